What follows belongs to an exercise in optimizing a design on an open flow for small area, a short achievable clock period and few clock cycles; a production flow would make more cautious choices.
Only simulation tests tie the RTL to the original design; equivalence was not proved.
The runs stand in the order in which they began. Some may have run side by side, so a run need not build on the results above it, and the first need not be the original design.
The series may have gaps, and a smaller design here may also do less where the tests do not look.

## flow/run.sh

```bash
#!/bin/bash
# synth_recipe.tcl (not shown) runs the flow's synth.tcl, then flattens the netlist and writes it again
# the make line also repeats each setting of config.mk as NAME=value (left out here)
make -C /OpenROAD-flow-scripts/flow DESIGN_CONFIG=/design/flow/config.mk WORK_HOME=/design/flow/orfs CLKGATE_MAP_FILE= SYNTH_SCRIPT=/design/flow/synth_recipe.tcl finish
```

## flow/config.mk

```make
export PLATFORM = sky130hd
export DESIGN_NAME = hge_fig
export DESIGN_NICKNAME = hge_fig
export VERILOG_FILES = /design/flow/design.v
export SDC_FILE = /design/flow/constraint.sdc
export NUM_CORES = 4
export LEC_CHECK = 0
export CAP_MARGIN = 20
export CORE_MARGIN = 2
export CORE_UTILIZATION = 40
export SLEW_MARGIN = 20
```

## flow/constraint.sdc

```tcl
create_clock -name core_clock -period 25.0 [get_ports {clk}]
set_input_delay 5.0000 -clock core_clock [delete_from_list [all_inputs] [get_ports {clk}]]
set_output_delay 5.0000 -clock core_clock [all_outputs]
set_load 0.01 [all_outputs]
```

## flow/design.v

```verilog
module hge_fig (
    input  wire        clk,
    input  wire        rst,           
    input  wire        start,
    output wire        ready,
    output reg         done,
    input  wire [15:0] in_c_lo,       
    input  wire [15:0] in_c_mid,      
    input  wire [15:0] in_c_hi,       
    input  wire        in_lo_in,      
    input  wire        in_hi_in,      
    input  wire [23:0] in_anum,       
    input  wire [8:0]  in_d,          
    input  wire [7:0]  in_floor16,    
    input  wire [7:0]  in_k16,        
    input  wire [15:0] in_start,      
    input  wire [13:0] in_bin,        
    input  wire [1:0]  in_bw,         
    input  wire [15:0] in_zero,       
    output reg  [5:0]  out_delta16,   
    output reg  [11:0] out_height,
    output reg  [7:0]  out_quality,
    output reg  [27:0] out_range      
);
    localparam [2:0] S_IDLE  = 3'd0,
                     S_PREP  = 3'd1,
                     S_DDIV  = 3'd2,
                     S_HDIV  = 3'd3,
                     S_RPREP = 3'd4,
                     S_RDIV  = 3'd5,
                     S_QUAL  = 3'd6;
    reg [2:0] state;
    assign ready = (state == S_IDLE);
    reg [15:0] c_lo, c_mid, c_hi;
    reg        lo_in, hi_in;
    reg [23:0] anum;
    reg [8:0]  d;
    reg [7:0]  floor16, k16;
    reg [15:0] t_start;
    reg [13:0] bin;
    reg [1:0]  bw;
    reg [15:0] zero;
    wire        [24:0] dc_lo  = d * c_lo;
    wire        [24:0] dc_mid = d * c_mid;
    wire        [24:0] dc_hi  = d * c_hi;
    wire signed [26:0] m_lo  = lo_in ? $signed({2'b0, dc_lo})  - $signed({3'b0, anum}) : 27'sd0;
    wire signed [26:0] m_mid =         $signed({2'b0, dc_mid}) - $signed({3'b0, anum});
    wire signed [26:0] m_hi  = hi_in ? $signed({2'b0, dc_hi})  - $signed({3'b0, anum}) : 27'sd0;
    wire        [25:0] p_lo  = m_lo[26]  ? 26'd0 : m_lo[25:0];
    wire        [25:0] p_mid = m_mid[26] ? 26'd0 : m_mid[25:0];
    wire        [25:0] p_hi  = m_hi[26]  ? 26'd0 : m_hi[25:0];
    wire        [27:0] tot_w = p_lo + p_mid + p_hi;
    wire        [25:0] x_abs = m_mid[26] ? -m_mid[25:0] : m_mid[25:0];
    wire [32:0] d_anum = d * anum;
    wire [36:0] mq_a = {d_anum, 4'b0};
    wire [36:0] mq_f = floor16 * d * d;
    wire [36:0] mq_w = (mq_a > mq_f) ? mq_a : mq_f;
    reg [27:0] tot;
    reg        dneg;                  
    reg [69:0] qn;                    
    reg [52:0] qd;                    
    reg signed [5:0]  delta;
    reg  [57:0] dv_q;                 
    reg  [29:0] dv_den;
    reg  [30:0] dv_rem;
    reg  [5:0]  dv_cnt;
    wire [30:0] dv_sh  = {dv_rem[29:0], dv_q[57]};
    wire [30:0] dv_sub = dv_sh - {1'b0, dv_den};
    wire        dv_ok  = ~dv_sub[30];
    wire [57:0] dv_quot = {dv_q[56:0], dv_ok};    
    wire [29:0] dnum_w = (p_hi < p_lo) ? {(p_lo - p_hi), 4'b0} : {(p_hi - p_lo), 4'b0};
    reg  [7:0]  q;
    reg  [2:0]  q_bit;
    wire [7:0]  q_try = q | (8'd1 << q_bit);
    wire [15:0] q_sq  = q_try * q_try;
    wire [68:0] q_lhs = q_sq * qd;
    wire [16:0] bw_steps = 17'd8 << bw;
    wire signed [28:0] tp16 = $signed({13'b0, t_start} * 29'd1280)
                            + ($signed({11'b0, bin, 4'b0}) + 29'sd8 + delta) * $signed({12'b0, bw_steps})
                            - $signed({9'b0, zero, 4'b0});
    always @(posedge clk) begin
        done <= 1'b0;
        if (rst) begin
            state <= S_IDLE;
        end else begin
            case (state)
            S_IDLE: if (start) begin
                c_lo <= in_c_lo; c_mid <= in_c_mid; c_hi <= in_c_hi;
                lo_in <= in_lo_in; hi_in <= in_hi_in;
                anum <= in_anum; d <= in_d; floor16 <= in_floor16; k16 <= in_k16;
                t_start <= in_start; bin <= in_bin; bw <= in_bw; zero <= in_zero;
                state <= S_PREP;
            end
            S_PREP: begin
                tot  <= tot_w;
                dneg <= p_hi < p_lo;
                qn   <= {x_abs, 10'b0} * {x_abs, 10'b0};
                qd   <= (k16 * k16) * mq_w;
                dv_q   <= {27'd0, dnum_w, 1'b0} + {30'd0, tot_w};
                dv_den <= {1'b0, tot_w, 1'b0};
                dv_rem <= 31'd0;
                dv_cnt <= 6'd0;
                state  <= S_DDIV;
            end
            S_DDIV, S_HDIV, S_RDIV: begin
                dv_rem <= dv_ok ? dv_sub : dv_sh;
                dv_q   <= {dv_q[56:0], dv_ok};
                dv_cnt <= dv_cnt + 6'd1;
                if (dv_cnt == 6'd57) begin
                    dv_rem <= 31'd0;
                    dv_cnt <= 6'd0;
                    if (state == S_DDIV) begin
                        if (tot == 28'd0)  delta <= 6'sd0;
                        else if (dneg)     delta <= -$signed(dv_quot[5:0]);
                        else               delta <=  $signed(dv_quot[5:0]);
                        dv_q   <= {29'd0, tot, 1'b0} + {49'd0, d};
                        dv_den <= {20'd0, d, 1'b0};
                        state  <= S_HDIV;
                    end else if (state == S_HDIV) begin
                        out_height <= (dv_quot > 58'd4095) ? 12'd4095 : dv_quot[11:0];
                        state <= S_RPREP;
                    end else begin
                        out_range <= dv_quot[27:0];
                        q     <= 8'd0;
                        q_bit <= 3'd7;
                        state <= S_QUAL;
                    end
                end
            end
            S_RPREP: begin
                dv_q   <= (tp16 > 0) ? ({29'd0, tp16} * 58'd599584916 + 58'd256000000) : 58'd0;
                dv_den <= 30'd512000000;
                state  <= S_RDIV;
            end
            S_QUAL: begin
                if ({1'b0, q_lhs} <= qn) q <= q_try;
                q_bit <= q_bit - 3'd1;
                if (q_bit == 3'd0) begin
                    out_quality <= ({1'b0, q_lhs} <= qn) ? q_try : q;
                    out_delta16 <= delta;
                    done  <= 1'b1;
                    state <= S_IDLE;
                end
            end
            default: state <= S_IDLE;
            endcase
        end
    end
endmodule
```

==> results.txt, run 1 <==
Worst Path Arrival=20610 ps; initial antenna violation count=18; layout cell share with drive strength beyond 1=2.84%; Top FF cell, synth=edfxtp_1; cell mode on critical path=fa_1; flop2flop setup slack=~4900 ps; setup TNS=0 ps; Max Slew Vio Count=0; Placer Congestion=about 0.92; IO Port Bufs=a little over 200; Critical Path Max Stage Delay=approximately 940 ps; routed wire length=390 mm; FFs w/ async S/R, synth=0%; Synth Cell Area=between 100000 and 150000 um2; Final period util=80.5%; CP startpoint=d[3]; CTS root buffer=clkbuf_16; synth warn=1; Area Overhead vs Synth=7.17%; Die H=slightly below 600 um; first-pass GRT wire length=about 610 mm; Startpoint Class=flop; CTS tree=built; Non-Filler Instances=19700; Critical Path End Type=flop; Syn Area/Cell=around 9.2 um2; commonest cells after routing, fill and taps aside=inv_1, fa_1, nand2_1; post-DP HPWL=315 mm; Reg-to-Reg Start=d[3]; Worst setup endpoint=qd[49]; status=no timing/DRC/antenna violations; Ports=206; clock slew at reported path FFs=roughly 60 ps; GRT overflow=0; Max Clk Rate=0.0497 GHz; Worst Hold Class=reg2reg; WL/cell=between 15 and 20 um; Worst R2R Path Depth=68; Reg-to-Reg End=qd[49]; placed insts=just under 20000; FP Rows=about 220; RSZ-0062 raised after global routing=no; total CTS buffers=72; Post-synth EDFFs=470; DRC violations left=0; Pre-antenna DRT Iters=8; Gates resized, CTS repair=0; Worst-Skew Late Latency=840 ps; Die Wd=593 um; number of H-tree levels=3; core box area=346000 um2; largest net degree at the start of global routing=74; initial core utilization=between 40% and 50%; worst hold path depth=0; CP max FO=40; Final Hold Fails=0; Vias=between 100k and 150k; die area=between 300000 and 400000 um2; hold slack=525 ps; worst clock skew=119 ps; GRT Util Overall=approximately 23%; Setup Fix Bufs, Post-CTS=0; Worst Path Class, Setup=reg2reg; Slew HR=around 17%; Tmin final=20140 ps; register bit total from synthesis=approximately 470; Final ANT Viol Nets=0; post-synthesis cell count=between 15000 and 20000; register area share after synthesis=about 10%; CP required=around 25000 ps; clock buffer depth=4; Clock Sinks=474; Yosys cell types=96; Vias per Instance=around 5.2; cts hold-fix bufs=0; DRT iter0 DRCs=roughly 7000; worst slew pin tran=~1200 ps; vias in the first global route=approximately 110k; Critical-path top delay cell=edfxtp_1; Final Net Count=between 15000 and 20000; commonest non-fill, non-tap cell in the layout=inv_1; setup violators final=0; MaxCap Viol Count=0
cell type report:
class	count	area, um2
Fill cell	34100	197000
Multi-Input combinational cell	10800	110000
Sequential cell	474	14200
Inverter	3384	12700
Tap cell	4578	5730
Timing Repair Buffer	379	3360
Clock buffer	81	1860
Clock inverter	40	453
Antenna cell	19	47.5
worst min path at each step:
| stage | start | to | slack, ps |
|---|---|---|---|
| 3_3_place_gp | dv_q[43] | dv_q[44] | 530 |
| 3_5_place_dp | dv_q[13] | out_range[14] | 550 |
| 6_report | dv_q[11] | out_range[12] | 520 |
| 5_1_grt | dv_q[11] | out_range[12] | 520 |
| 2_1_floorplan | dv_q[9] | out_range[10] | 440 |
| 4_1_cts | dv_q[11] | out_range[12] | 510 |
critical path: cells and delay by family (launching register included):
family | cells | cell delay (ps)
fa+ha+maj | 18 | 8000
compound gates | 28 | 6950
buf+inv | 12 | 1630
simple gates | 7 | 1070
flops | 1 | 940
mux | 1 | 900
xor+xnor | 2 | 370
state kept, by name, summed over array words and instances (netlist names), 9 cells and up:
| name | flops |
|---|---|
| c_lo | 16 |
| out_height | 12 |
| c_hi | 16 |
| zero | 16 |
| d | 9 |
| qd | 53 |
| dv_rem | 30 |
| out_range | 28 |
| bin | 14 |
| anum | 24 |
| t_start | 16 |
| dv_q | 58 |
| c_mid | 16 |
| tot | 27 |
| qn | 49 |
| dv_den | 28 |
synth_stat cells (69+ instances only):
library cell | instances | area [um2]
a21o_1 | 264 | 1980
a21oi_1 | 466 | 2330
and2_1 | 953 | 5960
and3_1 | 75 | 469
buf_1 | 69 | 259
clkbuf_1 | 425 | 1600
edfxtp_1 | 470 | 14100
fa_1 | 2716 | 54400
ha_1 | 1532 | 19200
inv_1 | 3375 | 12700
nand2_1 | 1611 | 6050
nand2b_1 | 153 | 957
nand3_1 | 112 | 561
nor2_1 | 856 | 3210
nor2b_1 | 123 | 769
nor3_1 | 123 | 616
o21ai_0 | 304 | 1520
o21bai_1 | 71 | 533
xnor2_1 | 370 | 3240
xor2_1 | 184 | 1610
per-stage QoR:
step	worst slack, ps	instance area, um2	util, %
floorplan	7470	139000	-
global placement	5210	146000	42.3
detailed placement	5070	146000	42.3
CTS	4990	149000	43.0
global route	3450	149000	43.0
finish	4860	149000	43.0
routing by layer:
| layer | up-vias | part of all wire (%) | track usage (%) |
|---|---|---|---|
| li1 | 46600 | - | - |
| met1 | 51900 | 45 | 32.4 |
| met2 | 2979 | 45 | 36.1 |
| met3 | 423 | 6.9 | 3.17 |
| met4 | 2 | 2.6 | 5.35 |
| met5 | - | 0.0033 | 0 |
cells by family (layout without fill, tap and decap cells):
| kind of cell | Yosys count | in the layout | synth area share [%] |
|---|---|---|---|
| simple gates | 4279 | 4279 | 14.8 |
| fa+ha+maj | 4248 | 4248 | 53.0 |
| buf+inv | 3906 | 3884 | 10.6 |
| compound gates | 1612 | 1612 | 7.50 |
| xor+xnor | 556 | 556 | 3.52 |
| flops | 474 | 474 | 10.2 |
| mux | 57 | 57 | 0.424 |
| other cells | 2 | 38 | 0.00541 |
Testbench counts, summed over its fixed seeds: cycles 592,000.
Power of run 1 is not shown: default switching activity piles up to over one toggle a cycle in this logic, so the estimate is an artifact.
==> run 2, diff against run 1 <==
==> flow/design.v (replaced) <==
module hge_fig (
    input  wire        clk,
    input  wire        rst,           
    input  wire        start,
    output wire        ready,
    output wire        done,
    input  wire [15:0] in_c_lo,       
    input  wire [15:0] in_c_mid,      
    input  wire [15:0] in_c_hi,       
    input  wire        in_lo_in,      
    input  wire        in_hi_in,      
    input  wire [23:0] in_anum,       
    input  wire [8:0]  in_d,          
    input  wire [7:0]  in_floor16,    
    input  wire [7:0]  in_k16,        
    input  wire [15:0] in_start,      
    input  wire [13:0] in_bin,        
    input  wire [1:0]  in_bw,         
    input  wire [15:0] in_zero,       
    output reg  [5:0]  out_delta16,   
    output reg  [11:0] out_height,
    output reg  [7:0]  out_quality,
    output reg  [27:0] out_range      
);
    reg [3:0] cyc;                    
    assign ready = (cyc == 4'd0) | (cyc == 4'd8);
    assign done  = (cyc == 4'd8);
    wire go = start & ready;
    always @(posedge clk) begin
        if (rst)                  cyc <= 4'd0;
        else if (go)              cyc <= 4'd1;
        else if (cyc == 4'd8)     cyc <= 4'd0;
        else if (cyc != 4'd0)     cyc <= cyc + 4'd1;
    end
    reg [15:0] c_lo, c_mid, c_hi;
    reg        lo_in, hi_in;
    reg [23:0] anum;
    reg [8:0]  d;
    reg [7:0]  floor16, k16;
    reg [15:0] t_start;
    reg [13:0] bin;
    reg [1:0]  bw;
    reg [15:0] zero;
    always @(posedge clk) if (go) begin
        c_lo <= in_c_lo; c_mid <= in_c_mid; c_hi <= in_c_hi;
        lo_in <= in_lo_in; hi_in <= in_hi_in;
        anum <= in_anum; d <= in_d; floor16 <= in_floor16; k16 <= in_k16;
        t_start <= in_start; bin <= in_bin; bw <= in_bw; zero <= in_zero;
    end
    wire [24:0] dc_lo  = d * c_lo;
    wire [24:0] dc_mid = d * c_mid;
    wire [24:0] dc_hi  = d * c_hi;
    wire signed [25:0] m_lo_w  = lo_in ? $signed({1'b0, dc_lo})  - $signed({2'b0, anum}) : 26'sd0;
    wire signed [25:0] m_mid_w =         $signed({1'b0, dc_mid}) - $signed({2'b0, anum});
    wire signed [25:0] m_hi_w  = hi_in ? $signed({1'b0, dc_hi})  - $signed({2'b0, anum}) : 26'sd0;
    wire [27:0] a16  = {anum, 4'b0};
    wire [16:0] fd   = floor16 * d;
    wire [27:0] mp_w = (a16 > {11'd0, fd}) ? a16 : {11'd0, fd};    
    wire [15:0] kk_w = k16 * k16;
    wire [17:0] bwm  = {3'b0, bin, 1'b1} << bw;                    
    wire signed [29:0] tp0_w = $signed({1'b0, t_start, 10'b0}) + $signed({3'b0, t_start, 8'b0})
                             + $signed({6'b0, bwm, 6'b0}) - $signed({10'b0, zero, 4'b0});
    reg signed [25:0] m_lo, m_mid, m_hi;
    reg [27:0] mp;
    reg [15:0] kk;
    reg signed [29:0] tp0;
    always @(posedge clk) begin
        m_lo <= m_lo_w; m_mid <= m_mid_w; m_hi <= m_hi_w;
        mp <= mp_w; kk <= kk_w; tp0 <= tp0_w;
    end
    wire [23:0] p_lo  = m_lo[25]  ? 24'd0 : m_lo[23:0];
    wire [23:0] p_mid = m_mid[25] ? 24'd0 : m_mid[23:0];
    wire [23:0] p_hi  = m_hi[25]  ? 24'd0 : m_hi[23:0];
    wire [25:0] tot_w = p_lo + p_mid + p_hi;
    wire [26:0] nh_w  = {p_lo, 1'b0} + {p_mid, 1'b0} + {p_hi, 1'b0} + d;
    wire        dneg_w = p_hi < p_lo;
    wire [23:0] adiff_w = dneg_w ? p_lo - p_hi : p_hi - p_lo;
    wire signed [51:0] msq = m_mid * m_mid;
    wire [51:0] t0_w  = {msq[47:0], 4'b0};
    wire [35:0] s_w   = d * mp;
    reg [25:0] tot;
    reg [26:0] nh;
    reg        dneg;
    reg [23:0] adiff;
    reg [51:0] t0;
    reg [35:0] smq;
    always @(posedge clk) begin
        tot <= tot_w; nh <= nh_w; dneg <= dneg_w; adiff <= adiff_w;
        t0 <= t0_w; smq <= s_w;
    end
    reg [51:0] dq;
    always @(posedge clk) dq <= kk * smq;
    reg  [29:0] dn;                   
    reg  [4:0]  dqt;                  
    wire [29:0] dn0   = {adiff, 5'b0} + tot;
    wire [29:0] dn_in = (cyc == 4'd3) ? dn0 : dn;
    wire [2:0]  db0   = (cyc == 4'd3) ? 3'd4 : (cyc == 4'd4) ? 3'd2 : 3'd0;   
    wire [31:0] dx0   = {tot, 1'b0} << db0;
    wire [31:0] dx1   = {tot, 1'b0} << (db0 - 3'd1);
    wire [32:0] ds0   = {3'b0, dn_in} - {1'b0, dx0};
    wire        dt0   = ~ds0[32];
    wire [29:0] dn1   = dt0 ? ds0[29:0] : dn_in;
    wire [32:0] ds1   = {3'b0, dn1} - {1'b0, dx1};
    wire        dt1   = ~ds1[32];
    wire [29:0] dn2   = dt1 ? ds1[29:0] : dn1;
    always @(posedge clk) begin
        dn  <= dn2;
        if (cyc == 4'd3)      dqt <= {dt0, dt1, 3'b0};
        else if (cyc == 4'd4) dqt <= {dqt[4:3], dt0, dt1, 1'b0};
    end
    wire [4:0]  dq5   = {dqt[4:1], dt0};                        
    wire signed [5:0] delta_w = (tot == 26'd0) ? 6'sd0 : dneg ? -$signed({1'b0, dq5}) : $signed({1'b0, dq5});
    wire signed [29:0] dw = $signed({{21{delta_w[5]}}, delta_w, 3'b0}) <<< bw;
    wire signed [29:0] tp_w = tp0 + dw;
    reg  signed [29:0] tp;
    always @(posedge clk) if (cyc == 4'd5) begin
        tp <= tp_w;
        out_delta16 <= delta_w;
    end
    localparam [52:0] RK = 53'd2637002347924385;
    reg  [79:0] rp;
    always @(posedge clk) rp <= (tp[29] ? 80'd0 : {53'd0, tp[26:0]} * {27'd0, RK}) + 80'd1125899906842624;
    always @(posedge clk) if (cyc == 4'd7) out_range <= rp[78:51];
    wire [9:0]  dd2   = {d, 1'b0};
    wire        hsat_w = nh[26:12] >= {5'd0, dd2};
    reg         hsat;
    reg  [9:0]  hr;
    reg  [11:0] hq;
    wire [9:0]  hr_in = (cyc == 4'd3) ? nh[21:12] : hr;
    wire [3:0]  hb0   = (cyc == 4'd3) ? 4'd11 : (cyc == 4'd4) ? 4'd7 : 4'd3;
    wire [10:0] hx0 = {hr_in, nh[hb0]};
    wire [11:0] hs0 = {1'b0, hx0} - {2'b0, dd2};
    wire [9:0]  hr1 = hs0[11] ? hx0[9:0] : hs0[9:0];
    wire [10:0] hx1 = {hr1, nh[hb0 - 4'd1]};
    wire [11:0] hs1 = {1'b0, hx1} - {2'b0, dd2};
    wire [9:0]  hr2 = hs1[11] ? hx1[9:0] : hs1[9:0];
    wire [10:0] hx2 = {hr2, nh[hb0 - 4'd2]};
    wire [11:0] hs2 = {1'b0, hx2} - {2'b0, dd2};
    wire [9:0]  hr3 = hs2[11] ? hx2[9:0] : hs2[9:0];
    wire [10:0] hx3 = {hr3, nh[hb0 - 4'd3]};
    wire [11:0] hs3 = {1'b0, hx3} - {2'b0, dd2};
    wire [9:0]  hr4 = hs3[11] ? hx3[9:0] : hs3[9:0];
    wire [3:0]  hbits = {~hs0[11], ~hs1[11], ~hs2[11], ~hs3[11]};
    always @(posedge clk) begin
        hr <= hr4;
        if (cyc == 4'd3) begin hsat <= hsat_w; hq <= {hbits, 8'd0}; end
        else if (cyc == 4'd4) hq <= {hq[11:8], hbits, 4'd0};
        else if (cyc == 4'd5) out_height <= hsat ? 12'd4095 : {hq[11:4], hbits};
    end
    reg  [60:0] qr;
    reg  [59:0] qy;
    reg  [7:0]  qq;
    reg         qsat;
    wire [60:0] r_in = (cyc == 4'd4) ? {9'd0, t0} : qr;
    wire [59:0] y_in = (cyc == 4'd4) ? 60'd0 : qy;
    wire signed [66:0] rr  = $signed({6'd0, r_in});
    wire signed [66:0] yy  = $signed({7'd0, y_in});
    wire signed [66:0] dd  = $signed({15'd0, dq});
    wire signed [66:0] sa  = (rr <<< 2) - (yy <<< 2) - dd;
    wire signed [66:0] sb0 = (rr <<< 4) - (yy <<< 3) - dd;
    wire signed [66:0] sb1 = (rr <<< 4) - (yy <<< 4) - (yy <<< 3) - (dd <<< 3) - dd;
    wire ta = ~sa[66];
    wire tb = ta ? ~sb1[66] : ~sb0[66];
    wire signed [66:0] rn = ta ? (tb ? sb1 : (sa <<< 2)) : (tb ? sb0 : (rr <<< 4));
    wire [59:0] yn = {y_in[57:0], 2'b0} + ({ta, tb} == 2'd0 ? 60'd0 :
                                           {ta, tb} == 2'd1 ? {8'd0, dq} :
                                           {ta, tb} == 2'd2 ? {7'd0, dq, 1'b0} :
                                                              {8'd0, dq} + {7'd0, dq, 1'b0});
    always @(posedge clk) begin
        qr <= rn[60:0];
        qy <= yn;
        if (cyc == 4'd4) begin qq <= {6'd0, ta, tb}; qsat <= (t0 >= dq); end
        else             qq <= {qq[5:0], ta, tb};
        if (cyc == 4'd7) out_quality <= qsat ? 8'd255 : {qq[5:0], ta, tb};
    end
endmodule
==> results.txt, run 2 <==
CTS tree=built (unchanged); placed insts=20700 (was 19600); Vias per Instance=5.33 (was 5.17); Worst Path Arrival=15590 ps (was 20610 ps); FFs w/ async S/R, synth=0% (unchanged); Filler cells=35800 (was 34100); status=no timing/DRC/antenna violations (unchanged); first-pass GRT wire length=691 mm (was 615 mm); register bit total from synthesis=795 (was 474); Top FF cell, synth=dfxtp_1 (was edfxtp_1); Reg-to-Reg Start=cyc[0] (was d[3]); post-synth top area cell=fa_1 (unchanged); cell mode on critical path=a21oi_1 (was fa_1); cts hold-fix bufs=0 (unchanged); Final Net Count=20100 (was 19500); Yosys cell types=118 (was 96); total CTS buffers=107 (was 72); vias in the first global route=115000 (was 106000); initial core utilization=40.2% (was 40.1%); clock slew at reported path FFs=70 ps (was 60 ps); MaxCap Viol Count=0 (unchanged); GRT Util Overall=24.4% (was 22.6%); largest net degree at the start of global routing=148 (was 74); Critical Path Max Stage Delay=630 ps (was 940 ps); CP max FO=72 (was 40); Pre-antenna DRT Iters=5 (was 8); Worst-Skew Late Latency=920 ps (was 840 ps); Worst setup endpoint=qy[58] (was qd[49]); multi-input logic area=115000 um2 (was 110000 um2); die area=368000 um2 (was 352000 um2); DRC violations left=0 (unchanged); Non-Filler Instances=20900 (was 19700); Die Wd=607 um (was 593 um); Vias=111000 (was 102000); initial antenna violation count=12 (was 18); layout cell share with drive strength beyond 1=3.51% (was 2.84%); Final Hold Fails=0 (unchanged); Final ANT Viol Nets=0 (unchanged); most frequent cell after synthesis=inv_1 (unchanged); GRT overflow=0 (unchanged); Tmin final=14920 ps (was 20140 ps); largest registers=qr: 61 flops, qy: 60 flops, dq: 52 flops (was dv_q: 58 flops, qd: 53 flops, qn: 49 flops); FP Rows=221 (was 216); Worst R2R Path Depth=52 (was 68); setup violators final=0 (unchanged); Worst Hold Class=reg2reg (unchanged); Max Clk Rate=0.0670 GHz (was 0.0497 GHz); routed wire length=444 mm (was 390 mm); post-synthesis cell count=16100 (was 15100); CTS root buffer=clkbuf_16 (unchanged); commonest non-fill, non-tap cell in the layout=inv_1 (unchanged); Max Slew Vio Count=0 (unchanged); Worst Path Class, Setup=reg2reg (unchanged); Syn Area/Cell=9.05 um2 (was 9.18 um2); register area=18300 um2 (was 14200 um2); RSZ-0062 raised after global routing=no (unchanged); Critical Path End Type=flop (unchanged); Finished Core Util=43.1% (was 43.0%); Clock Sinks=795 (was 474); setup TNS=0 ps (unchanged); CP required=25670 ps (was 25470 ps); worst clock skew=132 ps (was 119 ps); Die H=607 um (was 593 um); IO Port Bufs=205 (unchanged); Placer Congestion=0.999 (was 0.921); Gates resized, CTS repair=0 (unchanged); flop2flop setup slack=10080 ps (was 4860 ps); Reg-to-Reg End=qy[58] (was qd[49]); CP startpoint=cyc[0] (was d[3]); Setup Fix Bufs, Post-CTS=0 (unchanged); top cell type's share of synthesized area=31.5% (was 39.2%); WL/cell=21.3 um (was 19.8 um); Ports=206 (unchanged); core box area=362000 um2 (was 346000 um2); max reg flops=61 (was 58); top cells by area, synth=fa_1, ha_1, dfxtp_1 (was fa_1, ha_1, edfxtp_1); post-DP HPWL=362 mm (was 315 mm); Slew HR=16.1% (was 17.5%); largest register by flop count=qr (was dv_q); Startpoint Class=flop (unchanged); register area share after synthesis=12.6% (was 10.2%); top cells by count, synth=inv_1, fa_1, ha_1, nand2_1, and2_1 (was inv_1, fa_1, nand2_1, ha_1, and2_1); Post-synth EDFFs=234 (was 470); pre-CTS setup slack=10610 ps (was 5070 ps); Critical-path top delay cell=or4_4 (was edfxtp_1); Area Overhead vs Synth=7.33% (was 7.17%); worst slew pin tran=1250 ps (was 1240 ps); Final period util=59.7% (was 80.5%); number of H-tree levels=3 (unchanged); clock buffer depth=4 (unchanged); Final WS setup=10080 ps (was 4860 ps); Synth Cell Area=145000 um2 (was 139000 um2); DRT iter0 DRCs=6966 (was 6979); synth warn=1 (unchanged); commonest cells after routing, fill and taps aside=inv_1, fa_1, ha_1 (was inv_1, fa_1, nand2_1)
-- run 2: changes by cell type in the layout (fill, tap and decap cells not counted), sizes merged, moves of 102 or more --
cell / delta
inv: -583
fa: -427
ha: +138
a21oi: +308
dfxtp: +557
a21o: +162
nor2: -236
o21bai: +102
o21ai: +248
xnor2: +191
edfxtp: -236
and2: -114
-- run 2: layer usage --
| metal | GRT usage (%) | up-vias | share of wire [%] | routed length [um] |
|---|---|---|---|---|
| met5 | 0 | - | 0.0050 | 22 |
| met3 | 2.61 | 660 | 5.3 | 23600 |
| met1 | 32.4 | 55600 | 43 | 192000 |
| met4 | 8.35 | 4 | 4.1 | 18300 |
| li1 | - | 51700 | - | - |
| met2 | 41.3 | 3092 | 47 | 211000 |
-- run 2: kinds of logic (layout without fill, tap and decap cells) --
| logic type | Yosys count | after routing | synth area share [%] |
|---|---|---|---|
| and+or+nand+nor | 4179 | 4179 | 14.0 |
| adders and majority gates | 3965 | 3965 | 45.9 |
| buffers and inverters | 3339 | 3334 | 8.74 |
| AOI/OAI and AO/OA | 2755 | 2755 | 12.3 |
| xor gates and xnor gates | 822 | 822 | 4.96 |
| DFF | 795 | 795 | 12.6 |
| muxes | 209 | 209 | 1.56 |
| other | 0 | 2 | 0 |
-- run 2: worst min-delay path by stage --
stage               cells past startpoint       endpoint  slack [ps]     start
floorplan                               0          t0[4]         350  m_mid[0]
CTS                                     0  out_range[10]         410    rp[61]
detailed placement                      0  out_range[10]         390    rp[61]
global placement                        0  out_range[20]         390    rp[71]
global route                            0   out_range[5]         410    rp[56]
finish                                  0  out_range[23]         410    rp[74]
-- run 2: final cells by class --
cell class,instances,share of cell area [%]
tap,4794,3.84
clock inverter,69,0.490
timing repair buffer,348,2.04
antenna,2,0.00321
clock buffer,125,1.81
sequential,795,11.7
inverter,2792,6.72
multi-input combinational,11900,73.4
-- run 2: per-stage QoR --
step | cell area, um2 | hold WS, ps
2_1_floorplan | 145000 | 347
3_3_place_gp | 152000 | 389
3_5_place_dp | 152000 | 391
4_1_cts | 156000 | 405
5_1_grt | 156000 | 413
6_report | 156000 | 405
-- run 2: worst max-delay path: cells and delay by family, from the launching register on --
family | cells | cell delay [ps]
xor+xnor | 2 | 430
buf+inv | 6 | 1870
compound gates | 29 | 7990
flops | 1 | 400
simple gates | 10 | 2300
fa+ha+maj | 5 | 1650
Testbench counts for the RTL of run 2, summed over its fixed seeds: cycles 25,600.
Power of run 2 is left out for the same reason.
## Run 3: large edit since run 2, in outline
flow/design.v: 176 -> 6616 lines; modules unchanged: 0
  hge_fig: edited, 176 -> 202 lines
  hg_dcm: new, 526 lines, not shown
  hg_fd: new, 201 lines
  hg_s: new, 765 lines, not shown
  hg_dq: new, 1969 lines, shown in part
  hg_sq: new, 1113 lines, not shown
  hg_kk: new, 68 lines
  hg_rng: new, 1772 lines, not shown
==> module hge_fig as of run 3 <==
module hge_fig (
    input  wire        clk,
    input  wire        rst,           
    input  wire        start,
    output wire        ready,
    output wire        done,
    input  wire [15:0] in_c_lo,       
    input  wire [15:0] in_c_mid,      
    input  wire [15:0] in_c_hi,       
    input  wire        in_lo_in,      
    input  wire        in_hi_in,      
    input  wire [23:0] in_anum,       
    input  wire [8:0]  in_d,          
    input  wire [7:0]  in_floor16,    
    input  wire [7:0]  in_k16,        
    input  wire [15:0] in_start,      
    input  wire [13:0] in_bin,        
    input  wire [1:0]  in_bw,         
    input  wire [15:0] in_zero,       
    output reg  [5:0]  out_delta16,   
    output reg  [11:0] out_height,
    output reg  [7:0]  out_quality,
    output reg  [27:0] out_range      
);
    reg  [8:1] ph;
    reg        rdy;
    assign ready = rdy;
    assign done  = ph[8];
    wire go = start & rdy;
    always @(posedge clk) begin
        if (rst) begin
            ph  <= 8'd0;
            rdy <= 1'b1;
        end else begin
            ph  <= {ph[7:1], go};
            rdy <= ~(go | (|ph[6:1]));
        end
    end
    reg [15:0] c_lo, c_mid, c_hi;
    reg        lo_in, hi_in;
    reg [23:0] anum;
    reg [8:0]  d;
    reg [7:0]  floor16, k16;
    reg [15:0] t_start;
    reg [13:0] bin;
    reg [1:0]  bw;
    reg [15:0] zero;
    wire idle = ~|ph[7:1];            
    always @(posedge clk) if (idle) begin
        c_lo <= in_c_lo; c_mid <= in_c_mid; c_hi <= in_c_hi;
        lo_in <= in_lo_in; hi_in <= in_hi_in;
        anum <= in_anum; d <= in_d; floor16 <= in_floor16; k16 <= in_k16;
        t_start <= in_start; bin <= in_bin; bw <= in_bw; zero <= in_zero;
    end
    wire [25:0] mlo_s, mlo_c, mmid_s, mmid_c, mhi_s, mhi_c;
    hg_dcm u_mlo  (.a(d), .b(c_lo),  .n(anum), .s(mlo_s),  .c(mlo_c));
    hg_dcm u_mmid (.a(d), .b(c_mid), .n(anum), .s(mmid_s), .c(mmid_c));
    hg_dcm u_mhi  (.a(d), .b(c_hi),  .n(anum), .s(mhi_s),  .c(mhi_c));
    wire [16:0] fd_s, fd_c;
    hg_fd  u_fd   (.a(floor16), .b(d), .s(fd_s), .c(fd_c));
    wire [16:0] fd   = fd_s + fd_c;
    wire [27:0] a16  = {anum, 4'b0};
    wire        agt  = (|anum[23:13]) | ({anum[12:0], 4'b0} > fd);
    wire [27:0] mp_w = agt ? a16 : {11'd0, fd};                    
    wire [15:0] kk_s, kk_c;
    hg_kk  u_kk   (.u(k16), .s(kk_s), .c(kk_c));
    wire [17:0] bwm  = {3'b0, bin, 1'b1} << bw;                    
    wire [29:0] tp0_w = {4'b0, t_start, 10'b0} + {6'b0, t_start, 8'b0}
                      + {6'b0, bwm, 6'b0} - {10'b0, zero, 4'b0};
    reg  [25:0] m_lo, m_mid, m_hi;
    reg  [27:0] mp;
    reg  [15:0] kk;
    reg  [29:0] tp0;
    always @(posedge clk) begin
        m_lo <= mlo_s + mlo_c; m_mid <= mmid_s + mmid_c; m_hi <= mhi_s + mhi_c;
        mp <= mp_w; kk <= kk_s + kk_c; tp0 <= tp0_w;
    end
    wire [23:0] p_lo  = (lo_in & ~m_lo[25]) ? m_lo[23:0] : 24'd0;
    wire [23:0] p_mid = ~m_mid[25]          ? m_mid[23:0] : 24'd0;
    wire [23:0] p_hi  = (hi_in & ~m_hi[25]) ? m_hi[23:0] : 24'd0;
    wire [25:0] tot_w = p_lo + p_mid + p_hi;
    wire [26:0] nh_w  = {p_lo, 1'b0} + {p_mid, 1'b0} + {p_hi, 1'b0} + d;
    wire        dneg_w = p_hi < p_lo;
    wire [29:0] dnp = {p_hi, 5'b0} + p_hi + p_mid - {p_lo, 5'b0} + p_lo;
    wire [29:0] dnn = {p_lo, 5'b0} + p_lo + p_mid - {p_hi, 5'b0} + p_hi;
    wire [29:0] dn0_w = dneg_w ? dnn : dnp;
    wire        mg = m_mid[25];
    wire [47:0] sq_s, sq_c;
    hg_sq  u_sq   (.u(m_mid[23:0] ^ {24{mg}}), .g(mg), .s(sq_s), .c(sq_c));
    wire [35:0] s_s, s_c;
    hg_s   u_s    (.a(d), .b(mp), .s(s_s), .c(s_c));
    reg  [25:0] tot;
    reg         dneg, tz;
    reg  [47:0] t0s, t0c;
    reg  [35:0] smq;
    always @(posedge clk) begin
        tot <= tot_w; dneg <= dneg_w; tz <= (tot_w == 26'd0);
        t0s <= sq_s; t0c <= sq_c; smq <= s_s + s_c;
    end
    wire [51:0] dq_s, dq_c;
    hg_dq  u_dq   (.a(kk), .b(smq), .s(dq_s), .c(dq_c));
    reg  [51:0] da, db;
    always @(posedge clk) begin
        da <= ph[3] ? dq_s : da + db;
        db <= ph[3] ? dq_c : 52'd0;
    end
    reg  [29:0] dn;
    reg  [30:0] dx;
    reg  [3:0]  dqt;
    wire [31:0] e1  = {2'b0, dn} - {1'b0, dx};                  
    wire [31:0] e2  = {2'b0, dn} - {2'b0, dx[30:1]};            
    wire [31:0] e3  = {2'b0, dn} - {1'b0, dx} - {2'b0, dx[30:1]};    
    wire        g1  = ~e1[31] & ~tz;
    wire        g3  = ~e3[31] & ~tz;
    wire        g2  = ~e2[31] & ~tz;
    wire        q1  = g1;
    wire        q0  = g1 ? g3 : g2;
    wire [29:0] dn2 = g1 ? (g3 ? e3[29:0] : e1[29:0]) : (g2 ? e2[29:0] : dn);
    always @(posedge clk) begin
        dn  <= ph[2] ? dn0_w : dn2;
        dx  <= ph[2] ? {tot_w, 5'b0} : {2'b0, dx[30:2]};
        dqt <= {dqt[1:0], q1, q0};
    end
    wire [29:0] wq0 = {11'd0, dqt, 1'b0, 3'b0} << bw;
    wire [29:0] wq1 = {11'd0, dqt, 1'b1, 3'b0} << bw;
    wire [29:0] tpa = dneg ? tp0 - wq0 : tp0 + wq0;
    wire [29:0] tpb = dneg ? tp0 - wq1 : tp0 + wq1;
    wire [4:0]  dq5 = {dqt, g1};
    wire [5:0]  delta_w = dneg ? 6'd0 - {1'b0, dq5} : {1'b0, dq5};
    reg  [29:0] tp;
    always @(posedge clk) if (ph[5]) begin
        tp <= g1 ? tpb : tpa;
        out_delta16 <= delta_w;
    end
    wire [79:0] rg_s, rg_c;
    hg_rng u_rng  (.x(tp[26:0]), .s(rg_s), .c(rg_c));
    reg  [78:0] rgs, rgc;
    reg         rneg;
    always @(posedge clk) begin
        rgs <= rg_s[78:0]; rgc <= rg_c[78:0]; rneg <= tp[29];
    end
    wire [78:0] rg = rgs + rgc;
    always @(posedge clk) if (ph[7]) out_range <= rneg ? 28'd0 : rg[78:51];
    wire [9:0]  hx1 = {d, 1'b0};
    wire [10:0] hx2 = {d, 2'b0};
    wire [11:0] hx3 = {1'b0, d, 2'b0} + {2'b0, d, 1'b0};
    reg         hsat;
    reg  [9:0]  hr;
    reg  [11:0] nhl;
    reg  [7:0]  hq;
    wire [11:0] hu0 = {hr, nhl[11:10]};
    wire [12:0] he01 = {1'b0, hu0} - {3'b0, hx1};
    wire [12:0] he02 = {1'b0, hu0} - {2'b0, hx2};
    wire [12:0] he03 = {1'b0, hu0} - {1'b0, hx3};
    wire [1:0]  hj0 = ~he03[12] ? 2'd3 : ~he02[12] ? 2'd2 : ~he01[12] ? 2'd1 : 2'd0;
    wire [9:0]  hr1 = ~he03[12] ? he03[9:0] : ~he02[12] ? he02[9:0] : ~he01[12] ? he01[9:0] : hu0[9:0];
    wire [11:0] hu1 = {hr1, nhl[9:8]};
    wire [12:0] he11 = {1'b0, hu1} - {3'b0, hx1};
    wire [12:0] he12 = {1'b0, hu1} - {2'b0, hx2};
    wire [12:0] he13 = {1'b0, hu1} - {1'b0, hx3};
    wire [1:0]  hj1 = ~he13[12] ? 2'd3 : ~he12[12] ? 2'd2 : ~he11[12] ? 2'd1 : 2'd0;
    wire [9:0]  hr2 = ~he13[12] ? he13[9:0] : ~he12[12] ? he12[9:0] : ~he11[12] ? he11[9:0] : hu1[9:0];
    always @(posedge clk) begin
        if (ph[2]) begin
            hsat <= nh_w[26:12] >= {5'd0, d, 1'b0};
            hr   <= nh_w[21:12];
            nhl  <= nh_w[11:0];
        end else begin
            hr   <= hr2;
            nhl  <= {nhl[7:0], 4'b0};
        end
        hq <= {hq[3:0], hj0, hj1};
        if (ph[5]) out_height <= hsat ? 12'd4095 : {hq, hj0, hj1};
    end
    reg  [60:0] qr;
    reg  [59:0] qy;
    reg  [5:0]  qq;
    reg         qsat;
    wire [64:0] rr  = {4'd0, qr};
    wire [64:0] yy  = {5'd0, qy};
    wire [64:0] xa  = {13'd0, da};
    wire [64:0] xb  = {13'd0, db};
    wire [64:0] sa  = (rr << 2) - (yy << 2) - xa - xb;
    wire [64:0] sb0 = (rr << 4) - (yy << 3) - xa - xb;
    wire [64:0] sb1 = (rr << 4) - (yy << 4) - (yy << 3) - (xa << 3) - (xb << 3) - xa - xb;
    wire ta = ~sa[64];
    wire tb = ta ? ~sb1[64] : ~sb0[64];
    wire [64:0] rn = ta ? (tb ? sb1 : (sa << 2)) : (tb ? sb0 : (rr << 4));
    wire [59:0] y4   = {qy[57:0], 2'b0};
    wire [59:0] y4d1 = y4 + {8'd0, da} + {8'd0, db};
    wire [59:0] y4d2 = y4 + {7'd0, da, 1'b0} + {7'd0, db, 1'b0};
    wire [59:0] y4d3 = y4 + {8'd0, da} + {8'd0, db} + {7'd0, da, 1'b0} + {7'd0, db, 1'b0};
    wire [59:0] yn   = ta ? (tb ? y4d3 : y4d2) : (tb ? y4d1 : y4);
    wire [61:0] sq0  = {1'b0, qr} - {10'd0, da} - {10'd0, db};
    always @(posedge clk) begin
        qr <= ph[3] ? {9'd0, t0s + t0c, 4'b0} : rn[60:0];
        qy <= ph[3] ? 60'd0 : yn;
        qq <= {qq[3:0], ta, tb};
        if (ph[4]) qsat <= ~sq0[61];
        if (ph[7]) out_quality <= qsat ? 8'd255 : {qq, ta, tb};
    end
endmodule
==> module hg_fd as of run 3 <==
module hg_fd (
    input wire [7:0] a,
    input wire [8:0] b,
    output wire [16:0] s,
    output wire [16:0] c
);
    wire t1;
    wire t2;
    assign t1 = (a[0] & b[6]) ^ (a[1] & b[5]);
    assign t2 = (a[0] & b[6]) & (a[1] & b[5]);
    wire t3;
    wire t4;
    assign t3 = (a[0] & b[7]) ^ (a[1] & b[6]) ^ (a[2] & b[5]);
    assign t4 = ((a[0] & b[7]) & (a[1] & b[6])) | ((a[2] & b[5]) & ((a[0] & b[7]) ^ (a[1] & b[6])));
    wire t5;
    wire t6;
    assign t5 = (a[3] & b[4]) ^ (a[4] & b[3]);
    assign t6 = (a[3] & b[4]) & (a[4] & b[3]);
    wire t7;
    wire t8;
    assign t7 = (a[0] & b[8]) ^ (a[1] & b[7]) ^ (a[2] & b[6]);
    assign t8 = ((a[0] & b[8]) & (a[1] & b[7])) | ((a[2] & b[6]) & ((a[0] & b[8]) ^ (a[1] & b[7])));
    wire t9;
    wire t10;
    assign t9 = (a[3] & b[5]) ^ (a[4] & b[4]) ^ (a[5] & b[3]);
    assign t10 = ((a[3] & b[5]) & (a[4] & b[4])) | ((a[5] & b[3]) & ((a[3] & b[5]) ^ (a[4] & b[4])));
    wire t11;
    wire t12;
    assign t11 = (a[1] & b[8]) ^ (a[2] & b[7]) ^ (a[3] & b[6]);
    assign t12 = ((a[1] & b[8]) & (a[2] & b[7])) | ((a[3] & b[6]) & ((a[1] & b[8]) ^ (a[2] & b[7])));
    wire t13;
    wire t14;
    assign t13 = (a[4] & b[5]) ^ (a[5] & b[4]);
    assign t14 = (a[4] & b[5]) & (a[5] & b[4]);
    wire t15;
    wire t16;
    assign t15 = (a[2] & b[8]) ^ (a[3] & b[7]) ^ (a[4] & b[6]);
    assign t16 = ((a[2] & b[8]) & (a[3] & b[7])) | ((a[4] & b[6]) & ((a[2] & b[8]) ^ (a[3] & b[7])));
    wire t17;
    wire t18;
    assign t17 = (a[0] & b[4]) ^ (a[1] & b[3]);
    assign t18 = (a[0] & b[4]) & (a[1] & b[3]);
    wire t19;
    wire t20;
    assign t19 = (a[0] & b[5]) ^ (a[1] & b[4]) ^ (a[2] & b[3]);
    assign t20 = ((a[0] & b[5]) & (a[1] & b[4])) | ((a[2] & b[3]) & ((a[0] & b[5]) ^ (a[1] & b[4])));
    wire t21;
    wire t22;
    assign t21 = (a[3] & b[2]) ^ (a[4] & b[1]);
    assign t22 = (a[3] & b[2]) & (a[4] & b[1]);
    wire t23;
    wire t24;
    assign t23 = (a[2] & b[4]) ^ (a[3] & b[3]) ^ (a[4] & b[2]);
    assign t24 = ((a[2] & b[4]) & (a[3] & b[3])) | ((a[4] & b[2]) & ((a[2] & b[4]) ^ (a[3] & b[3])));
    wire t25;
    wire t26;
    assign t25 = (a[5] & b[1]) ^ (a[6] & b[0]) ^ t1;
    assign t26 = ((a[5] & b[1]) & (a[6] & b[0])) | (t1 & ((a[5] & b[1]) ^ (a[6] & b[0])));
    wire t27;
    wire t28;
    assign t27 = (a[5] & b[2]) ^ (a[6] & b[1]) ^ (a[7] & b[0]);
    assign t28 = ((a[5] & b[2]) & (a[6] & b[1])) | ((a[7] & b[0]) & ((a[5] & b[2]) ^ (a[6] & b[1])));
    wire t29;
    wire t30;
    assign t29 = t2 ^ t3 ^ t5;
    assign t30 = (t2 & t3) | (t5 & (t2 ^ t3));
    wire t31;
    wire t32;
    assign t31 = (a[6] & b[2]) ^ (a[7] & b[1]) ^ t4;
    assign t32 = ((a[6] & b[2]) & (a[7] & b[1])) | (t4 & ((a[6] & b[2]) ^ (a[7] & b[1])));
    wire t33;
    wire t34;
    assign t33 = t6 ^ t7 ^ t9;
    assign t34 = (t6 & t7) | (t9 & (t6 ^ t7));
    wire t35;
    wire t36;
    assign t35 = (a[6] & b[3]) ^ (a[7] & b[2]) ^ t8;
    assign t36 = ((a[6] & b[3]) & (a[7] & b[2])) | (t8 & ((a[6] & b[3]) ^ (a[7] & b[2])));
    wire t37;
    wire t38;
    assign t37 = t10 ^ t11 ^ t13;
    assign t38 = (t10 & t11) | (t13 & (t10 ^ t11));
    wire t39;
    wire t40;
    assign t39 = (a[5] & b[5]) ^ (a[6] & b[4]) ^ (a[7] & b[3]);
    assign t40 = ((a[5] & b[5]) & (a[6] & b[4])) | ((a[7] & b[3]) & ((a[5] & b[5]) ^ (a[6] & b[4])));
    wire t41;
    wire t42;
    assign t41 = t12 ^ t14 ^ t15;
    assign t42 = (t12 & t14) | (t15 & (t12 ^ t14));
    wire t43;
    wire t44;
    assign t43 = (a[3] & b[8]) ^ (a[4] & b[7]) ^ (a[5] & b[6]);
    assign t44 = ((a[3] & b[8]) & (a[4] & b[7])) | ((a[5] & b[6]) & ((a[3] & b[8]) ^ (a[4] & b[7])));
    wire t45;
    wire t46;
    assign t45 = (a[6] & b[5]) ^ (a[7] & b[4]) ^ t16;
    assign t46 = ((a[6] & b[5]) & (a[7] & b[4])) | (t16 & ((a[6] & b[5]) ^ (a[7] & b[4])));
    wire t47;
    wire t48;
    assign t47 = (a[4] & b[8]) ^ (a[5] & b[7]) ^ (a[6] & b[6]);
    assign t48 = ((a[4] & b[8]) & (a[5] & b[7])) | ((a[6] & b[6]) & ((a[4] & b[8]) ^ (a[5] & b[7])));
    wire t49;
    wire t50;
    assign t49 = (a[0] & b[3]) ^ (a[1] & b[2]);
    assign t50 = (a[0] & b[3]) & (a[1] & b[2]);
    wire t51;
    wire t52;
    assign t51 = (a[2] & b[2]) ^ (a[3] & b[1]) ^ (a[4] & b[0]);
    assign t52 = ((a[2] & b[2]) & (a[3] & b[1])) | ((a[4] & b[0]) & ((a[2] & b[2]) ^ (a[3] & b[1])));
    wire t53;
    wire t54;
    assign t53 = (a[5] & b[0]) ^ t18 ^ t19;
    assign t54 = ((a[5] & b[0]) & t18) | (t19 & ((a[5] & b[0]) ^ t18));
    wire t55;
    wire t56;
    assign t55 = t20 ^ t22 ^ t23;
    assign t56 = (t20 & t22) | (t23 & (t20 ^ t22));
    wire t57;
    wire t58;
    assign t57 = t24 ^ t26 ^ t27;
    assign t58 = (t24 & t26) | (t27 & (t24 ^ t26));
    wire t59;
    wire t60;
    assign t59 = t28 ^ t30 ^ t31;
    assign t60 = (t28 & t30) | (t31 & (t28 ^ t30));
    wire t61;
    wire t62;
    assign t61 = t32 ^ t34 ^ t35;
    assign t62 = (t32 & t34) | (t35 & (t32 ^ t34));
    wire t63;
    wire t64;
    assign t63 = t36 ^ t38 ^ t39;
    assign t64 = (t36 & t38) | (t39 & (t36 ^ t38));
    wire t65;
    wire t66;
    assign t65 = t40 ^ t42 ^ t43;
    assign t66 = (t40 & t42) | (t43 & (t40 ^ t42));
    wire t67;
    wire t68;
    assign t67 = (a[7] & b[5]) ^ t44 ^ t46;
    assign t68 = ((a[7] & b[5]) & t44) | (t46 & ((a[7] & b[5]) ^ t44));
    wire t69;
    wire t70;
    assign t69 = (a[5] & b[8]) ^ (a[6] & b[7]) ^ (a[7] & b[6]);
    assign t70 = ((a[5] & b[8]) & (a[6] & b[7])) | ((a[7] & b[6]) & ((a[5] & b[8]) ^ (a[6] & b[7])));
    wire t71;
    wire t72;
    assign t71 = (a[0] & b[2]) ^ (a[1] & b[1]);
    assign t72 = (a[0] & b[2]) & (a[1] & b[1]);
    wire t73;
    wire t74;
    assign t73 = (a[2] & b[1]) ^ (a[3] & b[0]) ^ t49;
    assign t74 = ((a[2] & b[1]) & (a[3] & b[0])) | (t49 & ((a[2] & b[1]) ^ (a[3] & b[0])));
    wire t75;
    wire t76;
    assign t75 = t17 ^ t50 ^ t51;
    assign t76 = (t17 & t50) | (t51 & (t17 ^ t50));
    wire t77;
    wire t78;
    assign t77 = t21 ^ t52 ^ t53;
    assign t78 = (t21 & t52) | (t53 & (t21 ^ t52));
    wire t79;
    wire t80;
    assign t79 = t25 ^ t54 ^ t55;
    assign t80 = (t25 & t54) | (t55 & (t25 ^ t54));
    wire t81;
    wire t82;
    assign t81 = t29 ^ t56 ^ t57;
    assign t82 = (t29 & t56) | (t57 & (t29 ^ t56));
    wire t83;
    wire t84;
    assign t83 = t33 ^ t58 ^ t59;
    assign t84 = (t33 & t58) | (t59 & (t33 ^ t58));
    wire t85;
    wire t86;
    assign t85 = t37 ^ t60 ^ t61;
    assign t86 = (t37 & t60) | (t61 & (t37 ^ t60));
    wire t87;
    wire t88;
    assign t87 = t41 ^ t62 ^ t63;
    assign t88 = (t41 & t62) | (t63 & (t41 ^ t62));
    wire t89;
    wire t90;
    assign t89 = t45 ^ t64 ^ t65;
    assign t90 = (t45 & t64) | (t65 & (t45 ^ t64));
    wire t91;
    wire t92;
    assign t91 = t47 ^ t66 ^ t67;
    assign t92 = (t47 & t66) | (t67 & (t47 ^ t66));
    wire t93;
    wire t94;
    assign t93 = t48 ^ t68 ^ t69;
    assign t94 = (t48 & t68) | (t69 & (t48 ^ t68));
    wire t95;
    wire t96;
    assign t95 = (a[6] & b[8]) ^ (a[7] & b[7]) ^ t70;
    assign t96 = ((a[6] & b[8]) & (a[7] & b[7])) | (t70 & ((a[6] & b[8]) ^ (a[7] & b[7])));
    assign s = {1'b0, (a[7] & b[8]), t94, t92, t90, t88, t86, t84, t82, t80, t78, t76, t74, t72, (a[2] & b[0]), (a[0] & b[1]), (a[0] & b[0])};
    assign c = {1'b0, t96, t95, t93, t91, t89, t87, t85, t83, t81, t79, t77, t75, t73, t71, (a[1] & b[0]), 1'b0};
endmodule
==> module hg_dq as of run 3, first 45 of 1969 lines <==
module hg_dq (
    input wire [15:0] a,
    input wire [35:0] b,
    output wire [51:0] s,
    output wire [51:0] c
);
    wire t1;
    wire t2;
    assign t1 = (a[0] & b[13]) ^ (a[1] & b[12]);
    assign t2 = (a[0] & b[13]) & (a[1] & b[12]);
    wire t3;
    wire t4;
    assign t3 = (a[0] & b[14]) ^ (a[1] & b[13]) ^ (a[2] & b[12]);
    assign t4 = ((a[0] & b[14]) & (a[1] & b[13])) | ((a[2] & b[12]) & ((a[0] & b[14]) ^ (a[1] & b[13])));
    wire t5;
    wire t6;
    assign t5 = (a[3] & b[11]) ^ (a[4] & b[10]);
    assign t6 = (a[3] & b[11]) & (a[4] & b[10]);
    wire t7;
    wire t8;
    assign t7 = (a[0] & b[15]) ^ (a[1] & b[14]) ^ (a[2] & b[13]);
    assign t8 = ((a[0] & b[15]) & (a[1] & b[14])) | ((a[2] & b[13]) & ((a[0] & b[15]) ^ (a[1] & b[14])));
    wire t9;
    wire t10;
    assign t9 = (a[3] & b[12]) ^ (a[4] & b[11]) ^ (a[5] & b[10]);
    assign t10 = ((a[3] & b[12]) & (a[4] & b[11])) | ((a[5] & b[10]) & ((a[3] & b[12]) ^ (a[4] & b[11])));
    wire t11;
    wire t12;
    assign t11 = (a[6] & b[9]) ^ (a[7] & b[8]);
    assign t12 = (a[6] & b[9]) & (a[7] & b[8]);
    wire t13;
    wire t14;
    assign t13 = (a[0] & b[16]) ^ (a[1] & b[15]) ^ (a[2] & b[14]);
    assign t14 = ((a[0] & b[16]) & (a[1] & b[15])) | ((a[2] & b[14]) & ((a[0] & b[16]) ^ (a[1] & b[15])));
    wire t15;
    wire t16;
    assign t15 = (a[3] & b[13]) ^ (a[4] & b[12]) ^ (a[5] & b[11]);
    assign t16 = ((a[3] & b[13]) & (a[4] & b[12])) | ((a[5] & b[11]) & ((a[3] & b[13]) ^ (a[4] & b[12])));
    wire t17;
    wire t18;
    assign t17 = (a[6] & b[10]) ^ (a[7] & b[9]) ^ (a[8] & b[8]);
    assign t18 = ((a[6] & b[10]) & (a[7] & b[9])) | ((a[8] & b[8]) & ((a[6] & b[10]) ^ (a[7] & b[9])));
    wire t19;
    wire t20;
    assign t19 = (a[0] & b[17]) ^ (a[1] & b[16]) ^ (a[2] & b[15]);
==> module hg_kk as of run 3 <==
module hg_kk (
    input wire [7:0] u,
    output wire [15:0] s,
    output wire [15:0] c
);
    wire t1;
    wire t2;
    assign t1 = (u[0] & u[7]) ^ (u[1] & u[6]);
    assign t2 = (u[0] & u[7]) & (u[1] & u[6]);
    wire t3;
    wire t4;
    assign t3 = (u[0] & u[5]) ^ (u[1] & u[4]);
    assign t4 = (u[0] & u[5]) & (u[1] & u[4]);
    wire t5;
    wire t6;
    assign t5 = (u[0] & u[6]) ^ (u[1] & u[5]);
    assign t6 = (u[0] & u[6]) & (u[1] & u[5]);
    wire t7;
    wire t8;
    assign t7 = (u[2] & u[5]) ^ (u[3] & u[4]) ^ u[4];
    assign t8 = ((u[2] & u[5]) & (u[3] & u[4])) | (u[4] & ((u[2] & u[5]) ^ (u[3] & u[4])));
    wire t9;
    wire t10;
    assign t9 = (u[1] & u[7]) ^ (u[2] & u[6]) ^ (u[3] & u[5]);
    assign t10 = ((u[1] & u[7]) & (u[2] & u[6])) | ((u[3] & u[5]) & ((u[1] & u[7]) ^ (u[2] & u[6])));
    wire t11;
    wire t12;
    assign t11 = (u[2] & u[7]) ^ (u[3] & u[6]) ^ (u[4] & u[5]);
    assign t12 = ((u[2] & u[7]) & (u[3] & u[6])) | ((u[4] & u[5]) & ((u[2] & u[7]) ^ (u[3] & u[6])));
    wire t13;
    wire t14;
    assign t13 = (u[0] & u[3]) ^ (u[1] & u[2]);
    assign t14 = (u[0] & u[3]) & (u[1] & u[2]);
    wire t15;
    wire t16;
    assign t15 = (u[0] & u[4]) ^ (u[1] & u[3]);
    assign t16 = (u[0] & u[4]) & (u[1] & u[3]);
    wire t17;
    wire t18;
    assign t17 = (u[2] & u[3]) ^ u[3] ^ t3;
    assign t18 = ((u[2] & u[3]) & u[3]) | (t3 & ((u[2] & u[3]) ^ u[3]));
    wire t19;
    wire t20;
    assign t19 = (u[2] & u[4]) ^ t4 ^ t5;
    assign t20 = ((u[2] & u[4]) & t4) | (t5 & ((u[2] & u[4]) ^ t4));
    wire t21;
    wire t22;
    assign t21 = t1 ^ t6 ^ t7;
    assign t22 = (t1 & t6) | (t7 & (t1 ^ t6));
    wire t23;
    wire t24;
    assign t23 = t2 ^ t8 ^ t9;
    assign t24 = (t2 & t8) | (t9 & (t2 ^ t8));
    wire t25;
    wire t26;
    assign t25 = u[5] ^ t10 ^ t11;
    assign t26 = (u[5] & t10) | (t11 & (u[5] ^ t10));
    wire t27;
    wire t28;
    assign t27 = (u[3] & u[7]) ^ (u[4] & u[6]) ^ t12;
    assign t28 = ((u[3] & u[7]) & (u[4] & u[6])) | (t12 & ((u[3] & u[7]) ^ (u[4] & u[6])));
    wire t29;
    wire t30;
    assign t29 = (u[4] & u[7]) ^ (u[5] & u[6]) ^ u[6];
    assign t30 = ((u[4] & u[7]) & (u[5] & u[6])) | (u[6] & ((u[4] & u[7]) ^ (u[5] & u[6])));
    assign s = {1'b0, (u[6] & u[7]), (u[5] & u[7]), t28, t26, t24, t22, t20, t18, t16, t14, u[2], (u[0] & u[2]), (u[0] & u[1]), 1'b0, u[0]};
    assign c = {1'b0, u[7], t30, t29, t27, t25, t23, t21, t19, t17, t15, t13, 1'b0, u[1], 1'b0, 1'b0};
endmodule
--- a/flow/config.mk
+++ b/flow/config.mk
@@ -9,3 +9,4 @@
 export CORE_MARGIN = 2
-export CORE_UTILIZATION = 40
+export CORE_UTILIZATION = 65
+export PLACE_DENSITY = 0.75
 export SLEW_MARGIN = 20
==> results.txt, run 3 <==
status=no timing/DRC/antenna violations (unchanged); Synth Cell Area=147000 um2 (was 145000 um2); commonest non-fill, non-tap cell in the layout=inv_1 (unchanged); Reg-to-Reg End=qr[3] (was qy[58]); worst hold path depth=0 (unchanged); Filler cells=17900 (was 35800); Die Wd=479 um (was 607 um); max reg flops=71 (was 61); Reg-to-Reg Start=da[5] (was cyc[0]); setup violators final=0 (unchanged); layout cell share with drive strength beyond 1=3.15% (was 3.51%); Area Overhead vs Synth=6.25% (was 7.33%); Final Net Count=19900 (was 20100); flop2flop setup slack=14970 ps (was 10080 ps); CP required=25660 ps (was 25670 ps); Gates resized, CTS repair=0 (unchanged); post-DP HPWL=341 mm (was 362 mm); top cells by count, synth=inv_1, fa_1, ha_1, nand2_1, nor2_1 (was inv_1, fa_1, ha_1, nand2_1, and2_1); total CTS buffers=118 (was 107); Ports=206 (unchanged); Yosys cell types=95 (was 118); Setup Fix Bufs, Post-CTS=0 (unchanged); xor and xnor area share after synthesis=4.81% (was 4.96%); core box area=224000 um2 (was 362000 um2); top cell type's share of synthesized area=32.6% (was 31.5%); multi-input logic area=113000 um2 (was 115000 um2); number of H-tree levels=3 (unchanged); CTS root buffer=clkbuf_16 (unchanged); Syn Area/Cell=9.23 um2 (was 9.05 um2); top cells by area, synth=fa_1, ha_1, dfxtp_1 (unchanged); setup TNS=0 ps (unchanged); MaxCap Viol Count=0 (unchanged); FP Rows=174 (was 221); compound-gate portion of the synthesized area=12.9% (was 12.3%); initial antenna violation count=21 (was 12); Post-synth EDFFs=260 (was 234); post-synthesis simple-gate area fraction=12.7% (was 14.0%); routed wire length=427 mm (was 444 mm); Pre-antenna DRT Iters=8 (was 5); clock buffer depth=3 (was 4); post-synthesis cell count=15900 (was 16100); cell mode on critical path=fa_1 (was a21oi_1); CP max FO=58 (was 72); Buf/Inv on CP=7 (was 6); Hold Crit Start=hq[2] (was rp[74]); Critical Path Max Stage Delay=880 ps (was 630 ps); clock slew at reported path FFs=60 ps (was 70 ps); DRT iter0 DRCs=10300 (was 6966); pre-CTS setup slack=15330 ps (was 10610 ps); DRC violations left=0 (unchanged); worst slew pin tran=1150 ps (was 1250 ps); Startpoint Class=flop (unchanged); largest net degree at the start of global routing=77 (was 148); post-synthesis mux area share=0.579% (was 1.56%); CP delay by family, top=adder cells (was compound AO/OA/AOI/OAI gates); die area=229000 um2 (was 368000 um2); Worst R2R Path Depth=26 (was 52); Clock Sinks=975 (was 795); initial core utilization=65.3% (was 40.2%); Final ANT Viol Nets=0 (unchanged); WL/cell=22.5 um (was 21.3 um); Critical Path End Type=flop (unchanged); Worst Hold Class=reg2reg (unchanged); largest family of logic cells by synthesized area=adder cells (unchanged); Worst-Skew Late Latency=850 ps (was 920 ps); register area share after synthesis=15.1% (was 12.6%); largest registers=rgc: 71 flops, rgs: 69 flops, qr: 61 flops (was qr: 61 flops, qy: 60 flops, dq: 52 flops); first-pass GRT wire length=671 mm (was 691 mm); Worst Path Class, Setup=reg2reg (unchanged); Critical-path top delay cell=nor3_1 (was or4_4); most frequent cell after synthesis=inv_1 (unchanged); Finished Core Util=69.4% (was 43.1%); synth warn=1 (unchanged); worst clock skew=78.4 ps (was 132 ps); post-synth top area cell=fa_1 (unchanged); register area=22100 um2 (was 18300 um2); Final Hold Fails=0 (unchanged); Slew HR=22.6% (was 16.1%); placed insts=18700 (was 20700); Vias=114000 (was 111000); GRT Util Overall=37.8% (was 24.4%); synthesized-area fraction occupied by adder cells=45.8% (was 45.9%); Placer Congestion=1.02 (was 0.999); Tmin final=10030 ps (was 14920 ps); commonest cells after routing, fill and taps aside=inv_1, fa_1, ha_1 (unchanged); cts hold-fix bufs=0 (unchanged); Max Clk Rate=0.0997 GHz (was 0.0670 GHz); Worst Path Arrival=10690 ps (was 15590 ps); Vias per Instance=6.00 (was 5.33); Non-Filler Instances=18900 (was 20900); CTS tree=built (unchanged); GRT overflow=0 (unchanged); Max Slew Vio Count=0 (unchanged); Final period util=40.1% (was 59.7%); Top FF cell, synth=dfxtp_1 (unchanged); Final WS setup=14970 ps (was 10080 ps); RSZ-0062 raised after global routing=no (unchanged); register bit total from synthesis=975 (was 795); vias in the first global route=117000 (was 115000); Endpoint, Worst Hold=hq[6] (was out_range[23]); largest register by flop count=rgc (was qr); IO Port Bufs=205 (unchanged); FFs w/ async S/R, synth=0% (unchanged); Die H=479 um (was 607 um)
-- run 3: cell count changes after synthesis, sizes merged, moves of 57 or more --
cell,previous run,this run
nor2,620,930
and2,840,607
nand2,1653,1472
inv,2784,2614
dfxtp,561,715
ha,1670,1547
a21oi,775,888
fa,2289,2390
mux2i,133,45
o21ai,561,628
nand2b,192,135
xnor2,562,505
-- run 3: layer usage --
layer	track usage [%]	up-vias	share of wire [%]
met4	12.6	8	3.8
met1	53.1	56500	42
li1	-	51200	-
met5	0	-	0.014
met3	8.29	883	10
met2	58.5	4979	44
-- run 3: worst max-delay path by stage --
stage | startpoint | endpoint | slack, ps | depth (start not counted)
after floorplan | ph[5] | anum[0] | 17080 | 3
after global placement | da[5] | qy[18] | 15480 | 27
after detailed placement | da[5] | qy[18] | 15330 | 27
after CTS | da[9] | qy[18] | 15280 | 27
after global routing | da[9] | qy[18] | 14560 | 27
final | da[5] | qr[3] | 14970 | 26
-- run 3: final cells by class --
class	instances	area share, %
clock inverter	78	0.634
clock buffer	146	2.10
inverter	2615	6.30
multi-input combinational	11800	72.4
antenna	21	0.0337
tap	2992	2.40
sequential	975	14.2
timing repair buffer	331	1.92
-- run 3: kinds of logic (layout without fill, tap and decap cells) --
kind of cell	Yosys count	after routing
flops	975	975
fa+ha+maj	3937	3937
buf+inv	3128	3170
other cells	1	22
simple gates	3988	3988
xor+xnor	805	805
mux	72	72
compound gates	2973	2973
-- run 3: per-stage QoR --
| step | hold WS, ps | instance area, um2 |
|---|---|---|
| global route | 346 | 156000 |
| global placement | 325 | 151000 |
| CTS | 346 | 156000 |
| finish | 343 | 156000 |
| floorplan | 323 | 147000 |
| detailed placement | 332 | 151000 |
Testbench counts for the RTL of run 3, summed over its fixed seeds: cycles 25,600.
Power of run 3 is left out for the same reason.
==> run 4: too many edits to list; what changed since run 3 <==
flow/design.v: 6616 -> 7378 lines; modules unchanged: 4
  hge_fig: edited, 202 -> 200 lines
  hg_kkd: new, 1181 lines, not shown
  hg_dq: edited, 1969 -> 2385 lines, shown in part
  removed: hg_s, hg_kk
==> module hge_fig as of run 4 <==
module hge_fig (
    input  wire        clk,
    input  wire        rst,           
    input  wire        start,
    output wire        ready,
    output wire        done,
    input  wire [15:0] in_c_lo,       
    input  wire [15:0] in_c_mid,      
    input  wire [15:0] in_c_hi,       
    input  wire        in_lo_in,      
    input  wire        in_hi_in,      
    input  wire [23:0] in_anum,       
    input  wire [8:0]  in_d,          
    input  wire [7:0]  in_floor16,    
    input  wire [7:0]  in_k16,        
    input  wire [15:0] in_start,      
    input  wire [13:0] in_bin,        
    input  wire [1:0]  in_bw,         
    input  wire [15:0] in_zero,       
    output reg  [5:0]  out_delta16,   
    output reg  [11:0] out_height,
    output reg  [7:0]  out_quality,
    output reg  [27:0] out_range      
);
    reg  [7:1] ph;
    reg        rdy;
    assign ready = rdy;
    assign done  = ph[7];
    wire go = start & rdy;
    always @(posedge clk) begin
        if (rst) begin
            ph  <= 7'd0;
            rdy <= 1'b1;
        end else begin
            ph  <= {ph[6:1], go};
            rdy <= ~(go | (|ph[5:1]));
        end
    end
    reg [15:0] c_lo, c_mid, c_hi;
    reg        lo_in, hi_in;
    reg [23:0] anum;
    reg [8:0]  d;
    reg [7:0]  floor16, k16;
    reg [15:0] t_start;
    reg [13:0] bin;
    reg [1:0]  bw;
    reg [15:0] zero;
    wire idle = ~|ph[6:1];            
    always @(posedge clk) if (idle) begin
        c_lo <= in_c_lo; c_mid <= in_c_mid; c_hi <= in_c_hi;
        lo_in <= in_lo_in; hi_in <= in_hi_in;
        anum <= in_anum; d <= in_d; floor16 <= in_floor16; k16 <= in_k16;
        t_start <= in_start; bin <= in_bin; bw <= in_bw; zero <= in_zero;
    end
    wire [25:0] mlo_s, mlo_c, mmid_s, mmid_c, mhi_s, mhi_c;
    hg_dcm u_mlo  (.a(d), .b(c_lo),  .n(anum), .s(mlo_s),  .c(mlo_c));
    hg_dcm u_mmid (.a(d), .b(c_mid), .n(anum), .s(mmid_s), .c(mmid_c));
    hg_dcm u_mhi  (.a(d), .b(c_hi),  .n(anum), .s(mhi_s),  .c(mhi_c));
    wire [16:0] fd_s, fd_c;
    hg_fd  u_fd   (.a(floor16), .b(d), .s(fd_s), .c(fd_c));
    wire [16:0] fd   = fd_s + fd_c;
    wire        agt  = (|anum[23:13]) | ({anum[12:0], 4'b0} > fd);
    wire [27:0] mp_w = agt ? {anum, 4'b0} : {11'd0, fd};           
    wire [23:0] kd_s, kd_c;
    hg_kkd u_kkd  (.k(k16), .d(d), .s(kd_s), .c(kd_c));
    wire [17:0] bwm  = {3'b0, bin, 1'b1} << bw;                    
    wire [29:0] tp0_w = {4'b0, t_start, 10'b0} + {6'b0, t_start, 8'b0}
                      + {6'b0, bwm, 6'b0} - {10'b0, zero, 4'b0};
    reg  [25:0] m_lo, m_mid, m_hi;
    reg  [27:0] mp;
    reg  [23:0] kkd;
    reg  [29:0] tp0;
    always @(posedge clk) begin
        m_lo <= mlo_s + mlo_c; m_mid <= mmid_s + mmid_c; m_hi <= mhi_s + mhi_c;
        mp <= mp_w; kkd <= kd_s + kd_c; tp0 <= tp0_w;
    end
    wire [23:0] p_lo  = (lo_in & ~m_lo[25]) ? m_lo[23:0] : 24'd0;
    wire [23:0] p_mid = ~m_mid[25]          ? m_mid[23:0] : 24'd0;
    wire [23:0] p_hi  = (hi_in & ~m_hi[25]) ? m_hi[23:0] : 24'd0;
    wire [25:0] tot_w = p_lo + p_mid + p_hi;
    wire [26:0] nh_w  = {p_lo, 1'b0} + {p_mid, 1'b0} + {p_hi, 1'b0} + d;
    wire        dneg_w = p_hi < p_lo;
    wire [29:0] dnp = {p_hi, 5'b0} + p_hi + p_mid - {p_lo, 5'b0} + p_lo;
    wire [29:0] dnn = {p_lo, 5'b0} + p_lo + p_mid - {p_hi, 5'b0} + p_hi;
    wire        mg = m_mid[25];
    wire [47:0] sq_s, sq_c;
    hg_sq  u_sq   (.u(m_mid[23:0] ^ {24{mg}}), .g(mg), .s(sq_s), .c(sq_c));
    wire [51:0] dq_s, dq_c;
    hg_dq  u_dq   (.a(kkd), .b(mp), .s(dq_s), .c(dq_c));
    reg  [25:0] tot;
    reg         dneg, tz;
    reg  [29:0] dn;
    reg  [51:0] da, db;
    always @(posedge clk) begin
        tot <= tot_w; dneg <= dneg_w; tz <= (tot_w == 26'd0);
        da <= ph[2] ? dq_s : da + db;
        db <= ph[2] ? dq_c : 52'd0;
    end
    wire [31:0] de1 = {2'b0, dn} - {3'b0, tot, 3'b0};
    wire [31:0] de2 = {2'b0, dn} - {2'b0, tot, 4'b0};
    wire [31:0] de3 = {2'b0, dn} - {2'b0, tot, 4'b0} - {3'b0, tot, 3'b0};
    wire [31:0] de4 = {2'b0, dn} - {1'b0, tot, 5'b0};
    wire        dg1 = ~de1[31] & ~tz, dg2 = ~de2[31] & ~tz;
    wire        dg3 = ~de3[31] & ~tz, dg4 = ~de4[31] & ~tz;
    wire [2:0]  dh_w = dg4 ? 3'd4 : dg3 ? 3'd3 : dg2 ? 3'd2 : dg1 ? 3'd1 : 3'd0;
    wire [29:0] dn1_w = dg4 ? de4[29:0] : dg3 ? de3[29:0] : dg2 ? de2[29:0] : dg1 ? de1[29:0] : dn;
    reg  [2:0]  dh;
    always @(posedge clk) begin
        dn <= ph[2] ? (dneg_w ? dnn : dnp) : dn1_w;
        dh <= dh_w;
    end
    wire [31:0] df1 = {2'b0, dn} - {5'b0, tot, 1'b0};
    wire [31:0] df2 = {2'b0, dn} - {4'b0, tot, 2'b0};
    wire [31:0] df3 = {2'b0, dn} - {4'b0, tot, 2'b0} - {5'b0, tot, 1'b0};
    wire        dl1 = ~df1[31] & ~tz, dl2 = ~df2[31] & ~tz, dl3 = ~df3[31] & ~tz;
    wire [29:0] wv0 = {19'd0, dh, 2'd0, 3'b0} << bw;
    wire [29:0] wv1 = {19'd0, dh, 2'd1, 3'b0} << bw;
    wire [29:0] wv2 = {19'd0, dh, 2'd2, 3'b0} << bw;
    wire [29:0] wv3 = {19'd0, dh, 2'd3, 3'b0} << bw;
    wire [29:0] tc0 = dneg ? tp0 - wv0 : tp0 + wv0;
    wire [29:0] tc1 = dneg ? tp0 - wv1 : tp0 + wv1;
    wire [29:0] tc2 = dneg ? tp0 - wv2 : tp0 + wv2;
    wire [29:0] tc3 = dneg ? tp0 - wv3 : tp0 + wv3;
    wire [4:0]  dq5 = {dh, dl3 | dl2, dl3 | (dl1 & ~dl2)};
    reg  [29:0] tp;
    always @(posedge clk) if (ph[4]) begin
        tp <= ({30{dl3}} & tc3) | ({30{dl2 & ~dl3}} & tc2)
            | ({30{dl1 & ~dl2}} & tc1) | ({30{~dl1}} & tc0);
        out_delta16 <= dneg ? 6'd0 - {1'b0, dq5} : {1'b0, dq5};
    end
    wire [79:0] rg_s, rg_c;
    hg_rng u_rng  (.x(tp[26:0]), .s(rg_s), .c(rg_c));
    reg  [78:0] rgs, rgc;
    reg         rneg;
    always @(posedge clk) begin
        rgs <= rg_s[78:0]; rgc <= rg_c[78:0]; rneg <= tp[29];
    end
    wire [78:0] rg = rgs + rgc;
    always @(posedge clk) if (ph[6]) out_range <= rneg ? 28'd0 : rg[78:51];
    wire [9:0]  hx1 = {d, 1'b0};
    wire [10:0] hx2 = {d, 2'b0};
    wire [11:0] hx3 = {1'b0, d, 2'b0} + {2'b0, d, 1'b0};
    reg         hsat;
    reg  [9:0]  hr;
    reg  [11:0] nhl;
    reg  [7:0]  hq;
    wire [11:0] hu0 = {hr, nhl[11:10]};
    wire [12:0] he01 = {1'b0, hu0} - {3'b0, hx1};
    wire [12:0] he02 = {1'b0, hu0} - {2'b0, hx2};
    wire [12:0] he03 = {1'b0, hu0} - {1'b0, hx3};
    wire [1:0]  hj0 = ~he03[12] ? 2'd3 : ~he02[12] ? 2'd2 : ~he01[12] ? 2'd1 : 2'd0;
    wire [9:0]  hr1 = ~he03[12] ? he03[9:0] : ~he02[12] ? he02[9:0] : ~he01[12] ? he01[9:0] : hu0[9:0];
    wire [11:0] hu1 = {hr1, nhl[9:8]};
    wire [12:0] he11 = {1'b0, hu1} - {3'b0, hx1};
    wire [12:0] he12 = {1'b0, hu1} - {2'b0, hx2};
    wire [12:0] he13 = {1'b0, hu1} - {1'b0, hx3};
    wire [1:0]  hj1 = ~he13[12] ? 2'd3 : ~he12[12] ? 2'd2 : ~he11[12] ? 2'd1 : 2'd0;
    wire [9:0]  hr2 = ~he13[12] ? he13[9:0] : ~he12[12] ? he12[9:0] : ~he11[12] ? he11[9:0] : hu1[9:0];
    always @(posedge clk) begin
        if (ph[2]) begin
            hsat <= nh_w[26:12] >= {5'd0, d, 1'b0};
            hr   <= nh_w[21:12];
            nhl  <= nh_w[11:0];
        end else begin
            hr   <= hr2;
            nhl  <= {nhl[7:0], 4'b0};
        end
        hq <= {hq[3:0], hj0, hj1};
        if (ph[5]) out_height <= hsat ? 12'd4095 : {hq, hj0, hj1};
    end
    reg  [60:0] qr;
    reg  [59:0] qy;
    reg  [5:0]  qq;
    reg         qsat;
    wire [64:0] rr  = {4'd0, qr};
    wire [64:0] yy  = {5'd0, qy};
    wire [64:0] xa  = {13'd0, da};
    wire [64:0] xb  = {13'd0, db};
    wire [64:0] sa  = (rr << 2) - (yy << 2) - xa - xb;
    wire [64:0] sb0 = (rr << 4) - (yy << 3) - xa - xb;
    wire [64:0] sb1 = (rr << 4) - (yy << 4) - (yy << 3) - (xa << 3) - (xb << 3) - xa - xb;
    wire ta = ~sa[64];
    wire tb = ta ? ~sb1[64] : ~sb0[64];
    wire [64:0] rn = ta ? (tb ? sb1 : (sa << 2)) : (tb ? sb0 : (rr << 4));
    wire [59:0] y4   = {qy[57:0], 2'b0};
    wire [59:0] y4d1 = y4 + {8'd0, da} + {8'd0, db};
    wire [59:0] y4d2 = y4 + {7'd0, da, 1'b0} + {7'd0, db, 1'b0};
    wire [59:0] y4d3 = y4 + {8'd0, da} + {8'd0, db} + {7'd0, da, 1'b0} + {7'd0, db, 1'b0};
    wire [59:0] yn   = ({60{ta & tb}} & y4d3) | ({60{ta & ~tb}} & y4d2)
                     | ({60{~ta & tb}} & y4d1) | ({60{~ta & ~tb}} & y4);
    wire [61:0] sq0  = {1'b0, qr} - {10'd0, da} - {10'd0, db};
    wire [47:0] msq  = sq_s + sq_c;
    always @(posedge clk) begin
        qr <= ph[2] ? {9'd0, msq, 4'b0} : rn[60:0];
        qy <= ph[2] ? 60'd0 : yn;
        qq <= {qq[3:0], ta, tb};
        if (ph[3]) qsat <= ~sq0[61];
        if (ph[6]) out_quality <= qsat ? 8'd255 : {qq, ta, tb};
    end
endmodule
==> module hg_dq, changes in run 4, first 39 of 3363 lines <==
@@ -1,4 +1,4 @@
 module hg_dq (
-    input wire [15:0] a,
-    input wire [35:0] b,
+    input wire [23:0] a,
+    input wire [27:0] b,
     output wire [51:0] s,
@@ -8,996 +8,996 @@
     wire t2;
-    assign t1 = (a[0] & b[13]) ^ (a[1] & b[12]);
-    assign t2 = (a[0] & b[13]) & (a[1] & b[12]);
+    assign t1 = (a[0] & b[19]) ^ (a[1] & b[18]);
+    assign t2 = (a[0] & b[19]) & (a[1] & b[18]);
     wire t3;
     wire t4;
-    assign t3 = (a[0] & b[14]) ^ (a[1] & b[13]) ^ (a[2] & b[12]);
-    assign t4 = ((a[0] & b[14]) & (a[1] & b[13])) | ((a[2] & b[12]) & ((a[0] & b[14]) ^ (a[1] & b[13])));
+    assign t3 = (a[0] & b[20]) ^ (a[1] & b[19]) ^ (a[2] & b[18]);
+    assign t4 = ((a[0] & b[20]) & (a[1] & b[19])) | ((a[2] & b[18]) & ((a[0] & b[20]) ^ (a[1] & b[19])));
     wire t5;
     wire t6;
-    assign t5 = (a[3] & b[11]) ^ (a[4] & b[10]);
-    assign t6 = (a[3] & b[11]) & (a[4] & b[10]);
+    assign t5 = (a[3] & b[17]) ^ (a[4] & b[16]);
+    assign t6 = (a[3] & b[17]) & (a[4] & b[16]);
     wire t7;
     wire t8;
-    assign t7 = (a[0] & b[15]) ^ (a[1] & b[14]) ^ (a[2] & b[13]);
-    assign t8 = ((a[0] & b[15]) & (a[1] & b[14])) | ((a[2] & b[13]) & ((a[0] & b[15]) ^ (a[1] & b[14])));
+    assign t7 = (a[0] & b[21]) ^ (a[1] & b[20]) ^ (a[2] & b[19]);
+    assign t8 = ((a[0] & b[21]) & (a[1] & b[20])) | ((a[2] & b[19]) & ((a[0] & b[21]) ^ (a[1] & b[20])));
     wire t9;
     wire t10;
-    assign t9 = (a[3] & b[12]) ^ (a[4] & b[11]) ^ (a[5] & b[10]);
-    assign t10 = ((a[3] & b[12]) & (a[4] & b[11])) | ((a[5] & b[10]) & ((a[3] & b[12]) ^ (a[4] & b[11])));
+    assign t9 = (a[3] & b[18]) ^ (a[4] & b[17]) ^ (a[5] & b[16]);
+    assign t10 = ((a[3] & b[18]) & (a[4] & b[17])) | ((a[5] & b[16]) & ((a[3] & b[18]) ^ (a[4] & b[17])));
     wire t11;
     wire t12;
removed: flow/run.sh
==> flow/flow/run.sh (new file) <==
#!/bin/bash
# The standard layout (standard.sh) with one change: timing repair
# (repair_timing after CTS and after global routing) aims for a setup slack
# of SETUP_SLACK_MARGIN ns at the design's own clock period and
# constraints, so it sizes and buffers the design's long paths instead of
# stopping at zero slack. Synthesis, floorplan, power grid, placement, CTS,
# routing and the SDC are the standard ones.
set -euo pipefail
cd "$(dirname "$0")/.."
bash standard.sh SETUP_SLACK_MARGIN=18 finish > flow_standard.log 2>&1
==> flow/standard.sh (new file) <==
#!/bin/bash
# synth_recipe.tcl (not shown) runs the flow's synth.tcl, then flattens the netlist and writes it again
# the make line also repeats each setting of config.mk as NAME=value (left out here)
make -C /OpenROAD-flow-scripts/flow DESIGN_CONFIG=/design/flow/config.mk WORK_HOME=/design/flow/orfs CLKGATE_MAP_FILE= SYNTH_SCRIPT=/design/flow/synth_recipe.tcl "${@:-finish}"
--- a/flow/config.mk
+++ b/flow/config.mk
@@ -9,4 +9,4 @@
 export CORE_MARGIN = 2
-export CORE_UTILIZATION = 65
-export PLACE_DENSITY = 0.75
+export CORE_UTILIZATION = 55
+export PLACE_DENSITY = 0.65
 export SLEW_MARGIN = 20
==> results.txt, run 4 <==
DRC violations left=0 (unchanged); worst slew pin tran=1280 ps (was 1150 ps); IO Port Bufs=205 (unchanged); Final period util=28.6% (was 40.1%); GRT Util Overall=33.8% (was 37.8%); RSZ-0062 raised after global routing=yes (was no); Reg-to-Reg Start=da[4] (was da[5]); post-synthesis cell count=17400 (was 15900); Worst R2R Path Depth=29 (was 26); Worst Path Arrival=7900 ps (was 10690 ps); pre-CTS setup slack=15210 ps (was 15330 ps); Synth Cell Area=157000 um2 (was 147000 um2); routed wire length=500 mm (was 427 mm); Startpoint Class=flop (unchanged); Pre-antenna DRT Iters=6 (was 8); Filler cells=25100 (was 17900); max reg flops=71 (unchanged); status=no timing/DRC/antenna violations (unchanged); Die H=539 um (was 479 um); Placer Congestion=1.03 (was 1.02); Final Hold Fails=0 (unchanged); Worst Hold Class=reg2reg (unchanged); MaxCap Viol Count=0 (unchanged); Max Slew Vio Count=0 (unchanged); placed insts=20900 (was 18700); CP max FO=8 (was 58); Placed Area=163000 um2 (was 151000 um2); largest register by flop count=rgc (unchanged); initial core utilization=55.3% (was 65.3%); cts hold-fix bufs=0 (unchanged); Critical-path top delay cell=or4b_4 (was nor3_1); initial antenna violation count=21 (unchanged); clock slew at reported path FFs=60 ps (about the same); core box area=285000 um2 (was 224000 um2); Area Overhead vs Synth=9.10% (was 6.25%); Vias=125000 (was 114000); Ports=206 (unchanged); register area share after synthesis=12.4% (was 15.1%); Worst-Skew Late Latency=900 ps (was 850 ps); worst hold path depth=0 (unchanged); post-DP HPWL=382 mm (was 341 mm); Tmin final=7150 ps (was 10030 ps); Final WS setup=17850 ps (was 14970 ps); Vias per Instance=5.89 (was 6.00); Endpoint, Worst Hold=qq[3] (was hq[6]); first-pass GRT wire length=754 mm (was 671 mm); FFs w/ async S/R, synth=0% (unchanged); GRT overflow=0 (unchanged); die area=291000 um2 (was 229000 um2); largest registers=rgc: 71 flops, rgs: 69 flops, qr: 61 flops (unchanged); Post-synth EDFFs=258 (was 260); commonest cells after routing, fill and taps aside=inv_1, fa_1, nand2_1 (was inv_1, fa_1, ha_1); Final ANT Viol Nets=0 (unchanged); CTS tree=built (unchanged); Non-Filler Instances=21300 (was 18900); worst clock skew=49.1 ps (was 78.4 ps); Die Wd=539 um (was 479 um); Clock Sinks=848 (was 975); top cell type's share of synthesized area=33.3% (was 32.6%); clock buffer depth=4 (was 3); CP required=25740 ps (was 25660 ps); multi-input logic area=127000 um2 (was 113000 um2); Syn Area/Cell=9.06 um2 (was 9.23 um2); synth warn=1 (unchanged); Top FF cell, synth=dfxtp_1 (unchanged); Yosys cell types=106 (was 95); Max Clk Rate=0.140 GHz (was 0.0997 GHz); total CTS buffers=116 (was 118); most frequent cell after synthesis=inv_1 (unchanged); setup TNS=0 ps (unchanged); Final Net Count=21900 (was 19900); top cells by area, synth=fa_1, ha_1, dfxtp_1 (unchanged); DRT iter0 DRCs=11200 (was 10300); Critical Path Max Stage Delay=540 ps (was 880 ps); register area=19900 um2 (was 22100 um2); vias in the first global route=126000 (was 117000); FP Rows=196 (was 174); number of H-tree levels=3 (unchanged); register bit total from synthesis=848 (was 975); commonest non-fill, non-tap cell in the layout=inv_1 (unchanged); Final Instance Area=172000 um2 (was 156000 um2); Worst Path Class, Setup=reg2reg (unchanged); Slew HR=14.0% (was 22.6%); largest net degree at the start of global routing=122 (was 77); WL/cell=23.5 um (was 22.5 um); post-synth top area cell=fa_1 (unchanged); top cells by count, synth=inv_1, fa_1, ha_1, nand2_1, a21oi_1 (was inv_1, fa_1, ha_1, nand2_1, nor2_1); layout cell share with drive strength beyond 1=7.39% (was 3.15%); setup violators final=0 (unchanged); Critical Path End Type=flop (unchanged); CTS root buffer=clkbuf_16 (unchanged); flop2flop setup slack=17850 ps (was 14970 ps); Reg-to-Reg End=qy[48] (was qr[3]); Hold Crit Start=qq[1] (was hq[2])
==> run 4: cell types whose count changed after synthesis, moves of 76 or more <==
| cell | before | now |
|---|---|---|
| fa_1 | 2390 | 2618 |
| clkbuf_1 | 427 | 503 |
| or2_2 | 63 | 202 |
| and3_1 | 86 | 199 |
| ha_1 | 1547 | 1674 |
| inv_1 | 2612 | 2944 |
| a211oi_1 | 121 | 197 |
| nand2_1 | 1472 | 1639 |
| and2_1 | 607 | 517 |
| dfxtp_1 | 715 | 590 |
==> run 4: layout make-up <==
class | count | area share, %
clock inverter | 64 | 0.320
timing repair inverter | 3 | 0.0175
timing repair buffer | 546 | 3.33
multi-input combinational | 13000 | 73.7
inverter | 2946 | 6.47
clock buffer | 146 | 1.85
sequential | 848 | 11.6
tap | 3762 | 2.74
antenna | 6 | 0.00874
==> run 4: metal layers <==
| layer | GRT usage, % | up-vias | wire length [um] | share of wire, % |
|---|---|---|---|---|
| li1 | - | 56600 | - | - |
| met2 | 52.2 | 5369 | 221000 | 44 |
| met5 | 0 | - | 75 | 0.015 |
| met3 | 6.27 | 1029 | 45100 | 9.0 |
| met1 | 47.2 | 62300 | 210000 | 42 |
| met4 | 12.6 | 12 | 23300 | 4.7 |
==> run 4: timing repair <==
item                       4_1_cts  5_1_grt
cloned                          15       17
setup buffers                   55       92
pin swaps                       66      153
setup endpoints to repair      172      193
resized for setup              350      423
==> run 4: worst max-delay path by stage <==
stage	start	to	slack, ps	cells after the start
floorplan	m_mid[25]	qr[51]	18140	22
global placement	qy[1]	out_quality[0]	15310	30
detailed placement	qy[1]	out_quality[0]	15210	30
CTS	da[2]	qy[48]	17910	31
global route	db[2]	qy[43]	17650	32
finish	da[4]	qy[48]	17850	29
==> run 4: critical path, delay by kind of cell, from the launching register on <==
kind	cells	cell delay, ps
AO/OA/AOI/OAI	16	3480
XOR/XNOR	2	330
adder cells (fa/ha/maj)	4	1560
buffers and inverters	1	50
flip-flops	1	450
AND/OR/NAND/NOR	6	1190
==> run 4: cell families after synthesis <==
family / synth area share (%)
flops: 12.4
other cells: 0.00238
simple gates: 13.6
buf+inv: 8.63
xor+xnor: 4.77
compound gates: 13.4
mux: 0.610
fa+ha+maj: 46.6
==> run 4: per-stage QoR <==
| stage | hold WS, ps | utilization (%) |
|---|---|---|
| 5_1_grt | 328 | 60.3 |
| 6_report | 311 | 60.3 |
| 4_1_cts | 318 | 59.3 |
| 2_1_floorplan | 323 | - |
| 3_5_place_dp | 332 | 57.2 |
| 3_3_place_gp | 328 | 57.2 |
Testbench counts for the RTL of run 4, summed over its fixed seeds: cycles 22,400.
Power of run 4 is left out for the same reason.
==> run 5, diff against run 4 <==
--- a/flow/design.v
+++ b/flow/design.v
@@ -92,7 +92,6 @@
     reg  [29:0] dn;
-    reg  [51:0] da, db;
+    reg  [51:0] dq;
     always @(posedge clk) begin
         tot <= tot_w; dneg <= dneg_w; tz <= (tot_w == 26'd0);
-        da <= ph[2] ? dq_s : da + db;
-        db <= ph[2] ? dq_c : 52'd0;
+        dq <= dq_s + dq_c;
     end
@@ -176,7 +175,6 @@
     wire [64:0] yy  = {5'd0, qy};
-    wire [64:0] xa  = {13'd0, da};
-    wire [64:0] xb  = {13'd0, db};
-    wire [64:0] sa  = (rr << 2) - (yy << 2) - xa - xb;
-    wire [64:0] sb0 = (rr << 4) - (yy << 3) - xa - xb;
-    wire [64:0] sb1 = (rr << 4) - (yy << 4) - (yy << 3) - (xa << 3) - (xb << 3) - xa - xb;
+    wire [64:0] xa  = {13'd0, dq};
+    wire [64:0] sa  = (rr << 2) - (yy << 2) - xa;
+    wire [64:0] sb0 = (rr << 4) - (yy << 3) - xa;
+    wire [64:0] sb1 = (rr << 4) - (yy << 4) - (yy << 3) - (xa << 3) - xa;
     wire ta = ~sa[64];
@@ -185,8 +183,8 @@
     wire [59:0] y4   = {qy[57:0], 2'b0};
-    wire [59:0] y4d1 = y4 + {8'd0, da} + {8'd0, db};
-    wire [59:0] y4d2 = y4 + {7'd0, da, 1'b0} + {7'd0, db, 1'b0};
-    wire [59:0] y4d3 = y4 + {8'd0, da} + {8'd0, db} + {7'd0, da, 1'b0} + {7'd0, db, 1'b0};
+    wire [59:0] y4d1 = y4 + {8'd0, dq};
+    wire [59:0] y4d2 = y4 + {7'd0, dq, 1'b0};
+    wire [59:0] y4d3 = y4 + {8'd0, dq} + {7'd0, dq, 1'b0};
     wire [59:0] yn   = ({60{ta & tb}} & y4d3) | ({60{ta & ~tb}} & y4d2)
                      | ({60{~ta & tb}} & y4d1) | ({60{~ta & ~tb}} & y4);
-    wire [61:0] sq0  = {1'b0, qr} - {10'd0, da} - {10'd0, db};
+    wire [61:0] sq0  = {1'b0, qr} - {10'd0, dq};
     wire [47:0] msq  = sq_s + sq_c;
==> results.txt, run 5 <==
status=no timing/DRC/antenna violations (unchanged); post-DP HPWL=334 mm (was 382 mm); Critical Path Max Stage Delay=540 ps (about the same); Vias per Instance=5.83 (was 5.89); MaxCap Viol Count=0 (unchanged); cell mode on critical path=fa_2; Die Wd=517 um (was 539 um); GRT Util Overall=32.5% (was 33.8%); Area Overhead vs Synth=9.48% (was 9.10%); commonest non-fill, non-tap cell in the layout=inv_1 (unchanged); first-pass GRT wire length=675 mm (was 754 mm); routed wire length=437 mm (was 500 mm); Yosys cell types=94 (was 106); CTS tree=built (unchanged); Syn Area/Cell=8.92 um2 (was 9.06 um2); vias in the first global route=117000 (was 126000); Final period util=29.3% (was 28.6%); flop2flop setup slack=17680 ps (was 17850 ps); die area=267000 um2 (was 291000 um2); top cells by area, synth=fa_1, ha_1, dfxtp_1 (unchanged); Final ANT Viol Nets=0 (unchanged); top cell type's share of synthesized area=30.7% (was 33.3%); Critical-path top delay cell=fa_1 (was or4b_4); worst clock skew=106 ps (was 49.1 ps); FFs w/ async S/R, synth=0% (unchanged); total CTS buffers=103 (was 116); largest net degree at the start of global routing=76 (was 122); Worst Hold Class=reg2reg (unchanged); Worst Path Class, Setup=reg2reg (unchanged); max reg flops=71 (unchanged); layout cell share with drive strength beyond 1=7.00% (was 7.39%); WL/cell=22.0 um (was 23.5 um); Top FF cell, synth=dfxtp_1 (unchanged); Pre-antenna DRT Iters=7 (was 6); CP max FO=5 (was 8); largest registers=rgc: 71 flops, rgs: 69 flops, qr: 61 flops (unchanged); Critical Path End Type=flop (unchanged); initial core utilization=55.2% (was 55.3%); Final Net Count=20200 (was 21900); IO Port Bufs=205 (unchanged); synth warn=1 (unchanged); setup TNS=0 ps (unchanged); Max Clk Rate=0.137 GHz (was 0.140 GHz); Final Hold Fails=0 (unchanged); most frequent cell after synthesis=inv_1 (unchanged); clock buffer depth=3 (was 4); top cells by count, synth=inv_1, fa_1, ha_1, nand2_1, a21oi_1 (unchanged); number of H-tree levels=3 (unchanged); register bit total from synthesis=798 (was 848); Filler cells=23100 (was 25100); CTS root buffer=clkbuf_16 (unchanged); Ports=206 (unchanged); multi-input logic area=116000 um2 (was 127000 um2); Placer Congestion=0.974 (was 1.03); Startpoint Class=flop (unchanged); register area=18700 um2 (was 19900 um2); FP Rows=188 (was 196); largest register by flop count=rgc (unchanged); DRT iter0 DRCs=9722 (was 11200); DRC violations left=0 (unchanged); commonest cells after routing, fill and taps aside=inv_1, fa_1, ha_1 (was inv_1, fa_1, nand2_1); core box area=262000 um2 (was 285000 um2); Tmin final=7320 ps (was 7150 ps); initial antenna violation count=19 (was 21); clock slew at reported path FFs=70 ps (was 60 ps); RSZ-0062 raised after global routing=yes (unchanged); placed insts=19500 (was 20900); Die H=517 um (was 539 um); GRT overflow=0 (unchanged); CP required=25670 ps (was 25740 ps); Worst-Skew Late Latency=840 ps (was 900 ps); worst slew pin tran=1220 ps (was 1280 ps); post-synth top area cell=fa_1 (unchanged); post-synthesis cell count=16200 (was 17400); Worst Path Arrival=7990 ps (was 7900 ps); Synth Cell Area=145000 um2 (was 157000 um2); register area share after synthesis=12.8% (was 12.4%); Slew HR=17.7% (was 14.0%); Vias=116000 (was 125000); Post-synth EDFFs=257 (was 258); Max Slew Vio Count=0 (unchanged); Clock Sinks=798 (was 848); setup violators final=0 (unchanged); Non-Filler Instances=19900 (was 21300)
==> run 5: cell count changes in the layout (fill, tap and decap cells not counted), sizes merged, moves of 23 or more <==
cell,change
nand2,-94
nor2,-81
o21bai,+32
xnor2,+35
dfxtp,-49
clkbuf,-23
mux2i,+35
inv,-346
nand3,-38
fa,-397
xor2,-36
ha,-86
nor3,-42
==> run 5: worst max-delay path, delay by kind of cell (launching register included) <==
family,cells,cell delay [ps]
fa+ha+maj,8,3440
compound gates,12,2150
buf+inv,7,650
simple gates,3,600
flops,1,360
==> run 5: path summary, 6_finish.rpt <==
path	startpoint	to	cells past startpoint
hold reg to reg	qq[0]	qq[2]	0
hold / removal	qq[0]	qq[2]	0
setup / recovery	kkd[2]	dq[51]	30
setup reg to reg	kkd[2]	dq[51]	30
==> run 5: what timing repair did <==
item / in CTS / in global routing
setup endpoints to repair: 226 / 222
setup buffers: 64 / 112
pin swaps: 61 / 132
gates resized for setup: 292 / 287
cloned: 20 / 16
hold buffers: 0 / 0
==> run 5: layout make-up <==
cell class,instances,share of cell area (%)
tap,3515,2.78
antenna,13,0.0205
sequential,798,11.8
timing repair inverter,1,0.00316
timing repair buffer,565,3.94
clock inverter,66,0.561
clock buffer,129,1.80
multi-input combinational,12200,72.9
inverter,2604,6.19
==> run 5: layer usage <==
| metal | up-vias | GRT usage, % | share of wire, % |
|---|---|---|---|
| met5 | - | 0 | 0.034 |
| met4 | 14 | 10.8 | 3.8 |
| met3 | 806 | 4.92 | 7.6 |
| met2 | 4359 | 51.2 | 45 |
| met1 | 57400 | 46.0 | 44 |
| li1 | 53300 | - | - |
==> run 5: cells by family (layout without fill, tap and decap cells) <==
logic type               after synthesis  after routing  synth area share (%)
AND/OR/NAND/NOR                     4214           4217                  14.0
buffers and inverters               3220           3365                  8.39
AO/OA/AOI/OAI                       3208           3210                  14.3
XOR/XNOR                             855            855                  5.17
other                                  1             15               0.00259
multiplexers                         121            121                 0.858
adder cells (fa/ha/maj)             3809           3809                  44.4
flip-flops                           798            798                  12.8
==> run 5: through the flow <==
stage | hold WS, ps | area, um2 | util [%] | setup slack [ps]
4_1_cts | 310 | 156000 | 59.6 | 17820
3_5_place_dp | 327 | 150000 | 57.3 | 16580
2_1_floorplan | 323 | 145000 | - | 18010
5_1_grt | 322 | 158000 | 60.5 | 17420
3_3_place_gp | 328 | 150000 | 57.3 | 16470
6_report | 299 | 158000 | 60.5 | 17680
Testbench counts for the RTL of run 5, summed over its fixed seeds: cycles 22,400.
Power of run 5 is left out for the same reason.
==> run 6: too many edits to list; what changed since run 5 <==
flow/design.v: 7376 -> 6804 lines; modules unchanged: 6
  hg_dq: edited, 2385 -> 1813 lines, shown in part
==> module hg_dq, changes in run 6, first 37 of 3493 lines <==
@@ -6,2380 +6,1808 @@
 );
+    wire n0 = a[1];
+    wire o0 = a[0] ^ 1'b0;
+    wire w0 = (a[1] & ~a[0] & ~1'b0) | (~a[1] & a[0] & 1'b0);
+    wire p0_0 = ((o0 & b[0]) | (w0 & 1'b0)) ^ n0;
+    wire p0_1 = ((o0 & b[1]) | (w0 & b[0])) ^ n0;
+    wire p0_2 = ((o0 & b[2]) | (w0 & b[1])) ^ n0;
+    wire p0_3 = ((o0 & b[3]) | (w0 & b[2])) ^ n0;
+    wire p0_4 = ((o0 & b[4]) | (w0 & b[3])) ^ n0;
+    wire p0_5 = ((o0 & b[5]) | (w0 & b[4])) ^ n0;
+    wire p0_6 = ((o0 & b[6]) | (w0 & b[5])) ^ n0;
+    wire p0_7 = ((o0 & b[7]) | (w0 & b[6])) ^ n0;
+    wire p0_8 = ((o0 & b[8]) | (w0 & b[7])) ^ n0;
+    wire p0_9 = ((o0 & b[9]) | (w0 & b[8])) ^ n0;
+    wire p0_10 = ((o0 & b[10]) | (w0 & b[9])) ^ n0;
+    wire p0_11 = ((o0 & b[11]) | (w0 & b[10])) ^ n0;
+    wire p0_12 = ((o0 & b[12]) | (w0 & b[11])) ^ n0;
+    wire p0_13 = ((o0 & b[13]) | (w0 & b[12])) ^ n0;
+    wire p0_14 = ((o0 & b[14]) | (w0 & b[13])) ^ n0;
+    wire p0_15 = ((o0 & b[15]) | (w0 & b[14])) ^ n0;
+    wire p0_16 = ((o0 & b[16]) | (w0 & b[15])) ^ n0;
+    wire p0_17 = ((o0 & b[17]) | (w0 & b[16])) ^ n0;
+    wire p0_18 = ((o0 & b[18]) | (w0 & b[17])) ^ n0;
+    wire p0_19 = ((o0 & b[19]) | (w0 & b[18])) ^ n0;
+    wire p0_20 = ((o0 & b[20]) | (w0 & b[19])) ^ n0;
+    wire p0_21 = ((o0 & b[21]) | (w0 & b[20])) ^ n0;
+    wire p0_22 = ((o0 & b[22]) | (w0 & b[21])) ^ n0;
+    wire p0_23 = ((o0 & b[23]) | (w0 & b[22])) ^ n0;
+    wire p0_24 = ((o0 & b[24]) | (w0 & b[23])) ^ n0;
+    wire p0_25 = ((o0 & b[25]) | (w0 & b[24])) ^ n0;
+    wire p0_26 = ((o0 & b[26]) | (w0 & b[25])) ^ n0;
+    wire p0_27 = ((o0 & b[27]) | (w0 & b[26])) ^ n0;
+    wire p0_28 = ((o0 & 1'b0) | (w0 & b[27])) ^ n0;
+    wire n1 = a[3];
+    wire o1 = a[2] ^ a[1];
+    wire w1 = (a[3] & ~a[2] & ~a[1]) | (~a[3] & a[2] & a[1]);
--- a/flow/flow/run.sh
+++ b/flow/flow/run.sh
@@ -9,2 +9,2 @@
 cd "$(dirname "$0")/.."
-bash standard.sh SETUP_SLACK_MARGIN=18 finish > flow_standard.log 2>&1
+bash standard.sh SETUP_SLACK_MARGIN=19 finish > flow_standard.log 2>&1
==> results.txt, run 6 <==
post-synthesis simple-gate area fraction=13.7% (was 14.0%); post-synthesis cell count=16900 (was 16200); CTS root buffer=clkbuf_16 (unchanged); Slew HR=7.54% (was 17.7%); Pre-antenna DRT Iters=9 (was 7); die area=268000 um2 (was 267000 um2); Max Clk Rate=0.147 GHz (was 0.137 GHz); largest registers=rgc: 71 flops, rgs: 69 flops, qr: 61 flops (unchanged); worst clock skew=79.0 ps (was 106 ps); Critical-path top delay cell=fa_1 (unchanged); Top FF cell, synth=dfxtp_1 (unchanged); max reg flops=71 (unchanged); cts hold-fix bufs=0 (unchanged); synth warn=1 (unchanged); WL/cell=24.1 um (was 22.0 um); Filler cells=21500 (was 23100); CP delay by family, top=compound AO/OA/AOI/OAI gates (was adder cells); post-synth top area cell=fa_1 (unchanged); post-DP HPWL=344 mm (was 334 mm); synthesized-area fraction occupied by adder cells=40.7% (was 44.4%); DRC violations left=0 (unchanged); routed wire length=505 mm (was 437 mm); Syn Area/Cell=8.59 um2 (was 8.92 um2); Yosys cell types=100 (was 94); Area Overhead vs Synth=19.2% (was 9.48%); Non-Filler Instances=21000 (was 19900); initial core utilization=55.2% (about the same); Die Wd=517 um (about the same); Ports=206 (unchanged); Critical Path Max Stage Delay=550 ps (was 540 ps); clock slew at reported path FFs=60 ps (was 70 ps); first-pass GRT wire length=763 mm (was 675 mm); Die H=517 um (about the same); post-synthesis mux area share=1.04% (was 0.858%); Worst Path Arrival=7580 ps (was 7990 ps); top cells by area, synth=fa_1, ha_1, dfxtp_1 (unchanged); MaxCap Viol Count=0 (unchanged); xor and xnor area share after synthesis=5.43% (was 5.17%); cell mode on critical path=fa_1 (was fa_2); CTS tree=built (unchanged); Final ANT Viol Nets=0 (unchanged); largest register by flop count=rgc (unchanged); Tmin final=6800 ps (was 7320 ps); Worst Path Class, Setup=reg2reg (unchanged); Post-synth EDFFs=257 (unchanged); Final Net Count=21100 (was 20200); FP Rows=188 (unchanged); initial antenna violation count=36 (was 19); largest family of logic cells by synthesized area=adder cells (unchanged); register bit total from synthesis=798 (unchanged); GRT overflow=0 (unchanged); commonest cells after routing, fill and taps aside=inv_1, fa_1, ha_1 (unchanged); Buf/Inv on CP=5 (was 7); most frequent cell after synthesis=inv_1 (unchanged); Max Slew Vio Count=0 (unchanged); setup violators final=0 (unchanged); Startpoint Class=flop (unchanged); CP required=25790 ps (was 25670 ps); worst slew pin tran=1380 ps (was 1220 ps); RSZ-0062 raised after global routing=yes (unchanged); core box area=262000 um2 (about the same); Final Hold Fails=0 (unchanged); largest net degree at the start of global routing=62 (was 76); commonest non-fill, non-tap cell in the layout=inv_1 (unchanged); register area share after synthesis=12.8% (about the same); top cells by count, synth=inv_1, fa_1, ha_1, nand2_1, nor2_1 (was inv_1, fa_1, ha_1, nand2_1, a21oi_1); setup TNS=0 ps (unchanged); vias in the first global route=127000 (was 117000); compound-gate portion of the synthesized area=18.0% (was 14.3%); IO Port Bufs=205 (unchanged); placed insts=19900 (was 19500); Vias per Instance=6.11 (was 5.83); Clock Sinks=798 (unchanged); status=no timing/DRC/antenna violations (unchanged); DRT iter0 DRCs=12700 (was 9722); total CTS buffers=106 (was 103); layout cell share with drive strength beyond 1=16.4% (was 7.00%); top cell type's share of synthesized area=26.8% (was 30.7%); GRT Util Overall=37.1% (was 32.5%); number of H-tree levels=3 (unchanged); Worst-Skew Late Latency=890 ps (was 840 ps); clock buffer depth=4 (was 3); Vias=128000 (was 116000); Final period util=27.2% (was 29.3%); Placer Congestion=0.944 (was 0.974); Critical Path End Type=flop (unchanged); Synth Cell Area=145000 um2 (about the same); FFs w/ async S/R, synth=0% (unchanged); CP max FO=20 (was 5); Finished Core Util=65.9% (was 60.5%); Worst Hold Class=reg2reg (unchanged)
[run 6: cell families after synthesis]
family / after synthesis
AOI/OAI and AO/OA: 4012
xor gates and xnor gates: 897
adders and majority gates: 3552
buffers and inverters: 3191
DFF: 798
muxes: 148
other: 1
and+or+nand+nor: 4269
[run 6: worst paths after layout]
| check | from | endpoint | slack [ps] | depth (start not counted) |
|---|---|---|---|---|
| min | qq[2] | qq[4] | 350 | 0 |
| max | kkd[10] | dq[50] | 18200 | 30 |
| max reg2reg | kkd[10] | dq[50] | 18200 | 30 |
| min reg2reg | qq[2] | qq[4] | 350 | 0 |
[run 6: what timing repair did]
action / CTS / global route
resized for setup: 1705 / 739
endpoints found under the setup margin: 354 / 328
gates cloned: 129 / 17
pin swaps: 523 / 591
setup buffers: 530 / 230
[run 6: cell type report]
cell class / instances / area, um2 / area share (%)
timing repair buffer: 1265 / 15200 / 8.82
sequential: 798 / 18700 / 10.8
tap: 3515 / 4400 / 2.55
inverter: 2318 / 8790 / 5.09
antenna: 8 / 20.0 / 0.0116
multi-input combinational: 12900 / 122000 / 70.6
clock inverter: 68 / 692 / 0.400
clock buffer: 127 / 2850 / 1.65
timing repair inverter: 1 / 7.51 / 0.00435
[run 6: through the flow]
stage	setup slack [ps]	area, um2	hold WS, ps
after global placement	16500	150000	339
after CTS	18250	167000	356
after global routing	17870	173000	361
after detailed placement	16450	150000	348
after floorplan	18470	146000	323
final	18200	173000	349
[run 6: metal layers]
layer  vias up  part of all wire, %  track usage [%]
met5         -                0.032                0
met4        24                  6.2             17.8
met3      1451                   11             8.80
met2      6438                   44             57.8
met1     62500                   39             48.6
li1      57800                    -                -
Testbench counts for the RTL of run 6, summed over its fixed seeds: cycles 22,400.
Power of run 6 is left out for the same reason.
==> run 7, diff against run 6 <==
--- a/flow/flow/run.sh
+++ b/flow/flow/run.sh
@@ -9,2 +9,2 @@
 cd "$(dirname "$0")/.."
-bash standard.sh SETUP_SLACK_MARGIN=19 finish > flow_standard.log 2>&1
+bash standard.sh SETUP_SLACK_MARGIN=18 finish > flow_standard.log 2>&1
==> results.txt, run 7 <==
number of H-tree levels=3 (unchanged); Final Hold Fails=0 (unchanged); RSZ-0062 raised after global routing=yes (unchanged); vias in the first global route=120000 (was 127000); largest register by flop count=rgc (unchanged); first-pass GRT wire length=715 mm (was 763 mm); synth warn=1 (unchanged); core box area=262000 um2 (unchanged); register bit total from synthesis=798 (unchanged); die area=268000 um2 (unchanged); Die H=517 um (unchanged); clock slew at reported path FFs=60 ps (about the same); Buf/Inv on CP=1 (was 5); Yosys cell types=100 (unchanged); CP delay by family, top=buffers and inverters (was compound AO/OA/AOI/OAI gates); Post-synth EDFFs=257 (unchanged); layout cell share with drive strength beyond 1=7.09% (was 16.4%); CP max FO=1 (was 20); Max Slew Vio Count=0 (unchanged); flop2flop setup slack=18100 ps (was 18200 ps); Final period util=27.7% (was 27.2%); CP required=20000 ps (was 25790 ps); initial core utilization=55.2% (unchanged); largest registers=rgc: 71 flops, rgs: 69 flops, qr: 61 flops (unchanged); Worst-Skew Late Latency=900 ps (was 890 ps); IO Port Bufs=205 (unchanged); critical-path cell list=clkdlybuf4s50_1; CP startpoint=out_quality[0] (was kkd[10]); worst slew pin tran=1150 ps (was 1380 ps); post-DP HPWL=354 mm (was 344 mm); GRT overflow=0 (unchanged); Final ANT Viol Nets=0 (unchanged); DRC violations left=0 (unchanged); status=no timing/DRC/antenna violations (unchanged); Slew HR=22.6% (was 7.54%); register area share after synthesis=12.8% (unchanged); FP Rows=188 (unchanged); Tmin final=6910 ps (was 6800 ps); Top FF cell, synth=dfxtp_1 (unchanged); Worst R2R Path Depth=31 (was 30); top cell type's share of synthesized area=26.8% (unchanged); max reg flops=71 (unchanged); Ports=206 (unchanged); commonest non-fill, non-tap cell in the layout=inv_1 (unchanged); Die Wd=517 um (unchanged); largest net degree at the start of global routing=91 (was 62); commonest cells after routing, fill and taps aside=inv_1, fa_1, ha_1 (unchanged); critical path depth=1 (was 30); cts hold-fix bufs=0 (unchanged); Placer Congestion=0.961 (was 0.944); Syn Area/Cell=8.59 um2 (unchanged); Filler cells=23300 (was 21500); Reg-to-Reg End=dq[48] (was dq[50]); Startpoint Class=flop (unchanged); top cells by area, synth=fa_1, ha_1, dfxtp_1 (unchanged); Max Clk Rate=0.145 GHz (was 0.147 GHz); CTS root buffer=clkbuf_16 (unchanged); Vias per Instance=6.04 (was 6.11); CTS tree=built (unchanged); Critical Path Max Stage Delay=580 ps (was 550 ps); total CTS buffers=108 (was 106); Final Net Count=20400 (was 21100); setup TNS=0 ps (unchanged); Worst Path Arrival=1910 ps (was 7580 ps); Critical-path top delay cell=clkdlybuf4s50_1 (was fa_1); top cells by count, synth=inv_1, fa_1, ha_1, nand2_1, nor2_1 (unchanged); Clock Sinks=798 (unchanged); initial antenna violation count=19 (was 36); most frequent cell after synthesis=inv_1 (unchanged); Worst Hold Class=reg2reg (unchanged); Reg-to-Reg Start=kkd[3] (was kkd[10]); Pre-antenna DRT Iters=7 (was 9); WL/cell=23.3 um (was 24.1 um); MaxCap Viol Count=0 (unchanged); worst clock skew=138 ps (was 79.0 ps); Vias=123000 (was 128000); Area Overhead vs Synth=9.28% (was 19.2%); setup violators final=0 (unchanged); Worst Path Class, Setup=reg2out (was reg2reg); GRT Util Overall=34.7% (was 37.1%); Worst setup endpoint=out_quality[0] (was dq[50]); post-synth top area cell=fa_1 (unchanged); FFs w/ async S/R, synth=0% (unchanged); DRT iter0 DRCs=10800 (was 12700); post-synthesis cell count=16900 (unchanged); Synth Cell Area=145000 um2 (unchanged); routed wire length=472 mm (was 505 mm); Critical Path End Type=output port (was flop); clock buffer depth=4 (unchanged)
run 7: worst min path at each step:
stage          depth (start not counted)  slack [ps]  start  endpoint
2_1_floorplan                          0         320  hq[0]     hq[4]
3_3_place_gp                           0         330  qq[2]     qq[4]
3_5_place_dp                           0         330  qq[2]     qq[4]
4_1_cts                                0         350  qq[2]     qq[4]
5_1_grt                                0         360  qq[3]     qq[5]
6_report                               0         350  qq[2]     qq[4]
run 7: cells by family (layout without fill, tap and decap cells):
family                   count (synthesis)  after routing  share of synthesized area [%]
AO/OA/AOI/OAI                         4012           4012                           18.0
multiplexers                           148            148                           1.04
AND/OR/NAND/NOR                       4269           4279                           13.7
buffers and inverters                 3191           3087                           8.32
other                                    1             10                        0.00259
adder cells (fa/ha/maj)               3552           3552                           40.7
XOR/XNOR                               897            897                           5.43
flip-flops                             798            798                           12.8
run 7: what timing repair did:
| item | in CTS | in global routing |
|---|---|---|
| setup endpoints to repair | 230 | 200 |
| gates cloned | 23 | 26 |
| gates resized for setup | 286 | 407 |
| pin swaps | 34 | 102 |
| setup buffers | 46 | 96 |
run 7: layout make-up:
type	count	area, um2	area share, %
inverter	2318	8720	5.51
tap	3515	4400	2.78
sequential	798	18700	11.8
multi-input combinational	12900	116000	73.3
antenna	8	20.0	0.0126
clock inverter	66	840	0.530
timing repair buffer	572	6600	4.17
clock buffer	131	2960	1.87
run 7: metal layers:
metal	global-route usage [%]	part of all wire [%]	vias up
met3	6.59	8.8	1029
met4	14.2	5.0	8
met1	46.3	41	59800
li1	-	-	56400
met5	0	0.010	-
met2	55.3	45	5252
run 7: metrics by stage:
step	hold slack (ps)	setup WS [ps]	cells	cell area [um2]	utilization, %
2_1_floorplan	323	18010	16900	145000	-
4_1_cts	347	17900	20200	156000	59.3
3_5_place_dp	334	16580	19900	150000	57.1
3_3_place_gp	332	16640	19900	150000	57.1
6_report	350	18090	20300	158000	60.4
5_1_grt	360	17820	20300	158000	60.4
Power of run 7 is left out for the same reason.
==> run 8, diff against run 7 <==
--- a/flow/flow/run.sh
+++ b/flow/flow/run.sh
@@ -9,2 +9,2 @@
 cd "$(dirname "$0")/.."
-bash standard.sh SETUP_SLACK_MARGIN=18 finish > flow_standard.log 2>&1
+bash standard.sh SETUP_SLACK_MARGIN=18.5 finish > flow_standard.log 2>&1
==> results.txt, run 8 <==
most frequent cell after synthesis=inv_1 (unchanged); Worst Path Class, Setup=reg2reg (was reg2out); cts hold-fix bufs=0 (unchanged); setup TNS=0 ps (unchanged); vias in the first global route=122000 (was 120000); Worst Hold Class=reg2reg (unchanged); CP max FO=13 (was 1); wire length on met2=213 mm (about the same); setup violators final=0 (unchanged); Slew HR=16.0% (was 22.6%); IO Port Bufs=205 (unchanged); Pre-antenna DRT Iters=8 (was 7); commonest non-fill, non-tap cell in the layout=inv_1 (unchanged); Worst setup endpoint=dq[44] (was out_quality[0]); die area=268000 um2 (unchanged); number of H-tree levels=3 (unchanged); Vias=126000 (was 123000); Final Hold Fails=0 (unchanged); Die H=517 um (unchanged); routed wire length=489 mm (was 472 mm); pre-CTS setup slack=16580 ps (about the same); Synth Cell Area=145000 um2 (unchanged); RSZ-0062 raised after global routing=yes (unchanged); DRT iter0 DRCs=13400 (was 10800); register area share after synthesis=12.8% (unchanged); worst slew pin tran=1260 ps (was 1150 ps); CTS root buffer=clkbuf_16 (unchanged); largest registers=rgc: 71 flops, rgs: 69 flops, qr: 61 flops (unchanged); Vias per Instance=6.07 (was 6.04); DRC violations left=0 (unchanged); DRT met1 WL=200 mm (was 194 mm); clock buffer depth=3 (was 4); commonest cells after routing, fill and taps aside=inv_1, fa_1, ha_1 (unchanged); WL/cell=23.6 um (was 23.3 um); total CTS buffers=105 (was 108); Ports=206 (unchanged); top cell type's share of synthesized area=26.8% (unchanged); Tmin final=6850 ps (was 6910 ps); status=no timing/DRC/antenna violations (unchanged); Area Overhead vs Synth=14.7% (was 9.28%); Syn Area/Cell=8.59 um2 (unchanged); top cells by area, synth=fa_1, ha_1, dfxtp_1 (unchanged); synth warn=1 (unchanged); post-DP HPWL=346 mm (was 354 mm); max reg flops=71 (unchanged); placed insts=19900 (about the same); CTS tree=built (unchanged); first-pass GRT wire length=726 mm (was 715 mm); Reg-to-Reg Start=kkd[7] (was kkd[3]); Final Net Count=20800 (was 20400); Filler cells=22400 (was 23300); flop2flop setup slack=18150 ps (was 18100 ps); CP required=25720 ps (was 20000 ps); Placer Congestion=0.965 (was 0.961); largest net degree at the start of global routing=129 (was 91); Routed met3 length=49.4 mm (was 41.5 mm); Clock Sinks=798 (unchanged); largest register by flop count=rgc (unchanged); top cells by count, synth=inv_1, fa_1, ha_1, nand2_1, nor2_1 (unchanged); Die Wd=517 um (unchanged); core box area=262000 um2 (unchanged); Final ANT Viol Nets=0 (unchanged); worst clock skew=90.0 ps (was 138 ps); top sig layer=met5 (unchanged); FP Rows=188 (unchanged); FFs w/ async S/R, synth=0% (unchanged); Final period util=27.4% (was 27.7%); CP startpoint=kkd[7] (was out_quality[0]); Max Clk Rate=0.146 GHz (was 0.145 GHz); Non-Filler Instances=20700 (was 20300); Yosys cell types=100 (unchanged); GRT Util Overall=35.1% (was 34.7%); Top FF cell, synth=dfxtp_1 (unchanged); worst hold path depth=0 (unchanged); GRT overflow=0 (unchanged); Worst R2R Path Depth=25 (was 31); Final WS setup=18150 ps (was 18090 ps); Max Slew Vio Count=0 (unchanged); Worst Path Arrival=7570 ps (was 1910 ps); initial core utilization=55.2% (unchanged); Critical Path End Type=flop (was output port); post-synth top area cell=fa_1 (unchanged); register bit total from synthesis=798 (unchanged); clock slew at reported path FFs=60 ps (about the same); initial antenna violation count=29 (was 19); layout cell share with drive strength beyond 1=11.9% (was 7.09%); MaxCap Viol Count=0 (unchanged); post-synthesis cell count=16900 (unchanged); Post-synth EDFFs=257 (unchanged); Startpoint Class=flop (unchanged); Worst-Skew Late Latency=820 ps (was 900 ps); Reg-to-Reg End=dq[44] (was dq[48])
[run 8: cell types whose count changed in the layout (fill, tap and decap cells not counted), sizes merged, moves of 3 or more]
cell / previous run / this run
and2: 306 / 311
buf: 325 / 661
bufbuf: 16 / 48
bufinv: 17 / 9
clkbuf: 157 / 192
clkdlybuf4s15: 0 / 43
clkdlybuf4s50: 205 / 149
clkinvlp: 10 / 19
diode: 8 / 18
dlygate4sd2: 0 / 6
inv: 2328 / 2321
nor2: 1207 / 1204
[run 8: critical path: stages, from the launching register on]
cell and delay [ps]:
dfxtp_4 370, buf_12 150, xor2_4 170, and2_2 330, a221oi_1 660, fa_1 560
fa_1 530, fa_1 420, ha_1 380, a21o_1 180, a21o_1 170, a21o_1 190
a21oi_1 160, nor2b_1 70, a311oi_2 410, o21ai_0 130, buf_4 170, a31oi_2 280
o21ai_2 120, o211ai_1 280, a31oi_2 210, buf_4 180, a21o_1 170, a21o_1 190
a21oi_2 140, xnor2_1 120
[run 8: layout make-up]
class                      instances  area, um2  share of cell area, %
multi-input combinational      12900     119000                   71.4
sequential                       798      18700                   11.3
timing repair buffer             957      11800                   7.08
inverter                        2318       8780                   5.28
tap                             3515       4400                   2.65
clock buffer                     142       3010                   1.81
clock inverter                    57        731                  0.440
antenna                           18       45.0                 0.0271
timing repair inverter             1       7.51                0.00452
[run 8: what timing repair did]
action,4_1_cts,5_1_grt
setup buffers,243,229
gates resized for setup,911,768
cloned,69,50
hold endpoints to repair,0,0
setup endpoints to repair,316,251
pin swaps,164,311
[run 8: worst min path at each step]
stage                     endpoint  startpoint  slack (ps)
final                        qq[5]       qq[3]         340
after global routing         hq[7]       hq[3]         350
after CTS                    hq[7]       hq[3]         350
after detailed placement     hq[7]       hq[3]         330
after global placement       hq[7]       hq[3]         330
after floorplan              hq[4]       hq[0]         320
[run 8: routing by layer]
metal	up-vias	track usage, %
met3	1247	7.11
met5	-	0
met4	20	12.8
met1	61200	48.4
li1	57200	-
met2	5990	54.7
[run 8: cells by family after synthesis]
| logic type | count (synthesis) | synth area share, % |
|---|---|---|
| adders and majority gates | 3552 | 40.7 |
| muxes | 148 | 1.04 |
| AOI/OAI and AO/OA | 4012 | 18.0 |
| DFF | 798 | 12.8 |
| buffers and inverters | 3191 | 8.32 |
| xor gates and xnor gates | 897 | 5.43 |
| other | 1 | 0.00259 |
| and+or+nand+nor | 4269 | 13.7 |
[run 8: stage by stage]
step | cell area, um2 | hold slack (ps) | util (%)
final | 166000 | 344 | 63.4
after global routing | 166000 | 345 | 63.4
after CTS | 160000 | 346 | 61.1
after detailed placement | 150000 | 330 | 57.0
after global placement | 150000 | 327 | 57.0
after floorplan | 145000 | 323 | -
Power of run 8 is left out for the same reason.

-- separate check: timing with driven ports --
The flow's constraints put no driver on any port. The routed layouts listed below were extracted and timed again, unchanged, in two steps.
Step 1, drivers: a clkbuf_16 drives clk and a buf_2 each remaining input, both assumed.
Step 2 moves the port delays by t, midway between the first and last clock arrival at a register: inputs arrive t later, outputs are due t later. That takes back most of the time a late clock gives input paths.
Three values: no drivers, after step 1, after step 2; two values: the first two.
run | shift t [ns] | slack for setup (ns) | worst data-port slew with drivers (ns) | pins driven straight from the clock port
run 1 | 0.884 | 4.863 / 4.863 / 4.863 | 0.17 | 1
run 2 | 0.958 | 10.082 / 10.082 / 10.082 | 0.20 | 1
run 3 | 0.906 | 14.972 / 14.972 / 14.972 | 0.11 | 1
run 4 | 0.979 | 17.849 / 17.849 / 17.849 | 0.14 | 1
run 5 | 0.881 | 17.681 / 17.681 / 17.681 | 0.26 | 1
run 6 | 0.961 | 18.202 / 18.121 / 18.202 | 0.13 | 1
run 7 | 0.934 | 18.086 / 17.980 / 18.096 | 0.09 | 1
run 8 | 0.868 | 18.146 / 18.146 / 18.146 | 0.13 | 1
After both steps setup and hold are still met in every run listed.
